Background: an optimization exercise with open tools, aiming at small area, a short achievable clock period and few clock cycles per item. Do not read the settings as production practice.
RTL that was checked went through simulation tests only; none was proved equivalent to the original.
Order is by start time. A run may have started before the one above it ended, and the first run may already hold edits.
The series may have gaps, and a smaller design here may also do less where the tests do not look.
No functional check of the RTL was part of runs 2 to 4.

[flow/design.v]
module sha256_core (
    input  wire         clk,
    input  wire         rst,         
    input  wire         in_valid,
    output wire         in_ready,
    input  wire         in_first,
    input  wire [511:0] in_block,    
    output wire         out_valid,
    output wire [255:0] out_digest   
);
    localparam [1:0] S_IDLE = 2'd0,
                     S_RUN  = 2'd1,
                     S_FIN  = 2'd2;
    reg  [1:0]  state;
    reg  [5:0]  round;
    reg         valid_q;
    reg  [31:0] hv [0:7];
    reg  [31:0] a, b, c, d, e, f, g, h;
    reg  [31:0] w [0:15];
    function [31:0] rotr(input [31:0] x, input integer n);
        rotr = (x >> n) | (x << (32 - n));
    endfunction
    localparam [2047:0] K_TABLE = {
        32'h428a2f98, 32'h71374491, 32'hb5c0fbcf, 32'he9b5dba5,
        32'h3956c25b, 32'h59f111f1, 32'h923f82a4, 32'hab1c5ed5,
        32'hd807aa98, 32'h12835b01, 32'h243185be, 32'h550c7dc3,
        32'h72be5d74, 32'h80deb1fe, 32'h9bdc06a7, 32'hc19bf174,
        32'he49b69c1, 32'hefbe4786, 32'h0fc19dc6, 32'h240ca1cc,
        32'h2de92c6f, 32'h4a7484aa, 32'h5cb0a9dc, 32'h76f988da,
        32'h983e5152, 32'ha831c66d, 32'hb00327c8, 32'hbf597fc7,
        32'hc6e00bf3, 32'hd5a79147, 32'h06ca6351, 32'h14292967,
        32'h27b70a85, 32'h2e1b2138, 32'h4d2c6dfc, 32'h53380d13,
        32'h650a7354, 32'h766a0abb, 32'h81c2c92e, 32'h92722c85,
        32'ha2bfe8a1, 32'ha81a664b, 32'hc24b8b70, 32'hc76c51a3,
        32'hd192e819, 32'hd6990624, 32'hf40e3585, 32'h106aa070,
        32'h19a4c116, 32'h1e376c08, 32'h2748774c, 32'h34b0bcb5,
        32'h391c0cb3, 32'h4ed8aa4a, 32'h5b9cca4f, 32'h682e6ff3,
        32'h748f82ee, 32'h78a5636f, 32'h84c87814, 32'h8cc70208,
        32'h90befffa, 32'ha4506ceb, 32'hbef9a3f7, 32'hc67178f2};
    function [31:0] k_const(input [5:0] t);
        k_const = K_TABLE[2047 - 32*t -: 32];
    endfunction
    localparam [255:0] IV = {32'h6a09e667, 32'hbb67ae85, 32'h3c6ef372, 32'ha54ff53a,
                             32'h510e527f, 32'h9b05688c, 32'h1f83d9ab, 32'h5be0cd19};
    wire [31:0] big_s1 = rotr(e, 6) ^ rotr(e, 11) ^ rotr(e, 25);
    wire [31:0] ch     = (e & f) ^ (~e & g);
    wire [31:0] big_s0 = rotr(a, 2) ^ rotr(a, 13) ^ rotr(a, 22);
    wire [31:0] maj    = (a & b) ^ (a & c) ^ (b & c);
    wire [31:0] t1     = h + big_s1 + ch + k_const(round) + w[0];
    wire [31:0] t2     = big_s0 + maj;
    wire [31:0] sm0    = rotr(w[1], 7) ^ rotr(w[1], 18) ^ (w[1] >> 3);
    wire [31:0] sm1    = rotr(w[14], 17) ^ rotr(w[14], 19) ^ (w[14] >> 10);
    wire [31:0] w_next = sm1 + w[9] + sm0 + w[0];
    wire accept = in_valid && in_ready;
    assign in_ready  = (state == S_IDLE);
    assign out_valid = valid_q;
    assign out_digest = {hv[0], hv[1], hv[2], hv[3], hv[4], hv[5], hv[6], hv[7]};
    integer i;
    always @(posedge clk) begin
        if (rst) begin
            state   <= S_IDLE;
            round   <= 6'd0;
            valid_q <= 1'b0;
        end else begin
            valid_q <= 1'b0;
            case (state)
                S_IDLE: if (accept) begin
                    state <= S_RUN;
                    round <= 6'd0;
                end
                S_RUN: begin
                    round <= round + 6'd1;
                    if (round == 6'd63)
                        state <= S_FIN;
                end
                default: begin
                    state   <= S_IDLE;
                    valid_q <= 1'b1;
                end
            endcase
        end
    end
    always @(posedge clk) begin
        if (state == S_IDLE && accept) begin
            if (in_first) begin
                for (i = 0; i < 8; i = i + 1)
                    hv[i] <= IV[255 - 32*i -: 32];
                {a, b, c, d, e, f, g, h} <= IV;
            end else begin
                {a, b, c, d, e, f, g, h} <= out_digest;
            end
            for (i = 0; i < 16; i = i + 1)
                w[i] <= in_block[511 - 32*i -: 32];
        end else if (state == S_RUN) begin
            h <= g;
            g <= f;
            f <= e;
            e <= d + t1;
            d <= c;
            c <= b;
            b <= a;
            a <= t1 + t2;
            for (i = 0; i < 15; i = i + 1)
                w[i] <= w[i + 1];
            w[15] <= w_next;
        end else if (state == S_FIN) begin
            hv[0] <= hv[0] + a;
            hv[1] <= hv[1] + b;
            hv[2] <= hv[2] + c;
            hv[3] <= hv[3] + d;
            hv[4] <= hv[4] + e;
            hv[5] <= hv[5] + f;
            hv[6] <= hv[6] + g;
            hv[7] <= hv[7] + h;
        end
    end
endmodule
[flow/run.sh]
#!/bin/bash
# synth_recipe.tcl (not shown) runs the flow's synth.tcl, then flattens the netlist and writes it again
# the make line also repeats each setting of config.mk as NAME=value (left out here)
make -C /OpenROAD-flow-scripts/flow DESIGN_CONFIG=/design/flow/config.mk WORK_HOME=/design/flow/orfs CLKGATE_MAP_FILE= SYNTH_SCRIPT=/design/flow/synth_recipe.tcl finish
[flow/config.mk]
export PLATFORM = sky130hd
export DESIGN_NAME = sha256_core
export DESIGN_NICKNAME = sha256_core
export VERILOG_FILES = /design/flow/design.v
export SDC_FILE = /design/flow/constraint.sdc
export NUM_CORES = 4
export LEC_CHECK = 0
export CAP_MARGIN = 20
export CORE_MARGIN = 2
export CORE_UTILIZATION = 40
export SLEW_MARGIN = 20
[flow/constraint.sdc]
create_clock -name core_clock -period 10.0 [get_ports {clk}]
set_input_delay 2.0000 -clock core_clock [delete_from_list [all_inputs] [get_ports {clk}]]
set_output_delay 2.0000 -clock core_clock [all_outputs]
set_load 0.01 [all_outputs]
==> flow_metrics.tcl, run 1 <==
set metrics [dict create \
    grt_start_max_net_pins 193 \
    place_hpwl_um 223000 \
    crit_required_ns 10.53 \
    finalMaxSlewViolations 0 \
    gp_congestion 0.969 \
    hold_class "reg2reg" \
    cp_common_cell "a21oi_1" \
    rsz0062_at_grt "no" \
    critPathSlowestCell "dfxtp_1" \
    wl_per_cell_um 27.1 \
    netlist_instances 7497 \
    clk_pin_slew_ns 0.06 \
    drtPass1Iterations 7 \
    tritoncts "built" \
    grt_usage_pct 31.3 \
    cts_resized 0 \
    start_util_pct 40.3 \
    clockRootBuffer "clkbuf_16" \
    core_um2 174000 \
    post_cts_buffers 0 \
    hold_start "w[5][16]$_DFFE_PP_" \
    grt_pass1_wl_um 409000 \
    clock_latency_ns 0.81 \
    syn-num-nets 8596 \
    cp.arrival_ns 9.77 \
    port_buffers 773 \
    finClkSkew_ns 0.0285 \
    critPathLaunch "round[0]$_SDFFE_PP0P_" \
    worst_slack_ns 0.767 \
    slew_headroom_pct 23.7 \
    dieArea_um2 179000 \
    synth_enable_flop_cells 1024 \
    rows 153 \
    syn_to_final_growth_pct 20.8 \
    holdBufCountCts 0 \
    finalCriticalPeriod_ns 9.23 \
    cts_max_level 3 \
    synthFlopType "edfxtp_1" \
    tightest_slew_ns 1.14 \
    wirelength_um 288000 \
    fp.dieW_um 423 \
    synth_area_um2 70200 \
    yosys_warnings 3 \
    syn_area_per_cell_um2 9.37 \
    vias 60600 \
    grt_pass1_vias 58500 \
    antenna_found_initial 41 \
    seq_area_frac_synth_pct 44.0 \
    ios 774 \
    max_freq_ghz 0.108 \
    setup_viol 0 \
    crit_path_start_kind "register" \
    outcome "no timing/DRC/antenna violations" \
    die_y_um 423 \
    synth_cell_types 87 \
    fin_crit_sh_pct 92.3 \
    crit_type "reg2reg" \
    async_reset_ff_share_pct 0 \
    drc 0 \
    clockBufferDepth 3 \
    numCtsBuffers 119 \
    nFillCells 16500 \
    drive_above_1_share_pct 4.89 \
    cts_num_sinks 1033 \
    vias_per_cell 5.70 \
    grt_overflow 0 \
    nets 9287 \
    worstReg2RegStart "round[0]$_SDFFE_PP0P_" \
    postRouteAntennaNets 0 \
    cpPeakStageDelay_ns 0.62 \
    critPathCaptureType "register" \
    finalHoldViolations 0 \
    path_max_fanout 38 \
    pre_cts_slack_ns 0.907 \
    drt_iter0_markers 6319 \
    cap_violations 0 \
    ys_ff_latch 1033 \
]
-- layout by cell type (no fill, tap or decap), types with 17 or more instances in the layout --
master,synthesis,final
a311oi_1,20,20
o21a_1,42,42
edfxtp_1,1024,1024
mux2i_1,18,18
a211oi_1,73,73
o21bai_1,43,43
or2_2,21,21
maj3_1,26,26
nor2_1,313,310
a31oi_1,53,53
xnor2_1,386,384
xor2_1,172,170
o21ai_0,616,616
o311ai_0,17,17
clkbuf_1,333,30
or3_1,28,28
clkdlybuf4s50_1,0,772
inv_1,303,302
fa_1,195,195
and3_1,48,48
and2_1,19,18
nand2_1,2082,2081
nor2b_1,36,36
clkinv_2,0,19
o211ai_1,38,38
o31ai_1,51,51
clkinv_1,1,28
buf_4,0,145
a21o_1,163,163
buf_12,0,17
nor3_1,86,85
ha_1,388,387
nand3_1,104,104
a21oi_1,387,387
clkbuf_16,0,119
nand2b_1,74,73
diode_2,0,20
-- routing by layer --
layer	routed length (um)	vias to the layer above	track usage (%)
met4	15500	38	15.1
li1	-	27700	-
met5	265	-	0
met1	115000	29600	40.0
met3	21300	517	5.47
met2	136000	2780	51.1
-- flip-flops by register name, indices dropped and copies added (netlist names) --
register  flops
a            32
b            32
c            32
d            32
e            32
f            32
g            32
h            32
hv          256
round         6
state         2
valid_q       1
w           512
-- cell usage after synthesis, types with 14 or more instances --
cell,count,area share (%)
a211oi_1,73,0.78
a21o_1,163,1.7
a21oi_1,387,2.8
a22o_1,15,0.19
a311oi_1,20,0.25
a31o_2,16,0.20
a31oi_1,53,0.47
and2_1,19,0.17
and3_1,48,0.43
buf_1,27,0.14
clkbuf_1,333,1.8
edfxtp_1,1024,44
fa_1,195,5.6
ha_1,388,6.9
inv_1,303,1.6
maj3_1,26,0.37
mux2i_1,18,0.26
nand2_1,2082,11
nand2b_1,74,0.66
nand3_1,104,0.74
nor2_1,313,1.7
nor2b_1,36,0.32
nor3_1,86,0.61
o211ai_1,38,0.41
o21a_1,42,0.45
o21ai_0,616,4.4
o21bai_1,43,0.46
o22a_1,14,0.17
o22ai_1,16,0.14
o311ai_0,17,0.21
o31ai_1,51,0.55
or2_2,21,0.19
or3_1,28,0.25
xnor2_1,386,4.8
xor2_1,172,2.1
-- worst paths after layout --
kind | end | slack (ns) | cells past startpoint
worst min-delay path | w[4][16]$_DFFE_PP_ | 0.49 | 2
worst max-delay path | a[31]$_DFFE_PP_ | 0.77 | 40
worst max register to register | a[31]$_DFFE_PP_ | 0.77 | 40
worst min register to register | w[4][16]$_DFFE_PP_ | 0.49 | 2
-- final cells by class --
cell class,instances,area [um2],area share [%]
multi-input cells,5796,36900,43.5
well taps,2325,2910,3.43
inverters,304,1140,1.35
clock buffers,152,3130,3.69
diodes,20,50.0,0.0590
flip-flops and latches,1033,30900,36.5
clock inverters,68,647,0.762
repair buffers,934,9160,10.8
-- critical path: cells and delay by family (launching register included) --
kind	cells	cell delay [ns]
AO/OA/AOI/OAI	19	3.62
XOR/XNOR	2	0.42
flip-flops	1	0.62
adder cells (fa/ha/maj)	7	2.71
AND/OR/NAND/NOR	7	1.00
buffers and inverters	5	0.57
-- kinds of logic after synthesis --
group | Yosys count | synth area share, %
flip-flops | 1033 | 44.0
buffers and inverters | 668 | 3.59
AND/OR/NAND/NOR | 2879 | 16.9
XOR/XNOR | 559 | 6.99
adder cells (fa/ha/maj) | 609 | 12.8
AO/OA/AOI/OAI | 1719 | 15.2
multiplexers | 30 | 0.481
-- per-stage QoR --
stage	area, um2	util (%)	instances	hold slack [ns]	TNS (ns)
5_1_grt	84800	48.7	10600	0.498	0
2_1_floorplan	70300	-	7497	0.482	-3659.87
3_3_place_gp	81000	46.5	10400	0.496	0
3_5_place_dp	81000	46.5	10400	0.499	0
4_1_cts	84800	48.7	10600	0.488	0
6_report	84800	48.7	10600	0.494	0
Testbench counts, summed over its fixed seeds: cycles 21,128, items 320.
Power of run 1 is not shown: default switching activity piles up to over one toggle a cycle in this logic, so the estimate is an artifact.
==> run 2, diff against run 1 <==
==> flow/design.v (replaced) <==
module sha256_core (
    input  wire         clk,
    input  wire         rst,         
    input  wire         in_valid,
    output wire         in_ready,
    input  wire         in_first,
    input  wire [511:0] in_block,    
    output wire         out_valid,
    output wire [255:0] out_digest   
);
    localparam [255:0] IV = {32'h6a09e667, 32'hbb67ae85, 32'h3c6ef372, 32'ha54ff53a,
                             32'h510e527f, 32'h9b05688c, 32'h1f83d9ab, 32'h5be0cd19};
    function [31:0] rotr(input [31:0] x, input integer n);
        rotr = (x >> n) | (x << (32 - n));
    endfunction
    function [31:0] k_next(input [5:0] t);
        case (t)
            6'd0: k_next = 32'h71374491;
            6'd1: k_next = 32'hb5c0fbcf;
            6'd2: k_next = 32'he9b5dba5;
            6'd3: k_next = 32'h3956c25b;
            6'd4: k_next = 32'h59f111f1;
            6'd5: k_next = 32'h923f82a4;
            6'd6: k_next = 32'hab1c5ed5;
            6'd7: k_next = 32'hd807aa98;
            6'd8: k_next = 32'h12835b01;
            6'd9: k_next = 32'h243185be;
            6'd10: k_next = 32'h550c7dc3;
            6'd11: k_next = 32'h72be5d74;
            6'd12: k_next = 32'h80deb1fe;
            6'd13: k_next = 32'h9bdc06a7;
            6'd14: k_next = 32'hc19bf174;
            6'd15: k_next = 32'he49b69c1;
            6'd16: k_next = 32'hefbe4786;
            6'd17: k_next = 32'h0fc19dc6;
            6'd18: k_next = 32'h240ca1cc;
            6'd19: k_next = 32'h2de92c6f;
            6'd20: k_next = 32'h4a7484aa;
            6'd21: k_next = 32'h5cb0a9dc;
            6'd22: k_next = 32'h76f988da;
            6'd23: k_next = 32'h983e5152;
            6'd24: k_next = 32'ha831c66d;
            6'd25: k_next = 32'hb00327c8;
            6'd26: k_next = 32'hbf597fc7;
            6'd27: k_next = 32'hc6e00bf3;
            6'd28: k_next = 32'hd5a79147;
            6'd29: k_next = 32'h06ca6351;
            6'd30: k_next = 32'h14292967;
            6'd31: k_next = 32'h27b70a85;
            6'd32: k_next = 32'h2e1b2138;
            6'd33: k_next = 32'h4d2c6dfc;
            6'd34: k_next = 32'h53380d13;
            6'd35: k_next = 32'h650a7354;
            6'd36: k_next = 32'h766a0abb;
            6'd37: k_next = 32'h81c2c92e;
            6'd38: k_next = 32'h92722c85;
            6'd39: k_next = 32'ha2bfe8a1;
            6'd40: k_next = 32'ha81a664b;
            6'd41: k_next = 32'hc24b8b70;
            6'd42: k_next = 32'hc76c51a3;
            6'd43: k_next = 32'hd192e819;
            6'd44: k_next = 32'hd6990624;
            6'd45: k_next = 32'hf40e3585;
            6'd46: k_next = 32'h106aa070;
            6'd47: k_next = 32'h19a4c116;
            6'd48: k_next = 32'h1e376c08;
            6'd49: k_next = 32'h2748774c;
            6'd50: k_next = 32'h34b0bcb5;
            6'd51: k_next = 32'h391c0cb3;
            6'd52: k_next = 32'h4ed8aa4a;
            6'd53: k_next = 32'h5b9cca4f;
            6'd54: k_next = 32'h682e6ff3;
            6'd55: k_next = 32'h748f82ee;
            6'd56: k_next = 32'h78a5636f;
            6'd57: k_next = 32'h84c87814;
            6'd58: k_next = 32'h8cc70208;
            6'd59: k_next = 32'h90befffa;
            6'd60: k_next = 32'ha4506ceb;
            6'd61: k_next = 32'hbef9a3f7;
            6'd62: k_next = 32'hc67178f2;
            6'd63: k_next = 32'h428a2f98;
            default: k_next = 32'h0;
        endcase
    endfunction
    function [31:0] ivw(input integer i);
        ivw = IV[255 - 32*i -: 32];
    endfunction
    function [63:0] csa(input [31:0] x, input [31:0] y, input [31:0] z);
        csa = {x ^ y ^ z, ((x & y) | (x & z) | (y & z)) << 1};
    endfunction
    reg  [31:0] a, b, c, d, e, f, g, h;
    reg  [31:0] w [0:15];      
    reg  [31:0] hv [0:7];      
    reg  [31:0] P, Q;          
    reg  [5:0]  cnt;           
    reg         run;           
    reg         lpend;         
    reg         first_q;       
    reg         fiv;           
    reg  [3:0]  j;             
    reg         rdy;
    reg         ov;
    assign in_ready   = rdy;
    assign out_valid  = ov;
    assign out_digest = {hv[0], hv[1], hv[2], hv[3], hv[4], hv[5], hv[6], hv[7]};
    wire accept  = in_valid & rdy;
    wire loading = ~lpend & (~run | (cnt >= 6'd47));
    reg        run_n;
    reg  [5:0] cnt_n;
    reg  [3:0] j_n;
    reg        loading_n;
    always @* begin
        run_n = run;
        cnt_n = cnt;
        if (lpend) begin
            run_n = 1'b1;
            cnt_n = 6'd0;
        end else if (run) begin
            if (cnt == 6'd63) run_n = 1'b0;
            else              cnt_n = cnt + 6'd1;
        end
        j_n = (loading & in_valid & ~accept) ? j + 4'd1 : 4'd0;
        loading_n = ~accept & (~run_n | (cnt_n >= 6'd47));
    end
    always @(posedge clk) begin
        if (rst) begin
            run   <= 1'b0;
            lpend <= 1'b0;
            cnt   <= 6'd63;
            j     <= 4'd0;
            rdy   <= 1'b0;
            ov    <= 1'b0;
        end else begin
            run   <= run_n;
            lpend <= accept;
            cnt   <= cnt_n;
            j     <= j_n;
            rdy   <= loading_n & (j_n == 4'd15);
            ov    <= run & (cnt == 6'd63);
        end
    end
    always @(posedge clk) begin
        if (accept) first_q <= in_first;
        if (lpend)  fiv     <= first_q;
    end
    wire [31:0] S1  = rotr(e, 6) ^ rotr(e, 11) ^ rotr(e, 25);
    wire [31:0] CH  = (e & f) ^ (~e & g);
    wire [31:0] S0  = rotr(a, 2) ^ rotr(a, 13) ^ rotr(a, 22);
    wire [31:0] MAJ = (a & b) ^ (a & c) ^ (b & c);
    wire [63:0] ce  = csa(Q, S1, CH);
    wire [31:0] e_new = ce[63:32] + ce[31:0];
    wire [63:0] ca1 = csa(P, S1, CH);
    wire [63:0] ca2 = csa(ca1[63:32], ca1[31:0], S0);
    wire [63:0] ca3 = csa(ca2[63:32], ca2[31:0], MAJ);
    wire [31:0] a_new = ca3[63:32] + ca3[31:0];
    wire [31:0] base [0:7];
    wire [31:0] init [0:7];
    genvar gi;
    generate
        for (gi = 0; gi < 8; gi = gi + 1) begin : g_hv
            assign base[gi] = fiv     ? ivw(gi) : hv[gi];
            assign init[gi] = first_q ? ivw(gi) : hv[gi];
        end
    endgenerate
    wire [31:0] sumA = a + ((cnt == 6'd61) ? base[3] : (cnt == 6'd62) ? base[2] : base[1]);
    wire [31:0] sumE = e + ((cnt == 6'd61) ? base[7] : (cnt == 6'd62) ? base[6] : base[5]);
    wire selI = lpend & (first_q | ~run);
    always @(posedge clk) begin
        a <= selI  ? init[0] : a_new;
        b <= lpend ? (selI ? init[1] : sumA) : a;
        c <= lpend ? init[2] : b;
        d <= lpend ? init[3] : c;
        e <= selI  ? init[4] : e_new;
        f <= lpend ? (selI ? init[5] : sumE) : e;
        g <= lpend ? init[6] : f;
        h <= lpend ? init[7] : g;
    end
    wire        fold = run & (cnt == 6'd62);
    wire [31:0] opG  = lpend ? init[7] : g;
    wire [31:0] opC  = lpend ? init[3] : c;
    wire [31:0] kn   = k_next(cnt);
    wire [63:0] cp1  = csa(opG, kn, w[0]);
    wire [63:0] cp2  = csa(cp1[63:32], cp1[31:0], fold ? base[0] : 32'd0);
    wire [63:0] cq1  = csa(cp1[63:32], cp1[31:0], opC);
    wire [63:0] cq2  = csa(cq1[63:32], cq1[31:0], fold ? base[4] : 32'd0);
    always @(posedge clk) begin
        P <= cp2[63:32] + cp2[31:0];
        Q <= cq2[63:32] + cq2[31:0];
    end
    always @(posedge clk) begin
        if (run & (cnt == 6'd61)) begin
            hv[3] <= sumA;
            hv[7] <= sumE;
        end
        if (run & (cnt == 6'd62)) begin
            hv[2] <= sumA;
            hv[6] <= sumE;
        end
        if (run & (cnt == 6'd63)) begin
            hv[1] <= sumA;
            hv[5] <= sumE;
            hv[0] <= a_new;
            hv[4] <= e_new;
        end
    end
    wire [31:0] sm0 = rotr(w[1], 7) ^ rotr(w[1], 18) ^ (w[1] >> 3);
    wire [31:0] sm1 = rotr(w[14], 17) ^ rotr(w[14], 19) ^ (w[14] >> 10);
    wire [63:0] cw1 = csa(sm1, w[9], sm0);
    wire [63:0] cw2 = csa(cw1[63:32], cw1[31:0], w[0]);
    wire [31:0] w_next = cw2[63:32] + cw2[31:0];
    wire [31:0] w_in = in_block[511 - 32*j -: 32];
    integer i;
    always @(posedge clk) begin
        for (i = 0; i < 15; i = i + 1)
            w[i] <= w[i + 1];
        w[15] <= loading ? w_in : w_next;
    end
endmodule
--- a/flow/config.mk
+++ b/flow/config.mk
@@ -6,6 +6,8 @@
 export NUM_CORES = 4
 export LEC_CHECK = 0
+export ABC_CLOCK_PERIOD_IN_PS = 3000
 export CAP_MARGIN = 20
 export CORE_MARGIN = 2
 export CORE_UTILIZATION = 40
+export SETUP_SLACK_MARGIN = 5
 export SLEW_MARGIN = 20
==> flow_metrics.tcl, run 2 <==
set metrics [dict create \
    place_hpwl_um 214000 \
    synth_area_leaders "dfxtp_1, edfxtp_1, fa_1, xnor2_1, ha_1" \
    clockBufferDepth 3 \
    cap_violations 0 \
    finalHoldViolations 0 \
    dieArea_um2 148000 \
    ys_top_cells_by_count "dfxtp_1, inv_1, xnor2_1, a21oi_1, nand2_1" \
    clockRootBuffer "clkbuf_16" \
    mostFrequentLayoutCells "dfxtp_1, clkdlybuf4s50_1, inv_1" \
    cts_max_level 3 \
    wl_per_cell_um 33.2 \
    yosysMostFrequentCell "dfxtp_1" \
    antenna_found_initial 33 \
    path_max_fanout 10 \
    fin_crit_sh_pct 52.2 \
    hold_start "w[7][17]$_DFF_P_" \
    yosysTopAreaCell "dfxtp_1" \
    synth_cell_types 84 \
    tritoncts "built" \
    crit_path_start_kind "register" \
    ios 774 \
    max_freq_ghz 0.192 \
    drive_above_1_share_pct 11.0 \
    critPathCaptureType "register" \
    fp.dieW_um 385 \
    netlist_instances 5474 \
    grt_pass1_vias 46300 \
    synth_area_um2 58100 \
    die_y_um 385 \
    drtPass1Iterations 8 \
    clk_pin_slew_ns 0.06 \
    rows 139 \
    drc 0 \
    dpl.cell_count 7925 \
    fin_setup_tns_ns 0 \
    finClkSkew_ns 0.0803 \
    rsz0062_at_grt "yes" \
    async_reset_ff_share_pct 0 \
    setup_viol 0 \
    crit_type "reg2reg" \
    core_um2 144000 \
    cpPeakStageDelay_ns 0.59 \
    multi_input_area_um2 31900 \
    yosys_warnings 3 \
    ys_ff_latch 1072 \
    reg_top3 "w x512, hv x256" \
    wirelength_um 273000 \
    syn-num-nets 6545 \
    crit_required_ns 10.64 \
    yosys.area.top_type_share_pct 28.1 \
    drt_iter0_markers 5570 \
    start_util_pct 40.4 \
    final-seq-area_um2 24100 \
    slew_headroom_pct 17.0 \
    port_buffers 773 \
    critPathSlowestCell "fa_1" \
    synthFlopType "dfxtp_1" \
    holdBufCountCts 0 \
    synth_enable_flop_cells 258 \
    grt_pass1_wl_um 366000 \
    worstReg2RegStart "first_q$_DFFE_PP_" \
    regMostFlops "w" \
    gp_congestion 1.04 \
    syn_area_per_cell_um2 10.6 \
    seq_area_frac_synth_pct 41.4 \
    fin_cells 8222 \
    hold_class "reg2reg" \
    path_cells "buf_4, buf_4, nand2b_2, o22a_1, fa_1, inv_1, fa_1, inv_1, ha_1, o21a_1, a211oi_4, o2bb2ai_4, a41oi_4, a31oi_4, a2111oi_4, o21bai_1, a21o_1, xnor2_1" \
    vias 48400 \
    placed_area_um2 67800 \
    syn_to_final_growth_pct 27.2 \
    final_cell_area_um2 73800 \
    cp.arrival_ns 5.87 \
    grt_usage_pct 35.6 \
    final_common_cell "dfxtp_1" \
    finalMaxSlewViolations 0 \
    nets 7271 \
    nFillCells 13100 \
    grt_overflow 0 \
    largest_reg_flops 512 \
    finalCriticalPeriod_ns 5.22 \
    final_util_pct 51.3 \
    cts_num_sinks 1072 \
    critPathLaunch "first_q$_DFFE_PP_" \
    tightest_slew_ns 1.24 \
    clock_latency_ns 0.77 \
    grt_start_max_net_pins 85 \
    postRouteAntennaNets 0 \
    vias_per_cell 5.88 \
    numCtsBuffers 111 \
    outcome "no timing/DRC/antenna violations" \
]
run 2: changes by cell type after synthesis, moves of 116 or more:
cell	delta
mux4_2	+127
dfxtp_1	+805
nand2_1	-1754
o21ai_0	-341
edfxtp_1	-766
inv_1	+249
ha_1	-144
fa_1	+116
run 2: stage by stage:
stage / worst slack (ns) / hold WS (ns)
final: 4.78 / 0.277
after global routing: 4.68 / 0.285
after CTS: 4.75 / 0.273
after detailed placement: 3.38 / 0.312
after global placement: 3.43 / 0.310
after floorplan: 4.97 / 0.310
run 2: worst max-delay path, delay by kind of cell (launching register included):
| kind | cells | cell delay (ns) |
|---|---|---|
| buf+inv | 4 | 0.44 |
| fa+ha+maj | 3 | 1.41 |
| compound gates | 9 | 2.32 |
| flops | 1 | 0.42 |
| simple gates | 1 | 0.40 |
| xor+xnor | 1 | 0.11 |
run 2: per-layer routing:
| metal | track usage [%] | share of wire, % |
|---|---|---|
| met5 | 0 | 0.024 |
| met4 | 21.7 | 7.1 |
| met3 | 8.23 | 10 |
| met2 | 53.0 | 43 |
| met1 | 47.1 | 40 |
run 2: worst paths after layout:
kind                                          to  slack (ns)  cells past startpoint
worst max register to register     Q[31]$_DFF_P_        4.78                     18
worst min register to register  w[6][17]$_DFF_P_        0.28                      0
worst min-delay path            w[6][17]$_DFF_P_        0.28                      0
worst max-delay path               Q[31]$_DFF_P_        4.78                     18
run 2: final cells by class:
cell class | instances | share of cell area [%]
multi-input combinational | 3546 | 43.2
inverter | 553 | 2.87
clock buffer | 141 | 4.21
tap | 1903 | 3.22
timing repair buffer | 915 | 12.5
timing repair inverter | 1 | 0.0119
antenna | 22 | 0.0746
clock inverter | 69 | 1.24
sequential | 1072 | 32.7
run 2: cell families (layout without fill, tap and decap cells):
group,Yosys count,after routing,share of synthesized area (%)
AND/OR/NAND/NOR,872,875,6.70
XOR/XNOR,463,463,6.98
AO/OA/AOI/OAI,1377,1377,15.8
buffers and inverters,859,1679,5.58
multiplexers,248,248,7.06
adder cells (fa/ha/maj),583,583,16.5
flip-flops,1072,1072,41.4
other,0,22,0
run 2: timing repair:
item                                    CTS  global route
resized for setup                       175           117
pin swaps                                27            32
endpoints found under the setup margin  216           127
setup buffers                            29            24
gates cloned                              5             7
Power of run 2 is left out for the same reason.
==> run 3, diff against run 2 <==
--- a/flow/design.v
+++ b/flow/design.v
@@ -86,4 +86,27 @@
         ivw = IV[255 - 32*i -: 32];
     endfunction
+    function [31:0] add_bk(input [31:0] x, input [31:0] y);
+        reg [31:0] gg, tt, G, T;
+        integer lv, i;
+        begin
+            gg = x & y;
+            tt = x ^ y;
+            G  = gg;
+            T  = tt;
+            for (lv = 0; lv < 5; lv = lv + 1)
+                for (i = 0; i < 32; i = i + 1)
+                    if ((i % (2 << lv)) == (2 << lv) - 1) begin
+                        G[i] = G[i] | (T[i] & G[i - (1 << lv)]);
+                        T[i] = T[i] & T[i - (1 << lv)];
+                    end
+            for (lv = 3; lv >= 0; lv = lv - 1)
+                for (i = 0; i < 32; i = i + 1)
+                    if (i >= (3 << lv) - 1 && (i % (2 << lv)) == (1 << lv) - 1) begin
+                        G[i] = G[i] | (T[i] & G[i - (1 << lv)]);
+                        T[i] = T[i] & T[i - (1 << lv)];
+                    end
+            add_bk = tt ^ {G[30:0], 1'b0};
+        end
+    endfunction
     function [63:0] csa(input [31:0] x, input [31:0] y, input [31:0] z);
         csa = {x ^ y ^ z, ((x & y) | (x & z) | (y & z)) << 1};
@@ -91,6 +114,8 @@
     reg  [31:0] a, b, c, d, e, f, g, h;
     reg  [31:0] w [0:15];      
-    reg  [31:0] hv [0:7];      
+    reg  [31:0] ra [0:3];      
+    reg  [31:0] re [0:3];      
     reg  [31:0] P, Q;          
+    reg  [1:0]  ph;            
     reg  [5:0]  cnt;           
     reg         run;           
@@ -103,5 +128,5 @@
     assign in_ready   = rdy;
     assign out_valid  = ov;
-    assign out_digest = {hv[0], hv[1], hv[2], hv[3], hv[4], hv[5], hv[6], hv[7]};
+    assign out_digest = {ra[0], ra[3], ra[2], ra[1], re[0], re[3], re[2], re[1]};
     wire accept  = in_valid & rdy;
     wire loading = ~lpend & (~run | (cnt >= 6'd47));
@@ -120,9 +145,10 @@
             else              cnt_n = cnt + 6'd1;
         end
-        j_n = (loading & in_valid & ~accept) ? j + 4'd1 : 4'd0;
+        j_n = (loading & in_valid & ~accept & ((j != 4'd0) | (ph == 2'd3))) ? j + 4'd1 : 4'd0;
         loading_n = ~accept & (~run_n | (cnt_n >= 6'd47));
     end
     always @(posedge clk) begin
         if (rst) begin
+            ph    <= 2'd3;
             run   <= 1'b0;
             lpend <= 1'b0;
@@ -132,4 +158,5 @@
             ov    <= 1'b0;
         end else begin
+            ph    <= ph + 2'd1;
             run   <= run_n;
             lpend <= accept;
@@ -154,53 +181,52 @@
     wire [63:0] ca3 = csa(ca2[63:32], ca2[31:0], MAJ);
     wire [31:0] a_new = ca3[63:32] + ca3[31:0];
-    wire [31:0] base [0:7];
-    wire [31:0] init [0:7];
-    genvar gi;
-    generate
-        for (gi = 0; gi < 8; gi = gi + 1) begin : g_hv
-            assign base[gi] = fiv     ? ivw(gi) : hv[gi];
-            assign init[gi] = first_q ? ivw(gi) : hv[gi];
-        end
-    endgenerate
-    wire [31:0] sumA = a + ((cnt == 6'd61) ? base[3] : (cnt == 6'd62) ? base[2] : base[1]);
-    wire [31:0] sumE = e + ((cnt == 6'd61) ? base[7] : (cnt == 6'd62) ? base[6] : base[5]);
+    wire [31:0] init0 = first_q ? ivw(0) : ra[1];
+    wire [31:0] init1 = first_q ? ivw(1) : ra[0];
+    wire [31:0] init2 = first_q ? ivw(2) : ra[3];
+    wire [31:0] init3 = first_q ? ivw(3) : ra[2];
+    wire [31:0] init4 = first_q ? ivw(4) : re[1];
+    wire [31:0] init5 = first_q ? ivw(5) : re[0];
+    wire [31:0] init6 = first_q ? ivw(6) : re[3];
+    wire [31:0] init7 = first_q ? ivw(7) : re[2];
+    wire [31:0] ivA   = (cnt == 6'd61) ? ivw(3) : (cnt == 6'd62) ? ivw(2) : ivw(1);
+    wire [31:0] ivE   = (cnt == 6'd61) ? ivw(7) : (cnt == 6'd62) ? ivw(6) : ivw(5);
+    wire [31:0] sumA  = add_bk(a, fiv ? ivA : ra[0]);
+    wire [31:0] sumE  = add_bk(e, fiv ? ivE : re[0]);
+    wire        fin   = run & (cnt >= 6'd61);
+    wire        last  = run & (cnt == 6'd63);
     wire selI = lpend & (first_q | ~run);
     always @(posedge clk) begin
-        a <= selI  ? init[0] : a_new;
-        b <= lpend ? (selI ? init[1] : sumA) : a;
-        c <= lpend ? init[2] : b;
-        d <= lpend ? init[3] : c;
-        e <= selI  ? init[4] : e_new;
-        f <= lpend ? (selI ? init[5] : sumE) : e;
-        g <= lpend ? init[6] : f;
-        h <= lpend ? init[7] : g;
+        a <= selI  ? init0 : a_new;
+        b <= lpend ? (selI ? init1 : sumA) : a;
+        c <= lpend ? init2 : b;
+        d <= lpend ? init3 : c;
+        e <= selI  ? init4 : e_new;
+        f <= lpend ? (selI ? init5 : sumE) : e;
+        g <= lpend ? init6 : f;
+        h <= lpend ? init7 : g;
+    end
+    always @(posedge clk) begin
+        ra[0] <= last ? a_new : ra[1];
+        ra[1] <= ra[2];
+        ra[2] <= ra[3];
+        ra[3] <= fin ? sumA : ra[0];
+        re[0] <= last ? e_new : re[1];
+        re[1] <= re[2];
+        re[2] <= re[3];
+        re[3] <= fin ? sumE : re[0];
     end
     wire        fold = run & (cnt == 6'd62);
-    wire [31:0] opG  = lpend ? init[7] : g;
-    wire [31:0] opC  = lpend ? init[3] : c;
+    wire [31:0] base0 = fiv ? ivw(0) : ra[2];
+    wire [31:0] base4 = fiv ? ivw(4) : re[2];
+    wire [31:0] opG  = lpend ? init7 : g;
+    wire [31:0] opC  = lpend ? init3 : c;
     wire [31:0] kn   = k_next(cnt);
     wire [63:0] cp1  = csa(opG, kn, w[0]);
-    wire [63:0] cp2  = csa(cp1[63:32], cp1[31:0], fold ? base[0] : 32'd0);
+    wire [63:0] cp2  = csa(cp1[63:32], cp1[31:0], fold ? base0 : 32'd0);
     wire [63:0] cq1  = csa(cp1[63:32], cp1[31:0], opC);
-    wire [63:0] cq2  = csa(cq1[63:32], cq1[31:0], fold ? base[4] : 32'd0);
-    always @(posedge clk) begin
-        P <= cp2[63:32] + cp2[31:0];
-        Q <= cq2[63:32] + cq2[31:0];
-    end
-    always @(posedge clk) begin
-        if (run & (cnt == 6'd61)) begin
-            hv[3] <= sumA;
-            hv[7] <= sumE;
-        end
-        if (run & (cnt == 6'd62)) begin
-            hv[2] <= sumA;
-            hv[6] <= sumE;
-        end
-        if (run & (cnt == 6'd63)) begin
-            hv[1] <= sumA;
-            hv[5] <= sumE;
-            hv[0] <= a_new;
-            hv[4] <= e_new;
-        end
+    wire [63:0] cq2  = csa(cq1[63:32], cq1[31:0], fold ? base4 : 32'd0);
+    always @(posedge clk) begin
+        P <= add_bk(cp2[63:32], cp2[31:0]);
+        Q <= add_bk(cq2[63:32], cq2[31:0]);
     end
     wire [31:0] sm0 = rotr(w[1], 7) ^ rotr(w[1], 18) ^ (w[1] >> 3);
@@ -208,5 +234,5 @@
     wire [63:0] cw1 = csa(sm1, w[9], sm0);
     wire [63:0] cw2 = csa(cw1[63:32], cw1[31:0], w[0]);
-    wire [31:0] w_next = cw2[63:32] + cw2[31:0];
+    wire [31:0] w_next = add_bk(cw2[63:32], cw2[31:0]);
     wire [31:0] w_in = in_block[511 - 32*j -: 32];
     integer i;
==> flow_metrics.tcl, run 3 <==
set metrics [dict create \
    outcome "no timing/DRC/antenna violations" \
    r2r_slack_ns 4.26 \
    wl_per_cell_um 30.8 \
    yosys_warnings 4 \
    tightest_slew_ns 1.13 \
    synth_cell_types 92 \
    vias_per_cell 5.59 \
    critPathCaptureType "register" \
    clk_pin_slew_ns 0.06 \
    ys_top_cells_by_count "dfxtp_1, inv_1, nand2_1, fa_1, xnor2_1" \
    die_y_um 374 \
    final_common_cell "dfxtp_1" \
    clockBufferDepth 3 \
    seq_area_frac_synth_pct 39.3 \
    r2r-end "Q[31]$_DFF_P_" \
    gp_congestion 0.985 \
    largest_reg_flops 512 \
    rsz0062_at_grt "yes" \
    multi_input_area_um2 31500 \
    synth_area_leaders "dfxtp_1, fa_1, ha_1, xnor2_1, inv_1" \
    tritoncts "built" \
    crit_path_start_kind "register" \
    crit_required_ns 10.70 \
    postRouteAntennaNets 0 \
    vias 44800 \
    synth_area_um2 54800 \
    grt_usage_pct 34.5 \
    hold_ws_ns 0.279 \
    ios 774 \
    yosys.area.top_type_share_pct 39.2 \
    netlist_instances 5342 \
    antenna_found_initial 30 \
    finalMaxSlewViolations 0 \
    finalCriticalPeriod_ns 5.74 \
    fin_crit_sh_pct 57.4 \
    clockRootBuffer "clkbuf_16" \
    final_cell_area_um2 71400 \
    drc 0 \
    drive_above_1_share_pct 13.3 \
    nFillCells 12100 \
    cts_num_sinks 1074 \
    numCtsBuffers 111 \
    wirelength_um 247000 \
    regMostFlops "w" \
    max_freq_ghz 0.174 \
    nets 7276 \
    cts_max_level 3 \
    drt_iter0_markers 4617 \
    clock_latency_ns 0.78 \
    crit_type "reg2reg" \
    synth_enable_flop_cells 2 \
    finClkSkew_ns 0.0642 \
    mostFrequentLayoutCells "dfxtp_1, clkdlybuf4s50_1, inv_1" \
    min_to "w[6][16]$_DFF_P_" \
    setup_viol 0 \
    fp.dieW_um 374 \
    async_reset_ff_share_pct 0 \
    path_max_fanout 8 \
    drtPass1Iterations 6 \
    slew_headroom_pct 24.6 \
    syn-num-nets 6480 \
    yosysTopAreaCell "dfxtp_1" \
    rows 135 \
    dieArea_um2 140000 \
    placed_area_um2 64400 \
    syn_to_final_growth_pct 30.4 \
    cap_violations 0 \
    holdPathStages 0 \
    synthFlopType "dfxtp_1" \
    port_buffers 773 \
    reg_top3 "w x512, ra x128, re x128" \
    place_hpwl_um 193000 \
    hold_class "reg2reg" \
    core_um2 136000 \
    grt_pass1_vias 44600 \
    grt_overflow 0 \
    r2r_cells 25 \
    yosysMostFrequentCell "dfxtp_1" \
    grt_pass1_wl_um 341000 \
    hold_start "w[7][16]$_DFF_P_" \
    ys_ff_latch 1074 \
    cp.arrival_ns 6.44 \
    grt_start_max_net_pins 90 \
    finalHoldViolations 0 \
    fin_setup_tns_ns 0 \
    syn_area_per_cell_um2 10.3 \
    worstReg2RegStart "first_q$_DFFE_PP_" \
    start_util_pct 40.4 \
    final-seq-area_um2 21700 \
]
-- run 3: cell count changes in the layout (fill, tap and decap cells not counted), sizes merged, moves of 67 or more --
cell    delta
a21oi     -99
nand2    +105
buf       +67
fa        +72
dfxtp    +258
edfxtp   -256
-- run 3: final cells by class --
class | instances | area share [%]
diodes | 18 | 0.0631
clock inverters | 57 | 1.24
clock buffers | 140 | 4.26
well taps | 1781 | 3.12
repair buffers | 978 | 13.7
multi-input cells | 3379 | 44.1
inverters | 594 | 3.15
flip-flops and latches | 1074 | 30.3
-- run 3: cell families after synthesis --
kind of cell	share of synthesized area, %
compound gates	14.5
flops	39.3
simple gates	7.17
buf+inv	6.20
fa+ha+maj	20.0
xor+xnor	6.48
mux	6.27
-- run 3: worst max-delay path by stage --
stage                      start  depth (start not counted)       endpoint
5_1_grt        first_q$_DFFE_PP_                         25  Q[31]$_DFF_P_
6_report       first_q$_DFFE_PP_                         25  Q[31]$_DFF_P_
3_3_place_gp    lpend$_SDFF_PP0_                         23  Q[31]$_DFF_P_
4_1_cts        first_q$_DFFE_PP_                         25  Q[31]$_DFF_P_
2_1_floorplan  first_q$_DFFE_PP_                         25  Q[31]$_DFF_P_
3_5_place_dp    lpend$_SDFF_PP0_                         23  Q[31]$_DFF_P_
-- run 3: repair_timing --
action,4_1_cts,5_1_grt
hold buffers,0,0
setup endpoints to repair,141,67
gates cloned,7,0
pin swaps,55,74
setup buffers,66,55
gates resized for setup,237,159
-- run 3: per-stage QoR --
step	setup slack, ns	utilization [%]	cells
global route	4.00	52.6	8018
global placement	2.91	47.5	7678
floorplan	4.54	-	5342
CTS	4.20	51.7	7948
finish	4.26	52.6	8021
detailed placement	2.84	47.5	7678
-- run 3: per-layer routing --
layer | wire length [um] | GRT usage [%] | vias to the layer above
met1 | 95700 | 43.1 | 22300
met2 | 118000 | 57.8 | 2388
met3 | 17900 | 4.85 | 514
li1 | - | - | 19700
met4 | 15800 | 18.3 | 2
met5 | 12 | 0 | -
-- run 3: worst max-delay path, stage by stage, from the launching register on --
cell and delay, ns:
edfxtp_1 0.41, buf_12 0.16, nor2_4 0.14, buf_12 0.15
a22o_1 0.15, fa_1 0.42, inv_2 0.08, fa_1 0.40
inv_1 0.08, fa_1 0.42, ha_1 0.28, a21o_1 0.18
a21oi_4 0.16, o211ai_1 0.20, a221oi_2 0.39, nand2b_4 0.22
o21ai_4 0.09, o41ai_4 0.29, o2111ai_1 0.16, o211a_1 0.17
fa_2 0.34, xnor2_1 0.14, xnor2_1 0.24, xnor2_1 0.17
xnor2_1 0.15, xnor2_1 0.13
Power of run 3 is left out for the same reason.
==> run 4, diff against run 3 <==
--- a/flow/config.mk
+++ b/flow/config.mk
@@ -6,8 +6,6 @@
 export NUM_CORES = 4
 export LEC_CHECK = 0
-export ABC_CLOCK_PERIOD_IN_PS = 3000
 export CAP_MARGIN = 20
 export CORE_MARGIN = 2
 export CORE_UTILIZATION = 40
-export SETUP_SLACK_MARGIN = 5
 export SLEW_MARGIN = 20
==> flow_metrics.tcl, run 4 <==
set metrics [dict create \
    yosysMostFrequentCell "dfxtp_1" \
    wirelength_um 238000 \
    cp_common_cell "xnor2_1" \
    max_freq_ghz 0.136 \
    place_hpwl_um 192000 \
    yosys.area_share.simple_pct 7.17 \
    clockBufferDepth 3 \
    grt_pass1_vias 43800 \
    crit_type "reg2reg" \
    syn_area_per_cell_um2 10.3 \
    start_util_pct 40.4 \
    clockRootBuffer "clkbuf_16" \
    yosys_warnings 4 \
    critPathSlowestCell "o41ai_1" \
    antenna_found_initial 23 \
    cp.arrival_ns 7.98 \
    grt_pass1_wl_um 332000 \
    cts_resized 0 \
    core_um2 136000 \
    path_cells "clkinv_2, nor2_4, a22o_1, fa_1, inv_1, fa_1, inv_1, fa_1, ha_1, a21o_1, a21oi_1, o211ai_1, a221oi_1, nand2b_1, o21ai_1, o41ai_1, o2111ai_1, o211a_1, fa_1, xnor2_1, xnor2_1, xnor2_1, xnor2_1, xnor2_1" \
    rows 135 \
    tightest_slew_ns 1.16 \
    grt_overflow 0 \
    gp_congestion 0.996 \
    finClkSkew_ns 0.0946 \
    setup_viol 0 \
    drive_above_1_share_pct 7.44 \
    fin_crit_sh_pct 73.3 \
    vias 43700 \
    cts_num_sinks 1074 \
    synth_compound_area_share_pct 14.5 \
    vias_per_cell 5.53 \
    synth_area_um2 54800 \
    port_buffers 773 \
    die_y_um 374 \
    finalMaxSlewViolations 0 \
    syn-num-nets 6480 \
    pre_cts_slack_ns 2.58 \
    synth_area_leaders "dfxtp_1, fa_1, ha_1, xnor2_1, inv_1" \
    largest_reg_flops 512 \
    async_reset_ff_share_pct 0 \
    clock_latency_ns 0.79 \
    postRouteAntennaNets 0 \
    drt_iter0_markers 4318 \
    cap_violations 0 \
    ios 774 \
    drc 0 \
    reg_top3 "w x512, ra x128, re x128" \
    synthMuxAreaShare_pct 6.27 \
    synth_comb_area_leader "adder cells" \
    rsz0062_at_grt "no" \
    final_common_cell "dfxtp_1" \
    post_cts_buffers 0 \
    mostFrequentLayoutCells "dfxtp_1, clkdlybuf4s50_1, inv_1" \
    cts_max_level 3 \
    fp.dieW_um 374 \
    fin_setup_tns_ns 0 \
    synth_cell_types 92 \
    finalCriticalPeriod_ns 7.33 \
    netlist_instances 5342 \
    seq_area_frac_synth_pct 39.3 \
    grt_start_max_net_pins 102 \
    synth_enable_flop_cells 2 \
    path_max_fanout 23 \
    ys_ff_latch 1074 \
    worst_slack_ns 2.67 \
    syn_to_final_growth_pct 24.8 \
    synth_fa_ha_area_share_pct 20.0 \
    yosys.area.top_type_share_pct 39.2 \
    clk_pin_slew_ns 0.06 \
    hold_ws_ns 0.255 \
    grt_usage_pct 33.4 \
    cpPeakStageDelay_ns 0.84 \
    synthFlopType "dfxtp_1" \
    finalHoldViolations 0 \
    regMostFlops "w" \
    holdBufCountCts 0 \
    crit_required_ns 10.65 \
    synth-xor-area-share_pct 6.48 \
    hold_class "reg2reg" \
    drtPass1Iterations 8 \
    yosysTopAreaCell "dfxtp_1" \
    slew_headroom_pct 22.7 \
    critPathCaptureType "register" \
    ys_top_cells_by_count "dfxtp_1, inv_1, nand2_1, fa_1, xnor2_1" \
    dieArea_um2 140000 \
    nets 7148 \
    numCtsBuffers 111 \
    outcome "no timing/DRC/antenna violations" \
    crit_path_start_kind "register" \
    wl_per_cell_um 30.1 \
    tritoncts "built" \
]
[run 4: worst paths after layout]
path                    start                to  slack [ns]  cells past startpoint
max          lpend$_SDFF_PP0_     Q[31]$_DFF_P_        2.67                     24
min          w[3][16]$_DFF_P_  w[2][16]$_DFF_P_        0.25                      0
max reg2reg  lpend$_SDFF_PP0_     Q[31]$_DFF_P_        2.67                     24
min reg2reg  w[3][16]$_DFF_P_  w[2][16]$_DFF_P_        0.25                      0
[run 4: per-stage QoR]
step	util, %	area, um2	cells
detailed placement	47.5	64400	7678
finish	50.4	68300	7901
global placement	47.5	64400	7678
floorplan	-	54800	5342
global route	50.4	68300	7898
CTS	50.4	68300	7885
[run 4: cell type report]
cell class | instances | area, um2
Antenna cell | 16 | 40.0
Clock buffer | 152 | 3220
Clock inverter | 55 | 719
Fill cell | 12400 | 67300
Inverter | 594 | 2230
Multi-Input combinational cell | 3377 | 30000
Sequential cell | 1074 | 21500
Tap cell | 1781 | 2230
Timing Repair Buffer | 852 | 8370
[run 4: critical path: cells and delay by family, from the launching register on]
family	cells	cell delay, ns
adder cells (fa/ha/maj)	5	1.98
XOR/XNOR	5	0.76
flip-flops	1	0.58
AO/OA/AOI/OAI	9	2.89
AND/OR/NAND/NOR	2	0.64
buffers and inverters	3	0.41
[run 4: layer usage]
layer | GRT usage, % | vias up | routed length, um
li1 | - | 19400 | -
met1 | 41.0 | 21700 | 92700
met2 | 55.2 | 2152 | 112000
met3 | 6.12 | 432 | 17900
met4 | 18.8 | 8 | 14800
met5 | 0 | - | 51
[run 4: logic make-up after synthesis]
kind of cell	Yosys count
mux	221
simple gates	916
flops	1074
fa+ha+maj	654
compound gates	1181
buf+inv	891
xor+xnor	405
Power of run 4 is left out for the same reason.
==> run 5, diff against run 4 <==
--- a/flow/design.v
+++ b/flow/design.v
@@ -175,10 +175,15 @@
     wire [31:0] S0  = rotr(a, 2) ^ rotr(a, 13) ^ rotr(a, 22);
     wire [31:0] MAJ = (a & b) ^ (a & c) ^ (b & c);
-    wire [63:0] ce  = csa(Q, S1, CH);
-    wire [31:0] e_new = ce[63:32] + ce[31:0];
-    wire [63:0] ca1 = csa(P, S1, CH);
-    wire [63:0] ca2 = csa(ca1[63:32], ca1[31:0], S0);
-    wire [63:0] ca3 = csa(ca2[63:32], ca2[31:0], MAJ);
-    wire [31:0] a_new = ca3[63:32] + ca3[31:0];
+    wire        last  = run & (cnt == 6'd63);
+    wire [31:0] z0    = last ? (fiv ? ivw(0) : ra[1]) : 32'd0;
+    wire [31:0] z4    = last ? (fiv ? ivw(4) : re[1]) : 32'd0;
+    wire [63:0] ce1 = csa(Q, z4, CH);
+    wire [63:0] ce2 = csa(ce1[63:32], ce1[31:0], S1);
+    wire [31:0] e_new = ce2[63:32] + ce2[31:0];
+    wire [63:0] ca1 = csa(P, z0, CH);
+    wire [63:0] ca2 = csa(S1, S0, MAJ);
+    wire [63:0] ca3 = csa(ca1[63:32], ca1[31:0], ca2[31:0]);
+    wire [63:0] ca4 = csa(ca3[63:32], ca3[31:0], ca2[63:32]);
+    wire [31:0] a_new = ca4[63:32] + ca4[31:0];
     wire [31:0] init0 = first_q ? ivw(0) : ra[1];
     wire [31:0] init1 = first_q ? ivw(1) : ra[0];
@@ -194,5 +199,4 @@
     wire [31:0] sumE  = add_bk(e, fiv ? ivE : re[0]);
     wire        fin   = run & (cnt >= 6'd61);
-    wire        last  = run & (cnt == 6'd63);
     wire selI = lpend & (first_q | ~run);
     always @(posedge clk) begin
@@ -216,17 +220,12 @@
         re[3] <= fin ? sumE : re[0];
     end
-    wire        fold = run & (cnt == 6'd62);
-    wire [31:0] base0 = fiv ? ivw(0) : ra[2];
-    wire [31:0] base4 = fiv ? ivw(4) : re[2];
     wire [31:0] opG  = lpend ? init7 : g;
     wire [31:0] opC  = lpend ? init3 : c;
     wire [31:0] kn   = k_next(cnt);
     wire [63:0] cp1  = csa(opG, kn, w[0]);
-    wire [63:0] cp2  = csa(cp1[63:32], cp1[31:0], fold ? base0 : 32'd0);
     wire [63:0] cq1  = csa(cp1[63:32], cp1[31:0], opC);
-    wire [63:0] cq2  = csa(cq1[63:32], cq1[31:0], fold ? base4 : 32'd0);
-    always @(posedge clk) begin
-        P <= add_bk(cp2[63:32], cp2[31:0]);
-        Q <= add_bk(cq2[63:32], cq2[31:0]);
+    always @(posedge clk) begin
+        P <= cp1[63:32] + cp1[31:0];
+        Q <= cq1[63:32] + cq1[31:0];
     end
     wire [31:0] sm0 = rotr(w[1], 7) ^ rotr(w[1], 18) ^ (w[1] >> 3);
@@ -234,5 +233,5 @@
     wire [63:0] cw1 = csa(sm1, w[9], sm0);
     wire [63:0] cw2 = csa(cw1[63:32], cw1[31:0], w[0]);
-    wire [31:0] w_next = add_bk(cw2[63:32], cw2[31:0]);
+    wire [31:0] w_next = cw2[63:32] + cw2[31:0];
     wire [31:0] w_in = in_block[511 - 32*j -: 32];
     integer i;
--- a/flow/config.mk
+++ b/flow/config.mk
@@ -6,6 +6,8 @@
 export NUM_CORES = 4
 export LEC_CHECK = 0
+export ABC_CLOCK_PERIOD_IN_PS = 3000
 export CAP_MARGIN = 20
 export CORE_MARGIN = 2
 export CORE_UTILIZATION = 40
+export SETUP_SLACK_MARGIN = 5
 export SLEW_MARGIN = 20
==> flow_metrics.tcl, run 5 <==
set metrics [dict create \
    numCtsBuffers 108 \
    netlist_instances 5533 \
    final_common_cell "dfxtp_1" \
    yosys.area.top_type_share_pct 38.9 \
    clock_latency_ns 0.77 \
    drt_iter0_markers 4537 \
    die_y_um 375 \
    fp.dieW_um 375 \
    fin_setup_tns_ns 0 \
    regMostFlops "w" \
    grt_start_max_net_pins 98 \
    antenna_found_initial 24 \
    grt_pass1_vias 45700 \
    reg_top3 "w x512, ra x128, re x128" \
    yosys_warnings 4 \
    hold_ws_ns 0.254 \
    hold_start "w[12][2]$_DFF_P_" \
    final_cell_area_um2 70700 \
    ios 774 \
    route.met2.wl_um 117000 \
    outcome "no timing/DRC/antenna violations" \
    gp_congestion 0.979 \
    slew_headroom_pct 24.0 \
    cap_violations 0 \
    rsz0062_at_grt "yes" \
    synth_cell_types 80 \
    drtPass1Iterations 6 \
    hold_class "reg2reg" \
    cts_num_sinks 1074 \
    r2r_slack_ns 4.55 \
    finalCriticalPeriod_ns 5.45 \
    core_um2 137000 \
    wl_met1_um 89400 \
    fin_crit_sh_pct 54.5 \
    yosysMostFrequentCell "dfxtp_1" \
    path_max_fanout 6 \
    grt_overflow 0 \
    holdPathStages 0 \
    placed_area_um2 64700 \
    nFillCells 12300 \
    syn_area_per_cell_um2 9.96 \
    min_to "w[11][2]$_DFF_P_" \
    async_reset_ff_share_pct 0 \
    nets 7367 \
    ys_ff_latch 1074 \
    drc 0 \
    setup_viol 0 \
    synthFlopType "dfxtp_1" \
    dieArea_um2 141000 \
    max_freq_ghz 0.184 \
    finalHoldViolations 0 \
    critPathCaptureType "register" \
    cts_max_level 3 \
    postRouteAntennaNets 0 \
    place_hpwl_um 187000 \
    synth_area_um2 55100 \
    crit_path_start_kind "register" \
    ys_top_cells_by_count "dfxtp_1, nand2_1, inv_1, o21ai_0, fa_1" \
    final-seq-area_um2 21600 \
    wl_met3_um 16500 \
    yosysTopAreaCell "dfxtp_1" \
    crit_required_ns 10.63 \
    rows 136 \
    clockRootBuffer "clkbuf_16" \
    holdBufCountCts 0 \
    clk_pin_slew_ns 0.07 \
    finClkSkew_ns 0.0765 \
    vias 45900 \
    r2r-end "a[29]$_DFF_P_" \
    vias_per_cell 5.62 \
    synth_enable_flop_cells 2 \
    synth_area_leaders "dfxtp_1, fa_1, ha_1, xnor2_1, mux4_2" \
    seq_area_frac_synth_pct 39.1 \
    cp.arrival_ns 6.08 \
    grt_usage_pct 33.2 \
    crit_type "reg2reg" \
    worstReg2RegStart "cnt[5]$_SDFF_PP1_" \
    top_layer "met5" \
    clockBufferDepth 3 \
    port_buffers 773 \
    tightest_slew_ns 1.13 \
    grt_pass1_wl_um 333000 \
    finalMaxSlewViolations 0 \
    wirelength_um 239000 \
    largest_reg_flops 512 \
    tritoncts "built" \
    syn_to_final_growth_pct 28.3 \
    r2r_cells 21 \
    wl_per_cell_um 29.2 \
    start_util_pct 40.2 \
    drive_above_1_share_pct 11.1 \
    syn-num-nets 6631 \
    mostFrequentLayoutCells "dfxtp_1, clkdlybuf4s50_1, nand2_1" \
    multi_input_area_um2 31900 \
]
## run 5: per-layer routing
metal,GRT usage (%),vias to the layer above
met5,0,-
met4,19.4,6
met3,4.85,498
met2,57.2,2325
met1,39.3,22500
li1,-,20500
## run 5: worst max path at each step
stage	end	start	depth (start not counted)	slack [ns]
2_1_floorplan	ra[0][29]$_DFF_P_	cnt[3]$_SDFF_PP1_	25	4.85
3_3_place_gp	ra[0][29]$_DFF_P_	run$_SDFF_PP0_	21	3.30
3_5_place_dp	ra[0][29]$_DFF_P_	run$_SDFF_PP0_	21	3.32
4_1_cts	a[29]$_DFF_P_	cnt[5]$_SDFF_PP1_	21	4.59
5_1_grt	a[29]$_DFF_P_	cnt[5]$_SDFF_PP1_	21	4.44
6_report	a[29]$_DFF_P_	cnt[5]$_SDFF_PP1_	21	4.55
## run 5: critical path, stage by stage, from the launching register on
cell and delay [ns]:
dfxtp_4 0.37, nand4_1 0.20, nor3_4 0.20, buf_6 0.15, buf_12 0.14, and3_4 0.19
fa_1 0.41, inv_1 0.07, fa_1 0.40, inv_1 0.08, fa_1 0.45, ha_4 0.24
a21o_1 0.20, a21oi_2 0.16, o21ai_2 0.08, or3_4 0.40, o21a_4 0.26, a221o_1 0.35
or4_1 0.41, a31oi_1 0.23, xor2_1 0.24, a21oi_1 0.09
## run 5: cell families after synthesis
family	after synthesis	synth area share, %
AO/OA/AOI/OAI	1415	16.8
XOR/XNOR	427	6.79
adder cells (fa/ha/maj)	583	17.9
buffers and inverters	768	5.25
flip-flops	1074	39.1
multiplexers	210	6.02
AND/OR/NAND/NOR	1056	8.24
## run 5: cell type report
class                   instances  share of cell area [%]
multi-input cells            3694                    45.0
flip-flops and latches       1074                    30.5
repair buffers                939                    13.3
clock buffers                 144                    4.33
well taps                    1794                    3.17
inverters                     452                    2.44
clock inverters                57                    1.09
diodes                         12                  0.0425
## run 5: what timing repair did
| item | in CTS | in global routing |
|---|---|---|
| setup endpoints to repair | 222 | 94 |
| gates resized for setup | 171 | 103 |
| pin swaps | 39 | 39 |
| cloned | 11 | 0 |
| endpoints found under the hold margin | 0 | 0 |
| setup buffers | 63 | 30 |
## run 5: through the flow
stage	utilization [%]	std cells	worst slack (ns)
after detailed placement	47.2	7849	3.32
after global routing	51.6	8164	4.44
after floorplan	-	5533	4.85
after global placement	47.2	7849	3.30
final	51.6	8166	4.55
after CTS	51.1	8124	4.59
Testbench counts for the RTL of run 5, summed over its fixed seeds: cycles 20,624, items 320.
Power of run 5 is left out for the same reason.
==> run 6, diff against run 5 <==
==> flow/flow/run.sh (new file) <==
#!/bin/bash
# The standard ORFS layout (standard.sh), except that the port buffers that
# global placement inserts on every input and output use the smallest buffer
# cell instead of the resizer's default choice.
set -euo pipefail
bash standard.sh "BUFFER_PORTS_ARGS=-buffer_cell sky130_fd_sc_hd__buf_1" finish > standard.log 2>&1
==> flow/standard.sh (new file) <==
#!/bin/bash
# synth_recipe.tcl (not shown) runs the flow's synth.tcl, then flattens the netlist and writes it again
# the make line also repeats each setting of config.mk as NAME=value (left out here)
make -C /OpenROAD-flow-scripts/flow DESIGN_CONFIG=/design/flow/config.mk WORK_HOME=/design/flow/orfs CLKGATE_MAP_FILE= SYNTH_SCRIPT=/design/flow/synth_recipe.tcl "${@:-finish}"
removed: flow/run.sh
==> flow_metrics.tcl, run 6 <==
set metrics [dict create \
    hold_class "reg2reg" \
    syn_to_final_growth_pct 19.9 \
    synth_area_leaders "dfxtp_1, fa_1, ha_1, xnor2_1, mux4_2" \
    grt_pass1_vias 44800 \
    r2r-end "a[31]$_DFF_P_" \
    yosysTopAreaCell "dfxtp_1" \
    syn_area_per_cell_um2 9.96 \
    final_util_pct 48.2 \
    tightest_slew_ns 1.17 \
    drtPass1Iterations 6 \
    drive_above_1_share_pct 10.9 \
    yosys.area.top_type_share_pct 38.9 \
    nets 7372 \
    ys_top_cells_by_count "dfxtp_1, nand2_1, inv_1, o21ai_0, fa_1" \
    r2r_slack_ns 4.48 \
    die_y_um 375 \
    mostFrequentLayoutCells "dfxtp_1, buf_1, nand2_1" \
    synthFlopType "dfxtp_1" \
    endpoint "a[31]$_DFF_P_" \
    cts_max_level 3 \
    fin_setup_tns_ns 0 \
    setup_viol 0 \
    tritoncts "built" \
    antenna_found_initial 33 \
    place_hpwl_um 185000 \
    clk_pin_slew_ns 0.07 \
    dieArea_um2 141000 \
    ios 774 \
    finalHoldViolations 0 \
    clock_latency_ns 0.77 \
    fin_crit_sh_pct 55.2 \
    reg_top3 "w x512, ra x128, re x128" \
    clockBufferDepth 3 \
    final_common_cell "dfxtp_1" \
    start_util_pct 40.2 \
    drc 0 \
    regMostFlops "w" \
    clockRootBuffer "clkbuf_16" \
    cap_violations 0 \
    finalCriticalPeriod_ns 5.52 \
    outcome "no timing/DRC/antenna violations" \
    vias 46100 \
    numCtsBuffers 113 \
    port_buffers 773 \
    yosysMostFrequentCell "dfxtp_1" \
    grt_start_max_net_pins 97 \
    slew_headroom_pct 21.8 \
    path_max_fanout 5 \
    critPathLaunch "e[1]$_DFF_P_" \
    async_reset_ff_share_pct 0 \
    cts_num_sinks 1074 \
    vias_per_cell 5.63 \
    nFillCells 13000 \
    core_um2 137000 \
    postRouteAntennaNets 0 \
    grt_overflow 0 \
    r2r_cells 20 \
    synth_area_um2 55100 \
    finalMaxSlewViolations 0 \
    cp.arrival_ns 6.10 \
    crit_required_ns 10.58 \
    seq_area_frac_synth_pct 39.1 \
    max_freq_ghz 0.181 \
    grt_pass1_wl_um 328000 \
    finClkSkew_ns 0.116 \
    pre_cts_slack_ns 3.23 \
    gp_congestion 1.01 \
    ys_ff_latch 1074 \
    syn-num-nets 6631 \
    netlist_instances 5533 \
    crit_type "reg2reg" \
    wirelength_um 239000 \
    rows 136 \
    wl_per_cell_um 29.2 \
    critPathCaptureType "register" \
    synth_enable_flop_cells 2 \
    drt_iter0_markers 4405 \
    grt_usage_pct 32.8 \
    fp.dieW_um 375 \
    crit_path_start_kind "register" \
    worst_slack_ns 4.48 \
    yosys_warnings 4 \
    synth_cell_types 80 \
    rsz0062_at_grt "yes" \
    worstReg2RegStart "e[1]$_DFF_P_" \
    largest_reg_flops 512 \
]
==> run 6: cell count changes in the layout (fill, tap and decap cells not counted), sizes merged <==
cell	change
clkinv	+8
bufinv	+1
clkbuf	+2
nor2	-1
inv	+6
clkinvlp	+4
diode	+9
bufbuf	-3
buf	+770
clkdlybuf4s50	-773
==> run 6: worst min path at each step <==
stage | slack, ns | to | cells after the start | from
after global placement | 0.31 | w[2][8]$_DFF_P_ | 0 | w[3][8]$_DFF_P_
after detailed placement | 0.31 | w[10][25]$_DFF_P_ | 0 | w[11][25]$_DFF_P_
after floorplan | 0.31 | w[10][0]$_DFF_P_ | 0 | w[11][0]$_DFF_P_
after global routing | 0.22 | w[1][17]$_DFF_P_ | 0 | w[2][17]$_DFF_P_
final | 0.22 | w[2][2]$_DFF_P_ | 0 | w[3][2]$_DFF_P_
after CTS | 0.22 | w[1][17]$_DFF_P_ | 0 | w[2][17]$_DFF_P_
==> run 6: metrics by stage <==
stage / instance area, um2 / std cells / hold slack [ns]
final: 66100 / 8189 / 0.224
after global routing: 66100 / 8184 / 0.225
after CTS: 65000 / 8118 / 0.222
after detailed placement: 59900 / 7854 / 0.312
after global placement: 59900 / 7854 / 0.310
after floorplan: 55300 / 5533 / 0.310
==> run 6: layout make-up <==
class,instances,area (um2),share of cell area (%)
Multi-Input combinational cell,3693,31700,47.9
Sequential cell,1074,21600,32.7
Timing Repair Buffer,939,4760,7.20
Clock buffer,140,3070,4.65
Tap cell,1794,2240,3.40
Inverter,452,1730,2.62
Clock inverter,75,942,1.43
Antenna cell,21,52.6,0.0795
Timing Repair inverter,1,8.76,0.0133
==> run 6: what timing repair did <==
item                       4_1_cts  5_1_grt
pin swaps                       23       46
setup endpoints to repair      217      113
hold buffers                     0        0
gates cloned                     8        6
gates resized for setup        120      132
setup buffers                   41       44
==> run 6: critical path, stage by stage (launching register included) <==
cell	delay, ns
dfxtp_1	0.68
mux2i_2	0.44
inv_1	0.12
fa_1	0.50
inv_1	0.05
fa_1	0.47
inv_1	0.04
ha_1	0.27
ha_2	0.20
inv_2	0.06
fa_2	0.22
nor2b_1	0.05
o21a_1	0.18
o21a_1	0.20
a41o_1	0.28
o21a_4	0.25
a221o_1	0.41
or4b_4	0.52
a31oi_4	0.17
xnor2_2	0.14
o21ai_1	0.08
==> run 6: per-layer routing <==
metal | part of all wire [%] | GRT usage (%) | routed length, um
met1 | 37 | 38.8 | 88100
met4 | 7.2 | 20.5 | 17300
met2 | 48 | 55.2 | 114000
met3 | 8.2 | 6.13 | 19700
met5 | 0.019 | 0 | 45
==> run 6: cells by family (layout without fill, tap and decap cells) <==
family	Yosys count	after routing	share of synthesized area [%]
flip-flops	1074	1074	39.1
multiplexers	210	210	6.02
other	0	21	0
adder cells (fa/ha/maj)	583	583	17.9
buffers and inverters	768	1607	5.25
AO/OA/AOI/OAI	1415	1415	16.8
XOR/XNOR	427	427	6.79
AND/OR/NAND/NOR	1056	1058	8.24
Power of run 6 is left out for the same reason.
==> run 7, diff against run 6 <==
--- a/flow/design.v
+++ b/flow/design.v
@@ -109,4 +109,24 @@
         end
     endfunction
+    function [31:0] add_ks(input [31:0] x, input [31:0] y);
+        reg [31:0] G, T, G2, T2;
+        integer lv, i;
+        begin
+            G = x & y;
+            T = x ^ y;
+            for (lv = 0; lv < 5; lv = lv + 1) begin
+                G2 = G;
+                T2 = T;
+                for (i = 0; i < 32; i = i + 1)
+                    if (i >= (1 << lv)) begin
+                        G2[i] = G[i] | (T[i] & G[i - (1 << lv)]);
+                        T2[i] = T[i] & T[i - (1 << lv)];
+                    end
+                G = G2;
+                T = T2;
+            end
+            add_ks = (x ^ y) ^ {G[30:0], 1'b0};
+        end
+    endfunction
     function [63:0] csa(input [31:0] x, input [31:0] y, input [31:0] z);
         csa = {x ^ y ^ z, ((x & y) | (x & z) | (y & z)) << 1};
@@ -116,5 +136,5 @@
     reg  [31:0] ra [0:3];      
     reg  [31:0] re [0:3];      
-    reg  [31:0] P, Q;          
+    reg  [31:0] P;             
     reg  [1:0]  ph;            
     reg  [5:0]  cnt;           
@@ -126,4 +146,6 @@
     reg         rdy;
     reg         ov;
+    reg         l_iv;          
+    reg         l_rg;          
     assign in_ready   = rdy;
     assign out_valid  = ov;
@@ -167,4 +189,9 @@
         end
     end
+    wire fiv_n = lpend ? first_q : fiv;
+    always @(posedge clk) begin
+        l_iv <= run_n & (cnt_n == 6'd63) &  fiv_n;
+        l_rg <= run_n & (cnt_n == 6'd63) & ~fiv_n;
+    end
     always @(posedge clk) begin
         if (accept) first_q <= in_first;
@@ -176,14 +203,15 @@
     wire [31:0] MAJ = (a & b) ^ (a & c) ^ (b & c);
     wire        last  = run & (cnt == 6'd63);
-    wire [31:0] z0    = last ? (fiv ? ivw(0) : ra[1]) : 32'd0;
-    wire [31:0] z4    = last ? (fiv ? ivw(4) : re[1]) : 32'd0;
-    wire [63:0] ce1 = csa(Q, z4, CH);
-    wire [63:0] ce2 = csa(ce1[63:32], ce1[31:0], S1);
-    wire [31:0] e_new = ce2[63:32] + ce2[31:0];
+    wire [31:0] z0    = ({32{l_iv}} & ivw(0)) | ({32{l_rg}} & ra[1]);
+    wire [31:0] z4    = ({32{l_iv}} & ivw(4)) | ({32{l_rg}} & re[1]);
+    wire [63:0] ce1 = csa(P, z4, CH);
+    wire [63:0] ce2 = csa(d, S1, ce1[31:0]);
+    wire [63:0] ce3 = csa(ce2[63:32], ce2[31:0], ce1[63:32]);
+    wire [31:0] e_new = add_ks(ce3[63:32], ce3[31:0]);
     wire [63:0] ca1 = csa(P, z0, CH);
     wire [63:0] ca2 = csa(S1, S0, MAJ);
     wire [63:0] ca3 = csa(ca1[63:32], ca1[31:0], ca2[31:0]);
     wire [63:0] ca4 = csa(ca3[63:32], ca3[31:0], ca2[63:32]);
-    wire [31:0] a_new = ca4[63:32] + ca4[31:0];
+    wire [31:0] a_new = add_ks(ca4[63:32], ca4[31:0]);
     wire [31:0] init0 = first_q ? ivw(0) : ra[1];
     wire [31:0] init1 = first_q ? ivw(1) : ra[0];
@@ -221,12 +249,8 @@
     end
     wire [31:0] opG  = lpend ? init7 : g;
-    wire [31:0] opC  = lpend ? init3 : c;
     wire [31:0] kn   = k_next(cnt);
     wire [63:0] cp1  = csa(opG, kn, w[0]);
-    wire [63:0] cq1  = csa(cp1[63:32], cp1[31:0], opC);
-    always @(posedge clk) begin
+    always @(posedge clk)
         P <= cp1[63:32] + cp1[31:0];
-        Q <= cq1[63:32] + cq1[31:0];
-    end
     wire [31:0] sm0 = rotr(w[1], 7) ^ rotr(w[1], 18) ^ (w[1] >> 3);
     wire [31:0] sm1 = rotr(w[14], 17) ^ rotr(w[14], 19) ^ (w[14] >> 10);
--- a/flow/config.mk
+++ b/flow/config.mk
@@ -9,5 +9,7 @@
 export CAP_MARGIN = 20
 export CORE_MARGIN = 2
-export CORE_UTILIZATION = 40
+export CORE_UTILIZATION = 55
+export CTS_CLUSTER_DIAMETER = 100
+export CTS_CLUSTER_SIZE = 30
 export SETUP_SLACK_MARGIN = 5
 export SLEW_MARGIN = 20
==> flow_metrics.tcl, run 7 <==
set metrics [dict create \
    syn_area_per_cell_um2 9.92 \
    critPathLaunch "cnt[1]$_SDFF_PP1_" \
    fp.dieW_um 318 \
    critPathCaptureType "register" \
    vias_per_cell 6.10 \
    outcome "no timing/DRC/antenna violations" \
    pre_cts_slack_ns 3.77 \
    critPathSlowestCell "or3_4" \
    yosys.area.top_type_share_pct 39.6 \
    place_hpwl_um 177000 \
    reg_top3 "w x512, ra x128, re x128" \
    finalMaxSlewViolations 0 \
    crit_type "reg2reg" \
    final_common_cell "dfxtp_1" \
    ys_top_cells_by_count "dfxtp_1, inv_1, nand2_1, o21ai_0, fa_1" \
    fin_crit_sh_pct 50.2 \
    clockRootBuffer "clkbuf_16" \
    ys_ff_latch 1076 \
    clock_latency_ns 0.71 \
    cap_violations 0 \
    synth-xor-area-share_pct 6.66 \
    worstReg2RegStart "cnt[1]$_SDFF_PP1_" \
    synth_area_um2 54300 \
    cpPeakStageDelay_ns 0.45 \
    finalCriticalPeriod_ns 5.02 \
    synthMuxAreaShare_pct 6.22 \
    vias 45300 \
    cts_max_level 2 \
    async_reset_ff_share_pct 0 \
    hold_start "w[2][3]$_DFF_P_" \
    regMostFlops "w" \
    rsz0062_at_grt "yes" \
    ios 774 \
    max_freq_ghz 0.199 \
    core_um2 98100 \
    gp_congestion 1.05 \
    drtPass1Iterations 6 \
    grt_pass1_wl_um 317000 \
    yosys.area_share.simple_pct 7.77 \
    die_y_um 318 \
    finalHoldViolations 0 \
    grt_pass1_vias 44300 \
    worst_slack_ns 4.98 \
    crit_path_start_kind "register" \
    clockBufferDepth 3 \
    postRouteAntennaNets 0 \
    synth_enable_flop_cells 1 \
    finClkSkew_ns 0.0815 \
    yosysMostFrequentCell "dfxtp_1" \
    synth_area_leaders "dfxtp_1, fa_1, xnor2_1, ha_1, inv_1" \
    wl_per_cell_um 30.5 \
    cp.arrival_ns 5.58 \
    syn_to_final_growth_pct 13.2 \
    grt_overflow 0 \
    syn-num-nets 6542 \
    slew_headroom_pct 21.4 \
    port_buffers 773 \
    cp_top_family "compound AO/OA/AOI/OAI gates" \
    path_max_fanout 4 \
    synth_comb_area_leader "adder cells" \
    yosys_warnings 4 \
    drt_iter0_markers 5523 \
    drc 0 \
    cp_common_cell "a21o_1" \
    tightest_slew_ns 1.17 \
    crit_buf_inv 3 \
    rows 115 \
    setup_viol 0 \
    wirelength_um 226000 \
    start_util_pct 55.4 \
    clk_pin_slew_ns 0.12 \
    numCtsBuffers 46 \
    synth_compound_area_share_pct 16.0 \
    nets 7173 \
    grt_usage_pct 43.9 \
    synth_fa_ha_area_share_pct 17.4 \
    synth_cell_types 83 \
    drive_above_1_share_pct 8.72 \
    grt_start_max_net_pins 110 \
    fin_setup_tns_ns 0 \
    dieArea_um2 101000 \
    antenna_found_initial 42 \
    hold_ws_ns 0.306 \
    holdBufCountCts 0 \
    seq_area_frac_synth_pct 39.7 \
    tritoncts "built" \
    mostFrequentLayoutCells "dfxtp_1, buf_1, inv_1" \
    path_cells "buf_4, ha_4, nor2_4, nor2_1, buf_6, buf_6, a21o_1, ha_2, a21o_1, a21o_1, a221o_1, and3_1, or3_4, nor3_4, nor3_2, o211a_1, o41ai_4, o21ai_1, fa_2, xor2_4, xor2_1, o21ai_1, a221oi_2, a21oi_1" \
    crit_required_ns 10.56 \
    yosysTopAreaCell "dfxtp_1" \
    largest_reg_flops 512 \
    cts_num_sinks 1076 \
    synthFlopType "dfxtp_1" \
    hold_class "reg2reg" \
    netlist_instances 5475 \
]
-- run 7: layer usage --
| layer | track usage [%] | up-vias | part of all wire, % |
|---|---|---|---|
| met5 | 0 | - | 0.072 |
| met4 | 37.1 | 26 | 11 |
| met3 | 9.08 | 761 | 9.0 |
| met2 | 69.6 | 2836 | 45 |
| met1 | 51.2 | 22000 | 35 |
| li1 | - | 19700 | - |
-- run 7: area by class of cell --
class                   instances  area [um2]
flip-flops and latches       1076       21700
clock buffers                  51        1200
clock inverters                15         274
well taps                    1287        1610
fillers                      8144       36600
diodes                         19        47.5
inverters                     583        2200
multi-input cells            3502       30400
repair buffers                897        4080
-- run 7: path summary, 6_finish.rpt --
kind | to | slack, ns | cells after the start
min reg2reg | w[1][3]$_DFF_P_ | 0.31 | 0
max reg2reg | b[31]$_DFF_P_ | 4.98 | 24
min | w[1][3]$_DFF_P_ | 0.31 | 0
max | b[31]$_DFF_P_ | 4.98 | 24
-- run 7: logic make-up after synthesis --
logic type | after synthesis
XOR/XNOR | 413
flip-flops | 1076
adder cells (fa/ha/maj) | 552
AND/OR/NAND/NOR | 985
multiplexers | 217
buffers and inverters | 899
AO/OA/AOI/OAI | 1333
-- run 7: timing repair --
| item | in CTS | in global routing |
|---|---|---|
| setup buffers | 32 | 21 |
| gates cloned | 7 | 0 |
| gates resized for setup | 161 | 126 |
| endpoints found under the setup margin | 116 | 49 |
| pin swaps | 24 | 36 |
-- run 7: metrics by stage --
step | cells | utilization [%] | instance area, um2
5_1_grt | 7422 | 62.7 | 61500
2_1_floorplan | 5475 | - | 54300
3_5_place_dp | 7284 | 59.4 | 58300
4_1_cts | 7389 | 61.9 | 60800
6_report | 7430 | 62.7 | 61500
3_3_place_gp | 7284 | 59.4 | 58300
Testbench counts for the RTL of run 7, summed over its fixed seeds: cycles 20,624, items 320.
Power of run 7 is left out for the same reason.
==> run 8, diff against run 7 <==
--- a/flow/design.v
+++ b/flow/design.v
@@ -130,5 +130,9 @@
     endfunction
     function [63:0] csa(input [31:0] x, input [31:0] y, input [31:0] z);
-        csa = {x ^ y ^ z, ((x & y) | (x & z) | (y & z)) << 1};
+        reg [31:0] t;
+        begin
+            t   = x ^ y;
+            csa = {t ^ z, ((x & y) | (t & z)) << 1};
+        end
     endfunction
     reg  [31:0] a, b, c, d, e, f, g, h;
@@ -189,8 +193,15 @@
         end
     end
+    reg  [2:0] fs;             
+    reg  [2:0] fs_iv;          
+    reg        fs_rg;          
     wire fiv_n = lpend ? first_q : fiv;
-    always @(posedge clk) begin
-        l_iv <= run_n & (cnt_n == 6'd63) &  fiv_n;
-        l_rg <= run_n & (cnt_n == 6'd63) & ~fiv_n;
+    wire [2:0] fs_n = {3{run_n}} & {cnt_n == 6'd63, cnt_n == 6'd62, cnt_n == 6'd61};
+    always @(posedge clk) begin
+        l_iv  <= fs_n[2] &  fiv_n;
+        l_rg  <= fs_n[2] & ~fiv_n;
+        fs    <= fs_n;
+        fs_iv <= fs_n & {3{fiv_n}};
+        fs_rg <= ~fiv_n;
     end
     always @(posedge clk) begin
@@ -202,5 +213,5 @@
     wire [31:0] S0  = rotr(a, 2) ^ rotr(a, 13) ^ rotr(a, 22);
     wire [31:0] MAJ = (a & b) ^ (a & c) ^ (b & c);
-    wire        last  = run & (cnt == 6'd63);
+    wire        last  = fs[2];
     wire [31:0] z0    = ({32{l_iv}} & ivw(0)) | ({32{l_rg}} & ra[1]);
     wire [31:0] z4    = ({32{l_iv}} & ivw(4)) | ({32{l_rg}} & re[1]);
@@ -222,9 +233,11 @@
     wire [31:0] init6 = first_q ? ivw(6) : re[3];
     wire [31:0] init7 = first_q ? ivw(7) : re[2];
-    wire [31:0] ivA   = (cnt == 6'd61) ? ivw(3) : (cnt == 6'd62) ? ivw(2) : ivw(1);
-    wire [31:0] ivE   = (cnt == 6'd61) ? ivw(7) : (cnt == 6'd62) ? ivw(6) : ivw(5);
-    wire [31:0] sumA  = add_bk(a, fiv ? ivA : ra[0]);
-    wire [31:0] sumE  = add_bk(e, fiv ? ivE : re[0]);
-    wire        fin   = run & (cnt >= 6'd61);
+    wire [31:0] bA    = ({32{fs_rg}} & ra[0]) | ({32{fs_iv[0]}} & ivw(3)) |
+                        ({32{fs_iv[1]}} & ivw(2)) | ({32{fs_iv[2]}} & ivw(1));
+    wire [31:0] bE    = ({32{fs_rg}} & re[0]) | ({32{fs_iv[0]}} & ivw(7)) |
+                        ({32{fs_iv[1]}} & ivw(6)) | ({32{fs_iv[2]}} & ivw(5));
+    wire [31:0] sumA  = add_bk(a, bA);
+    wire [31:0] sumE  = add_bk(e, bE);
+    wire        fin   = |fs;
     wire selI = lpend & (first_q | ~run);
     always @(posedge clk) begin
--- a/flow/config.mk
+++ b/flow/config.mk
@@ -10,6 +10,6 @@
 export CORE_MARGIN = 2
 export CORE_UTILIZATION = 55
-export CTS_CLUSTER_DIAMETER = 100
-export CTS_CLUSTER_SIZE = 30
+export CTS_CLUSTER_DIAMETER = 80
+export CTS_CLUSTER_SIZE = 25
 export SETUP_SLACK_MARGIN = 5
 export SLEW_MARGIN = 20
==> flow_metrics.tcl, run 8 <==
set metrics [dict create \
    synth_area_um2 55000 \
    drc 0 \
    gp_congestion 1.07 \
    synth_area_leaders "dfxtp_1, fa_1, ha_1, xnor2_1, inv_1" \
    vias 45400 \
    antenna_found_initial 30 \
    hold_class "reg2reg" \
    largest_reg_flops 512 \
    postRouteAntennaNets 0 \
    syn_to_final_growth_pct 13.9 \
    drt_iter0_markers 5115 \
    gr-usage-met1_pct 50.5 \
    ys_top_cells_by_count "dfxtp_1, inv_1, nand2_1, fa_1, o21ai_0" \
    die_y_um 320 \
    crit_type "reg2reg" \
    yosys_warnings 4 \
    setup_viol 0 \
    outcome "no timing/DRC/antenna violations" \
    finClkSkew_ns 0.0826 \
    ios 774 \
    final_common_cell "dfxtp_1" \
    grt_usage_pct 41.7 \
    clockBufferDepth 3 \
    synth_enable_flop_cells 1 \
    finalMaxSlewViolations 0 \
    regMostFlops "w" \
    numCtsBuffers 55 \
    tritoncts "built" \
    tightest_slew_ns 1.19 \
    clk_pin_slew_ns 0.11 \
    wirelength_um 219000 \
    drive_above_1_share_pct 9.83 \
    yosysTopAreaCell "dfxtp_1" \
    synth_cell_types 78 \
    fin_crit_sh_pct 50.9 \
    netlist_instances 5573 \
    cts_num_sinks 1082 \
    crit_required_ns 10.62 \
    grt_pass1_wl_um 306000 \
    port_buffers 773 \
    reg_top3 "w x512, ra x128, re x128" \
    rows 115 \
    dieArea_um2 102000 \
    vias_per_cell 6.01 \
    yosysMostFrequentCell "dfxtp_1" \
    slew_headroom_pct 19.8 \
    grt_overflow 0 \
    cp.arrival_ns 5.72 \
    crit_path_start_kind "register" \
    cts_max_level 2 \
    async_reset_ff_share_pct 0 \
    syn_area_per_cell_um2 9.86 \
    fp.dieW_um 320 \
    yosys.area.top_type_share_pct 39.4 \
    place_hpwl_um 171000 \
    drtPass1Iterations 6 \
    grt_start_max_net_pins 90 \
    finalHoldViolations 0 \
    finalCriticalPeriod_ns 5.09 \
    ys_ff_latch 1082 \
    path_max_fanout 16 \
    seq_area_frac_synth_pct 39.4 \
    fin_setup_tns_ns 0 \
    clockRootBuffer "clkbuf_16" \
    critPathCaptureType "register" \
    clock_latency_ns 0.75 \
    grt_pass1_vias 43500 \
    synthFlopType "dfxtp_1" \
    max_freq_ghz 0.196 \
    syn-num-nets 6637 \
    mostFrequentLayoutCells "dfxtp_1, buf_1, inv_1" \
    use_met2_pct 66.4 \
    nets 7288 \
    start_util_pct 55.7 \
    core_um2 98700 \
    wl_per_cell_um 29.0 \
    holdBufCountCts 0 \
    grtUsageMet3_pct 8.30 \
    rsz0062_at_grt "yes" \
    busiest_layer "met2" \
    cap_violations 0 \
]
-- run 8: cell count changes after synthesis, moves of 16 or more --
cell	delta
xor2_1	+22
nor2_1	-23
a21oi_1	+62
a221oi_1	+24
nand3_1	+24
buf_1	+16
a22oi_1	-43
xnor2_1	-36
inv_1	+61
a22o_1	-53
o21ai_0	-29
mux2_2	+56
-- run 8: cell families (layout without fill, tap and decap cells) --
kind of cell | Yosys count | after routing | share of synthesized area, %
AO/OA/AOI/OAI | 1291 | 1291 | 15.1
flip-flops | 1082 | 1082 | 39.4
AND/OR/NAND/NOR | 1020 | 1020 | 8.08
buffers and inverters | 955 | 1626 | 6.53
adder cells (fa/ha/maj) | 552 | 552 | 17.2
XOR/XNOR | 399 | 399 | 6.36
multiplexers | 274 | 274 | 7.32
other | 0 | 20 | 0
-- run 8: repair_timing --
item,4_1_cts,5_1_grt
resized for setup,125,179
cloned,1,4
pin swaps,2,36
setup buffers,11,43
endpoints found under the setup margin,80,66
-- run 8: metal layers --
layer  wire [um]  share of wire [%]  vias to the layer above
met5          93              0.042                        -
met4       21300                9.7                       16
met3       19100                8.7                      676
met2       98400                 45                     2586
met1       79900                 37                    22000
li1            -                  -                    20100
-- run 8: final timing paths --
check                       start           endpoint  slack (ns)  cells past startpoint
setup / recovery     l_rg$_DFF_P_  re[0][29]$_DFF_P_        4.91                     18
hold / removal    w[7][6]$_DFF_P_    w[6][6]$_DFF_P_        0.27                      0
setup reg to reg     l_rg$_DFF_P_  re[0][29]$_DFF_P_        4.91                     18
hold reg to reg   w[7][6]$_DFF_P_    w[6][6]$_DFF_P_        0.27                      0
-- run 8: final cells by class --
type | count | area, um2
tap | 1287 | 1610
multi-input combinational | 3536 | 30800
fill | 8239 | 36100
timing repair buffer | 905 | 4130
clock buffer | 59 | 1400
antenna | 20 | 50.0
clock inverter | 18 | 313
sequential | 1082 | 21900
inverter | 644 | 2430
-- run 8: stage by stage --
| stage | setup slack (ns) | area, um2 | utilization, % | cells | hold WS, ns |
|---|---|---|---|---|---|
| after detailed placement | 4.02 | 59000 | 59.8 | 7395 | 0.312 |
| after global routing | 4.85 | 62600 | 63.4 | 7539 | 0.273 |
| after global placement | 4.15 | 59000 | 59.8 | 7394 | 0.310 |
| final | 4.91 | 62600 | 63.4 | 7551 | 0.269 |
| after floorplan | 5.02 | 55000 | - | 5573 | 0.310 |
| after CTS | 4.88 | 61300 | 62.1 | 7484 | 0.264 |
-- run 8: worst max-delay path, stage by stage, from the launching register on --
cell      delay, ns
dfxtp_4        0.46
buf_12         0.19
nand2_1        0.08
fa_1           0.39
inv_1          0.09
fa_1           0.42
inv_1          0.08
fa_1           0.42
inv_1          0.07
ha_2           0.31
a21oi_2        0.18
o21ai_0        0.15
a221o_1        0.41
or3_4          0.40
a211oi_4       0.34
o31ai_2        0.14
o211a_1        0.26
or3_4          0.34
a31o_4         0.23
Testbench counts for the RTL of run 8, summed over its fixed seeds: cycles 20,624, items 320.
Power of run 8 is left out for the same reason.
==> run 9, diff against run 8 <==
--- a/flow/design.v
+++ b/flow/design.v
@@ -193,15 +193,8 @@
         end
     end
-    reg  [2:0] fs;             
-    reg  [2:0] fs_iv;          
-    reg        fs_rg;          
     wire fiv_n = lpend ? first_q : fiv;
-    wire [2:0] fs_n = {3{run_n}} & {cnt_n == 6'd63, cnt_n == 6'd62, cnt_n == 6'd61};
-    always @(posedge clk) begin
-        l_iv  <= fs_n[2] &  fiv_n;
-        l_rg  <= fs_n[2] & ~fiv_n;
-        fs    <= fs_n;
-        fs_iv <= fs_n & {3{fiv_n}};
-        fs_rg <= ~fiv_n;
+    always @(posedge clk) begin
+        l_iv <= run_n & (cnt_n == 6'd63) &  fiv_n;
+        l_rg <= run_n & (cnt_n == 6'd63) & ~fiv_n;
     end
     always @(posedge clk) begin
@@ -213,5 +206,5 @@
     wire [31:0] S0  = rotr(a, 2) ^ rotr(a, 13) ^ rotr(a, 22);
     wire [31:0] MAJ = (a & b) ^ (a & c) ^ (b & c);
-    wire        last  = fs[2];
+    wire        last  = run & (cnt == 6'd63);
     wire [31:0] z0    = ({32{l_iv}} & ivw(0)) | ({32{l_rg}} & ra[1]);
     wire [31:0] z4    = ({32{l_iv}} & ivw(4)) | ({32{l_rg}} & re[1]);
@@ -233,11 +226,9 @@
     wire [31:0] init6 = first_q ? ivw(6) : re[3];
     wire [31:0] init7 = first_q ? ivw(7) : re[2];
-    wire [31:0] bA    = ({32{fs_rg}} & ra[0]) | ({32{fs_iv[0]}} & ivw(3)) |
-                        ({32{fs_iv[1]}} & ivw(2)) | ({32{fs_iv[2]}} & ivw(1));
-    wire [31:0] bE    = ({32{fs_rg}} & re[0]) | ({32{fs_iv[0]}} & ivw(7)) |
-                        ({32{fs_iv[1]}} & ivw(6)) | ({32{fs_iv[2]}} & ivw(5));
-    wire [31:0] sumA  = add_bk(a, bA);
-    wire [31:0] sumE  = add_bk(e, bE);
-    wire        fin   = |fs;
+    wire [31:0] ivA   = (cnt == 6'd61) ? ivw(3) : (cnt == 6'd62) ? ivw(2) : ivw(1);
+    wire [31:0] ivE   = (cnt == 6'd61) ? ivw(7) : (cnt == 6'd62) ? ivw(6) : ivw(5);
+    wire [31:0] sumA  = add_bk(a, fiv ? ivA : ra[0]);
+    wire [31:0] sumE  = add_bk(e, fiv ? ivE : re[0]);
+    wire        fin   = run & (cnt >= 6'd61);
     wire selI = lpend & (first_q | ~run);
     always @(posedge clk) begin
==> flow_metrics.tcl, run 9 <==
set metrics [dict create \
    outcome "no timing/DRC/antenna violations" \
    final_common_cell "dfxtp_1" \
    grtUsageMet3_pct 8.05 \
    busiest_layer "met2" \
    fp.dieW_um 317 \
    holdBufCountCts 0 \
    syn_area_per_cell_um2 10.0 \
    synth_cell_types 79 \
    cp.arrival_ns 5.57 \
    dpl.cell_count 7192 \
    min_to "w[1][20]$_DFF_P_" \
    core_um2 97000 \
    path_max_fanout 6 \
    regMostFlops "w" \
    ys_top_cells_by_count "dfxtp_1, inv_1, nand2_1, fa_1, o21ai_0" \
    wl_per_cell_um 29.8 \
    fin_crit_sh_pct 49.8 \
    final-seq-area_um2 21700 \
    cp_common_cell "fa_1" \
    ios 774 \
    hold_class "reg2reg" \
    crit_required_ns 10.60 \
    use_met2_pct 67.6 \
    yosysTopAreaCell "dfxtp_1" \
    finalMaxSlewViolations 0 \
    grt_usage_pct 42.4 \
    gp_congestion 1.11 \
    largest_reg_flops 512 \
    cap_violations 0 \
    grt_pass1_wl_um 308000 \
    wirelength_um 219000 \
    syn_to_final_growth_pct 14.3 \
    cp_top_family "adder cells" \
    dieArea_um2 101000 \
    die_y_um 317 \
    max_freq_ghz 0.201 \
    start_util_pct 55.7 \
    drtPass1Iterations 8 \
    r2r_cells 18 \
    critPathCaptureType "register" \
    crit_buf_inv 2 \
    r2r-end "ra[0][26]$_DFF_P_" \
    fin_cells 7352 \
    clockBufferDepth 3 \
    ys_ff_latch 1076 \
    grt_start_max_net_pins 83 \
    placed_area_um2 58000 \
    port_buffers 773 \
    nets 7113 \
    rsz0062_at_grt "yes" \
    crit_path_start_kind "register" \
    reg_top3 "w x512, ra x128, re x128" \
    drive_above_1_share_pct 9.73 \
    cts_max_level 2 \
    setup_viol 0 \
    multi_input_area_um2 30500 \
    cts_num_sinks 1076 \
    slew_headroom_pct 13.4 \
    synth_area_um2 54000 \
    syn-num-nets 6457 \
    vias_per_cell 6.09 \
    yosys_warnings 4 \
    tritoncts "built" \
    critPathSlowestCell "fa_1" \
    final_util_pct 63.7 \
    tightest_slew_ns 1.29 \
    postRouteAntennaNets 0 \
    clock_latency_ns 0.70 \
    finalHoldViolations 0 \
    synthFlopType "dfxtp_1" \
    async_reset_ff_share_pct 0 \
    final_cell_area_um2 61800 \
    worstReg2RegStart "e[19]$_DFF_P_" \
    antenna_found_initial 22 \
    holdPathStages 0 \
    grt_overflow 0 \
    crit_type "reg2reg" \
    yosysMostFrequentCell "dfxtp_1" \
    grt_pass1_vias 43400 \
    r2r_slack_ns 5.02 \
    drt_iter0_markers 5344 \
    fin_setup_tns_ns 0 \
    netlist_instances 5390 \
    hold_start "w[2][20]$_DFF_P_" \
    finClkSkew_ns 0.0229 \
    synth_area_leaders "dfxtp_1, fa_1, xnor2_1, ha_1, mux4_2" \
    rows 114 \
    numCtsBuffers 53 \
    nFillCells 7972 \
    clk_pin_slew_ns 0.10 \
    drc 0 \
    path_cells "xnor2_1, xnor2_2, inv_1, fa_1, fa_1, fa_1, inv_1, ha_1, nand4_1, nor2_1, o311a_1, o21a_2, o311ai_4, a21oi_4, nand3_1, and2_1, xnor2_1, mux2_2" \
    mostFrequentLayoutCells "dfxtp_1, buf_1, inv_1" \
    yosys.area.top_type_share_pct 39.8 \
    finalCriticalPeriod_ns 4.98 \
    seq_area_frac_synth_pct 39.9 \
    synth_enable_flop_cells 1 \
    vias 44800 \
    gr-usage-met1_pct 50.1 \
    cpPeakStageDelay_ns 0.51 \
    place_hpwl_um 171000 \
    clockRootBuffer "clkbuf_16" \
]
## run 9: cell count changes after synthesis, sizes merged, moves of 18 or more
| cell | delta |
|---|---|
| a21o | +22 |
| xor2 | -26 |
| mux2 | -47 |
| a22o | +47 |
| inv | -105 |
| nor2 | -27 |
| xnor2 | +34 |
| nand3 | -18 |
| a21oi | -47 |
| a22oi | +24 |
## run 9: layer usage
layer | share of wire, % | vias up
li1 | - | 19600
met1 | 36 | 21700
met2 | 45 | 2743
met3 | 8.7 | 760
met4 | 11 | 10
met5 | 0.027 | -
## run 9: cell families after synthesis
kind of cell / Yosys count / synth area share [%]
flip-flops: 1076 / 39.9
XOR/XNOR: 407 / 6.60
multiplexers: 221 / 6.37
buffers and inverters: 852 / 5.93
AO/OA/AOI/OAI: 1312 / 15.9
AND/OR/NAND/NOR: 970 / 7.78
adder cells (fa/ha/maj): 552 / 17.5
## run 9: cell type report
type,count,share of cell area [%]
multi-input combinational,3463,49.5
sequential,1076,35.2
timing repair buffer,913,6.75
inverter,539,3.30
tap,1276,2.59
clock buffer,57,2.24
clock inverter,16,0.425
antenna,12,0.0486
## run 9: worst max-delay path by stage
| stage | from | to | slack, ns | cells past startpoint |
|---|---|---|---|---|
| floorplan | e[0]$_DFF_P_ | re[0][29]$_DFF_P_ | 5.09 | 21 |
| CTS | cnt[0]$_SDFF_PP1_ | b[31]$_DFF_P_ | 4.93 | 25 |
| finish | e[19]$_DFF_P_ | ra[0][26]$_DFF_P_ | 5.02 | 18 |
| global route | cnt[1]$_SDFF_PP1_ | b[31]$_DFF_P_ | 4.90 | 24 |
| global placement | cnt[2]$_SDFF_PP1_ | b[31]$_DFF_P_ | 4.12 | 23 |
| detailed placement | cnt[3]$_SDFF_PP1_ | b[31]$_DFF_P_ | 3.99 | 21 |
## run 9: stage by stage
stage	setup WS [ns]	hold slack, ns
finish	5.02	0.320
detailed placement	3.99	0.312
CTS	4.93	0.319
global route	4.90	0.325
floorplan	5.09	0.310
global placement	4.12	0.310
## run 9: worst reg2reg max path, delay by kind of cell (launching register included)
kind,cells,cell delay [ns]
AO/OA/AOI/OAI,4,0.81
buffers and inverters,2,0.14
flip-flops,1,0.41
adder cells (fa/ha/maj),4,1.80
AND/OR/NAND/NOR,4,0.76
XOR/XNOR,3,0.71
multiplexers,1,0.26
## run 9: repair_timing
item / 4_1_cts / 5_1_grt
endpoints found under the setup margin: 109 / 57
cloned: 1 / 2
hold endpoints to repair: 0 / 0
setup buffers: 27 / 44
resized for setup: 171 / 152
pin swaps: 23 / 53
Testbench counts for the RTL of run 9, summed over its fixed seeds: cycles 20,624, items 320.
Power of run 9 is left out for the same reason.
==> run 10, diff against run 9 <==
--- a/flow/design.v
+++ b/flow/design.v
@@ -14,72 +14,23 @@
         rotr = (x >> n) | (x << (32 - n));
     endfunction
+    localparam [2047:0] K_NEXT = {
+        32'h428a2f98, 32'hc67178f2, 32'hbef9a3f7, 32'ha4506ceb,
+        32'h90befffa, 32'h8cc70208, 32'h84c87814, 32'h78a5636f,
+        32'h748f82ee, 32'h682e6ff3, 32'h5b9cca4f, 32'h4ed8aa4a,
+        32'h391c0cb3, 32'h34b0bcb5, 32'h2748774c, 32'h1e376c08,
+        32'h19a4c116, 32'h106aa070, 32'hf40e3585, 32'hd6990624,
+        32'hd192e819, 32'hc76c51a3, 32'hc24b8b70, 32'ha81a664b,
+        32'ha2bfe8a1, 32'h92722c85, 32'h81c2c92e, 32'h766a0abb,
+        32'h650a7354, 32'h53380d13, 32'h4d2c6dfc, 32'h2e1b2138,
+        32'h27b70a85, 32'h14292967, 32'h06ca6351, 32'hd5a79147,
+        32'hc6e00bf3, 32'hbf597fc7, 32'hb00327c8, 32'ha831c66d,
+        32'h983e5152, 32'h76f988da, 32'h5cb0a9dc, 32'h4a7484aa,
+        32'h2de92c6f, 32'h240ca1cc, 32'h0fc19dc6, 32'hefbe4786,
+        32'he49b69c1, 32'hc19bf174, 32'h9bdc06a7, 32'h80deb1fe,
+        32'h72be5d74, 32'h550c7dc3, 32'h243185be, 32'h12835b01,
+        32'hd807aa98, 32'hab1c5ed5, 32'h923f82a4, 32'h59f111f1,
+        32'h3956c25b, 32'he9b5dba5, 32'hb5c0fbcf, 32'h71374491};
     function [31:0] k_next(input [5:0] t);
-        case (t)
-            6'd0: k_next = 32'h71374491;
-            6'd1: k_next = 32'hb5c0fbcf;
-            6'd2: k_next = 32'he9b5dba5;
-            6'd3: k_next = 32'h3956c25b;
-            6'd4: k_next = 32'h59f111f1;
-            6'd5: k_next = 32'h923f82a4;
-            6'd6: k_next = 32'hab1c5ed5;
-            6'd7: k_next = 32'hd807aa98;
-            6'd8: k_next = 32'h12835b01;
-            6'd9: k_next = 32'h243185be;
-            6'd10: k_next = 32'h550c7dc3;
-            6'd11: k_next = 32'h72be5d74;
-            6'd12: k_next = 32'h80deb1fe;
-            6'd13: k_next = 32'h9bdc06a7;
-            6'd14: k_next = 32'hc19bf174;
-            6'd15: k_next = 32'he49b69c1;
-            6'd16: k_next = 32'hefbe4786;
-            6'd17: k_next = 32'h0fc19dc6;
-            6'd18: k_next = 32'h240ca1cc;
-            6'd19: k_next = 32'h2de92c6f;
-            6'd20: k_next = 32'h4a7484aa;
-            6'd21: k_next = 32'h5cb0a9dc;
-            6'd22: k_next = 32'h76f988da;
-            6'd23: k_next = 32'h983e5152;
-            6'd24: k_next = 32'ha831c66d;
-            6'd25: k_next = 32'hb00327c8;
-            6'd26: k_next = 32'hbf597fc7;
-            6'd27: k_next = 32'hc6e00bf3;
-            6'd28: k_next = 32'hd5a79147;
-            6'd29: k_next = 32'h06ca6351;
-            6'd30: k_next = 32'h14292967;
-            6'd31: k_next = 32'h27b70a85;
-            6'd32: k_next = 32'h2e1b2138;
-            6'd33: k_next = 32'h4d2c6dfc;
-            6'd34: k_next = 32'h53380d13;
-            6'd35: k_next = 32'h650a7354;
-            6'd36: k_next = 32'h766a0abb;
-            6'd37: k_next = 32'h81c2c92e;
-            6'd38: k_next = 32'h92722c85;
-            6'd39: k_next = 32'ha2bfe8a1;
-            6'd40: k_next = 32'ha81a664b;
-            6'd41: k_next = 32'hc24b8b70;
-            6'd42: k_next = 32'hc76c51a3;
-            6'd43: k_next = 32'hd192e819;
-            6'd44: k_next = 32'hd6990624;
-            6'd45: k_next = 32'hf40e3585;
-            6'd46: k_next = 32'h106aa070;
-            6'd47: k_next = 32'h19a4c116;
-            6'd48: k_next = 32'h1e376c08;
-            6'd49: k_next = 32'h2748774c;
-            6'd50: k_next = 32'h34b0bcb5;
-            6'd51: k_next = 32'h391c0cb3;
-            6'd52: k_next = 32'h4ed8aa4a;
-            6'd53: k_next = 32'h5b9cca4f;
-            6'd54: k_next = 32'h682e6ff3;
-            6'd55: k_next = 32'h748f82ee;
-            6'd56: k_next = 32'h78a5636f;
-            6'd57: k_next = 32'h84c87814;
-            6'd58: k_next = 32'h8cc70208;
-            6'd59: k_next = 32'h90befffa;
-            6'd60: k_next = 32'ha4506ceb;
-            6'd61: k_next = 32'hbef9a3f7;
-            6'd62: k_next = 32'hc67178f2;
-            6'd63: k_next = 32'h428a2f98;
-            default: k_next = 32'h0;
-        endcase
+        k_next = K_NEXT[32*t +: 32];
     endfunction
     function [31:0] ivw(input integer i);
==> flow_metrics.tcl, run 10 <==
set metrics [dict create \
    seq_area_frac_synth_pct 39.5 \
    fin_crit_sh_pct 50.8 \
    cts_num_sinks 1044 \
    ys_ff_latch 1044 \
    drive_above_1_share_pct 11.8 \
    wl_per_cell_um 31.1 \
    regMostFlops "w" \
    netlist_instances 5203 \
    fin_setup_tns_ns 0 \
    crit_buf_inv 2 \
    synth_area_um2 52900 \
    dieArea_um2 98700 \
    cp.arrival_ns 5.70 \
    grt_pass1_vias 42800 \
    slew_headroom_pct 12.5 \
    tritoncts "built" \
    postRouteAntennaNets 0 \
    drc 0 \
    critPathSlowestCell "fa_1" \
    rsz0062_at_grt "yes" \
    clock_latency_ns 0.74 \
    synth_area_leaders "dfxtp_1, fa_1, xnor2_1, ha_1, mux4_2" \
    antenna_found_initial 42 \
    tightest_slew_ns 1.30 \
    ys_top_cells_by_count "dfxtp_1, inv_1, nand2_1, fa_1, o21ai_0" \
    outcome "no timing/DRC/antenna violations" \
    grt_usage_pct 44.6 \
    reg_top3 "w x512, ra x128, re x128" \
    place_hpwl_um 175000 \
    yosysTopAreaCell "dfxtp_1" \
    drt_iter0_markers 5650 \
    finalCriticalPeriod_ns 5.08 \
    mostFrequentLayoutCells "dfxtp_1, buf_1, inv_1" \
    hold_ws_ns 0.302 \
    wirelength_um 224000 \
    yosys_warnings 4 \
    clk_pin_slew_ns 0.09 \
    hold_class "reg2reg" \
    clockRootBuffer "clkbuf_16" \
    nFillCells 7704 \
    worst_slack_ns 4.92 \
    setup_viol 0 \
    fp.dieW_um 314 \
    cp_top_family "compound AO/OA/AOI/OAI gates" \
    grt_pass1_wl_um 310000 \
    clockBufferDepth 3 \
    async_reset_ff_share_pct 0 \
    crit_type "reg2reg" \
    crit_path_start_kind "register" \
    cpPeakStageDelay_ns 0.51 \
    synth_cell_types 90 \
    syn-num-nets 6259 \
    vias 44600 \
    largest_reg_flops 512 \
    nets 6956 \
    cap_violations 0 \
    gp_congestion 1.12 \
    die_y_um 314 \
    path_cells "buf_6, nor2_1, o21ai_1, o31ai_1, o21ai_0, a21oi_2, fa_1, inv_1, ha_1, a21oi_1, o22ai_1, or4_1, a31oi_4, nor2_1, or3_1, a21oi_1, nor2b_1, o31a_1" \
    final_common_cell "dfxtp_1" \
    core_um2 95200 \
    syn_to_final_growth_pct 16.0 \
    finalHoldViolations 0 \
    start_util_pct 55.6 \
    cts_max_level 2 \
    final_util_pct 64.5 \
    drtPass1Iterations 7 \
    yosys.area.top_type_share_pct 39.5 \
    numCtsBuffers 53 \
    finClkSkew_ns 0.0690 \
    synthFlopType "dfxtp_1" \
    grt_start_max_net_pins 77 \
    ios 774 \
    syn_area_per_cell_um2 10.2 \
    rows 113 \
    pre_cts_slack_ns 3.14 \
    grt_overflow 0 \
    max_freq_ghz 0.197 \
    path_max_fanout 49 \
    finalMaxSlewViolations 0 \
    vias_per_cell 6.18 \
    critPathCaptureType "register" \
    yosysMostFrequentCell "dfxtp_1" \
    crit_required_ns 10.63 \
    synth_enable_flop_cells 1 \
    port_buffers 773 \
]
run 10: cell types whose count changed in the layout (fill, tap and decap cells not counted), sizes merged, moves of 19 or more:
cell | before | now
nand2 | 500 | 451
dfxtp | 1075 | 1043
inv | 539 | 497
nor2 | 210 | 188
buf | 910 | 935
a21oi | 275 | 256
run 10: worst register-to-register path, delay by kind of cell (launching register included):
family | cells | cell delay [ns]
AND/OR/NAND/NOR | 5 | 1.26
flip-flops | 1 | 0.42
adder cells (fa/ha/maj) | 2 | 0.90
AO/OA/AOI/OAI | 9 | 2.03
buffers and inverters | 2 | 0.42
run 10: metrics by stage:
step	cell area (um2)	cells
floorplan	52900	5203
global route	61300	7190
CTS	59600	7124
finish	61400	7215
detailed placement	56700	6989
global placement	56700	6989
run 10: worst paths after layout:
check               startpoint               end  slack, ns  cells after the start
max reg2reg  cnt[2]$_SDFF_PP1_     P[23]$_DFF_P_       4.92                     18
min           w[7][13]$_DFF_P_  w[6][13]$_DFF_P_       0.30                      0
min reg2reg   w[7][13]$_DFF_P_  w[6][13]$_DFF_P_       0.30                      0
max          cnt[2]$_SDFF_PP1_     P[23]$_DFF_P_       4.92                     18
run 10: logic make-up after synthesis:
| group | synth area share, % |
|---|---|
| multiplexers | 6.80 |
| XOR/XNOR | 6.74 |
| AO/OA/AOI/OAI | 16.2 |
| buffers and inverters | 5.69 |
| flip-flops | 39.5 |
| AND/OR/NAND/NOR | 7.47 |
| adder cells (fa/ha/maj) | 17.6 |
run 10: layout make-up:
type                            count  area (um2)  area share, %
Tap cell                         1265        1580           2.58
Antenna cell                       28        70.1          0.114
Multi-Input combinational cell   3365       30500           49.7
Inverter                          494        1880           3.07
Sequential cell                  1044       21100           34.4
Clock buffer                       58        1380           2.24
Clock inverter                     19         289          0.471
Timing Repair Buffer              942        4520           7.37
run 10: timing repair:
item / 4_1_cts / 5_1_grt
endpoints found under the setup margin: 182 / 66
pin swaps: 39 / 70
hold endpoints to repair: 0 / 0
gates cloned: 3 / 3
hold buffers: 0 / 0
resized for setup: 197 / 235
setup buffers: 55 / 60
run 10: layer usage:
layer  share of wire (%)  track usage (%)
met3                 9.9             12.2
met1                  35             52.6
met2                  45             68.3
met5               0.043                0
met4                  10             36.2
Testbench counts for the RTL of run 10, summed over its fixed seeds: cycles 20,624, items 320.
Power of run 10 is left out for the same reason.
==> run 11, diff against run 10 <==
--- a/flow/config.mk
+++ b/flow/config.mk
@@ -9,5 +9,5 @@
 export CAP_MARGIN = 20
 export CORE_MARGIN = 2
-export CORE_UTILIZATION = 55
+export CORE_UTILIZATION = 65
 export CTS_CLUSTER_DIAMETER = 80
 export CTS_CLUSTER_SIZE = 25
==> flow_metrics.tcl, run 11 <==
set metrics [dict create \
    outcome "stopped before the end" \
    failed_stage "5_1_grt" \
    tool.error "[ERROR GRT-0232] Routing congestion too high. Check the congestion heatmap in the GUI." \
    clockBufferDepth 3 \
    start_util_pct 65.7 \
    synthFlopType "dfxtp_1" \
    synth_area_leaders "dfxtp_1, fa_1, xnor2_1, ha_1, mux4_2" \
    syn-num-nets 6259 \
    cts_num_sinks 1044 \
    cts_max_level 2 \
    postGrtWorstEndpoint "f[31]$_DFF_P_/D" \
    clockRootBuffer "clkbuf_16" \
    syn_area_per_cell_um2 10.2 \
    yosys_warnings 4 \
    synth_area_um2 52900 \
    netlist_instances 5203 \
    grt_start_max_net_pins 90 \
    port_buffers 773 \
    grt_usage_pct 67.9 \
    yosysTopAreaCell "dfxtp_1" \
    ys_ff_latch 1044 \
    place_hpwl_um 173000 \
    yosysMostFrequentCell "dfxtp_1" \
    rows 104 \
    async_reset_ff_share_pct 0 \
    worst-ep-kind "register input" \
    numCtsBuffers 51 \
    seq_area_frac_synth_pct 39.5 \
    synth_cell_types 90 \
    grt_overflow 166 \
    yosys.area.top_type_share_pct 39.5 \
    ios 774 \
    die_y_um 289 \
    synth_enable_flop_cells 1 \
    fp.dieW_um 289 \
    gp_congestion 1.12 \
    ys_top_cells_by_count "dfxtp_1, inv_1, nand2_1, fa_1, o21ai_0" \
]
==> run 11: cell counts after synthesis <==
No cell type changed its count.
==> run 11: routing by layer <==
metal,overflow,track usage [%]
met1,0,70.6
met2,93,86.8
met3,6,48.1
met4,67,65.3
met5,0,14.3
==> run 11: logic make-up after synthesis <==
| group | synth area share (%) |
|---|---|
| AOI/OAI and AO/OA | 16.2 |
| DFF | 39.5 |
| and+or+nand+nor | 7.47 |
| buffers and inverters | 5.69 |
| adders and majority gates | 17.6 |
| xor gates and xnor gates | 6.74 |
| muxes | 6.80 |
==> run 11: repair_timing <==
item / CTS
pin swaps: 57
hold buffers: 0
gates cloned: 6
endpoints found under the setup margin: 174
setup buffers: 68
endpoints found under the hold margin: 0
resized for setup: 317
==> run 11: worst min-delay path by stage <==
stage	to	cells past startpoint	slack, ns
floorplan	w[10][0]$_DFF_P_	0	0.31
global placement	w[3][11]$_DFF_P_	0	0.31
detailed placement	w[7][2]$_DFF_P_	0	0.31
CTS	w[1][5]$_DFF_P_	0	0.28
==> run 11: through the flow <==
step                      hold WS (ns)  area (um2)  util (%)  setup WS [ns]  instances
after floorplan                  0.310       52900         -           5.01       5203
after CTS                        0.275       59900      74.4           4.97       6928
after detailed placement         0.312       56500      70.1           3.13       6785
after global placement           0.310       56500      70.1           3.29       6785

[what the ideal ports hide]
Ports are ideal in the flow. The routed layouts listed here were re-timed in OpenROAD. Step 1 sets driving cells, clkbuf_16 on the clock port and buf_2 on the other inputs (assumed; they add their load-dependent delay and slew). Step 2 adds t to the input delays and takes it off the output delays; t is the mean of the earliest and latest rising clock arrival at the registers after step 1. Input paths then give back, and output paths get back, about the clock's delay inside the block. Three values: ideal ports, drivers, drivers and shift; two values: the first two.
run | shift t [ns] | slack for setup (ns) | latest minus earliest clock arrival (ns)
run 1 | 0.890 | 0.767 / 0.767 / 0.767 | 0.031 / 0.032
run 2 | 0.811 | 4.778 / 4.778 / 4.252 | 0.082 / 0.082
run 3 | 0.819 | 4.255 / 4.255 / 4.255 | 0.066 / 0.066
run 4 | 0.819 | 2.673 / 2.673 / 2.673 | 0.095 / 0.095
run 5 | 0.826 | 4.551 / 4.551 / 4.339 | 0.077 / 0.077
run 6 | 0.802 | 4.483 / 4.483 / 4.319 | 0.116 / 0.116
run 7 | 0.753 | 4.980 / 4.980 / 4.454 | 0.086 / 0.086
run 8 | 0.787 | 4.906 / 4.906 / 4.406 | 0.085 / 0.084
run 9 | 0.756 | 5.024 / 5.024 / 4.725 | 0.030 / 0.029
run 10 | 0.776 | 4.923 / 4.923 / 4.923 | 0.069 / 0.069
After both steps every run listed still meets setup and hold.
